This is an optimization exercise on Yosys and OpenROAD, whose aim is small area, not a production implementation. RTL that was checked went through simulation tests only; none was proved equivalent to the original. Runs are listed by start time; runs that overlapped did not see each other's results, and the first one shown may already differ from the original design. Not every run is shown, and edits may drop behaviour that the tests do not exercise. The RTL of runs 1 and 4 to 7 was laid out without a check of its function. Power is estimated from default activity; no workload was simulated.

### flow/run.sh
#!/bin/bash
# synth_recipe.tcl (not shown) runs the flow's synth.tcl, then flattens the netlist and writes it again
# the make line also repeats each setting of config.mk as NAME=value (left out here)
make -C /OpenROAD-flow-scripts/flow DESIGN_CONFIG=/design/flow/config.mk WORK_HOME=/design/flow/orfs CLKGATE_MAP_FILE= SYNTH_SCRIPT=/design/flow/synth_recipe.tcl finish
### flow/config.mk
export PLATFORM = sky130hd
export DESIGN_NAME = sd_channel
export DESIGN_NICKNAME = sd_channel
export VERILOG_FILES = /design/flow/design.v
export SDC_FILE = /design/flow/constraint.sdc
export NUM_CORES = 4
export LEC_CHECK = 0
export CAP_MARGIN = 20
export CORE_MARGIN = 2
export CORE_UTILIZATION = 40
export SLEW_MARGIN = 20
### flow/constraint.sdc
create_clock -name core_clock -period 10.0 [get_ports {clk}]
set_input_delay 2.0000 -clock core_clock [delete_from_list [all_inputs] [get_ports {clk}]]
set_output_delay 2.0000 -clock core_clock [all_outputs]
set_load 0.01 [all_outputs]
### flow/design.v
module sd_div #(
  parameter NW = 32,    
  parameter DW = 16,    
  parameter QW = 16     
) (
  input  wire          clk,
  input  wire          rst,
  input  wire          go,
  input  wire [NW-1:0] num,
  input  wire [DW-1:0] den,
  output reg           done,
  output reg  [QW-1:0] q
);
  localparam CW = $clog2(QW + 1);
  reg          busy;
  reg [CW-1:0] cnt;
  reg [DW:0]   rem;
  reg [QW-1:0] low;    
  reg [DW-1:0] d;
  wire [DW:0] trial = {rem[DW-1:0], low[QW-1]};
  wire        ge    = trial >= {1'b0, d};
  always @(posedge clk) begin
    if (rst) begin
      busy <= 1'b0;
      done <= 1'b0;
    end else begin
      done <= 1'b0;
      if (go) begin
        busy <= 1'b1;
        cnt  <= QW[CW-1:0];
        rem  <= {1'b0, num[NW-1:QW]};
        low  <= num[QW-1:0];
        d    <= den;
        q    <= {QW{1'b0}};
      end else if (busy) begin
        rem  <= ge ? trial - {1'b0, d} : trial;
        q    <= {q[QW-2:0], ge};
        low  <= {low[QW-2:0], 1'b0};
        cnt  <= cnt - 1'b1;
        if (cnt == 1) begin
          busy <= 1'b0;
          done <= 1'b1;
        end
      end
    end
  end
endmodule
module sd_channel (
  input  wire        clk,
  input  wire        rst,
  input  wire        start,
  input  wire [9:0]  osr,        
  input  wire [6:0]  fosr,       
  input  wire [3:0]  qual,       
  input  wire        en_hi,
  input  wire        en_lo,
  input  wire [15:0] hi,         
  input  wire [15:0] lo,
  input  wire        bit_valid,
  input  wire        bit_in,
  output reg         main_valid,
  output reg  [23:0] main_code,
  output reg         main_ovr,
  output reg         fast_valid,
  output reg  [15:0] fast_code,
  output reg         trip_hi,
  output reg         trip_lo,
  output reg         lost
);
  reg  [9:0]  r;
  reg  [6:0]  f;
  reg  [4:0]  qn;
  reg         cen_hi, cen_lo;
  reg  [15:0] thr_hi, thr_lo;
  reg  [19:0] r2;
  reg  [27:0] r3;
  reg  [12:0] f2;
  always @(posedge clk) begin
    if (start) begin
      r      <= osr;
      f      <= fosr;
      qn     <= {1'b0, qual} + 5'd1;
      cen_hi <= en_hi;
      cen_lo <= en_lo;
      thr_hi <= hi;
      thr_lo <= lo;
    end
    r2 <= r * r;
    r3 <= r2 * r;
    f2 <= f * f;
  end
  reg running;
  reg take;                  
  always @(*) take = running && bit_valid;
  reg       have_last;
  reg       last_bit;
  reg [8:0] run_len;
  wire       same     = have_last && (bit_in == last_bit);
  wire [8:0] run_next = same ? run_len + 9'd1 : 9'd0;
  wire       stuck    = run_next == 9'd256;
  wire       eval     = take && !stuck;
  always @(posedge clk) begin
    if (rst) begin
      running <= 1'b0;
      lost    <= 1'b0;
    end else if (start) begin
      running <= 1'b1;
      lost    <= 1'b0;
    end else if (take && stuck) begin
      running <= 1'b0;
      lost    <= 1'b1;
    end
  end
  always @(posedge clk) begin
    if (start) begin
      have_last <= 1'b0;
      run_len   <= 9'd0;
    end else if (take) begin
      have_last <= 1'b1;
      last_bit  <= bit_in;
      run_len   <= run_next;
    end
  end
  reg [127:0] hist;          
  reg [6:0]   m1;            
  reg [6:0]   m1d;           
  reg [12:0]  s2;
  reg [6:0]   nbits;         
  wire        b_f   = hist[f - 7'd1];
  wire        b_2f  = hist[{f, 1'b0} - 8'd1];
  wire [6:0]  m1_n  = m1 + bit_in - b_f;
  wire [6:0]  m1d_n = m1d + b_f - b_2f;
  wire [12:0] s2_n  = s2 + m1_n - m1d_n;
  wire        f_full = {1'b0, nbits} >= {f, 1'b0} - 8'd2;
  always @(posedge clk) begin
    if (start) begin
      hist  <= 128'd0;
      m1    <= 7'd0;
      m1d   <= 7'd0;
      s2    <= 13'd0;
      nbits <= 7'd0;
    end else if (take) begin
      hist  <= {hist[126:0], bit_in};
      m1    <= m1_n;
      m1d   <= m1d_n;
      s2    <= s2_n;
      if (nbits != 7'd127) nbits <= nbits + 7'd1;
    end
  end
  reg         fgo;
  reg         fneg;
  reg  [12:0] fabs;
  always @(posedge clk) begin
    if (rst) fgo <= 1'b0;
    else     fgo <= eval && f_full;
    if (eval && f_full) begin
      fneg <= {s2_n, 1'b0} < {1'b0, f2};
      fabs <= ({s2_n, 1'b0} < {1'b0, f2}) ? f2 - {s2_n[11:0], 1'b0}
                                          : {s2_n, 1'b0} - {1'b0, f2};
    end
  end
  wire [31:0] fnum = {fabs, 19'd0} + 7 * f2;
  wire [15:0] fden = 14 * f2;
  wire        fdone;
  wire [15:0] fq;
  sd_div #(.NW(32), .DW(16), .QW(16)) u_fdiv (
    .clk(clk), .rst(rst), .go(fgo), .num(fnum), .den(fden),
    .done(fdone), .q(fq)
  );
  wire [15:0] fcode = fneg ? ((fq > 16'd32768) ? 16'h8000 : 16'd0 - fq)
                           : ((fq > 16'd32767) ? 16'h7fff : fq);
  reg [4:0] hrun, lrun;
  reg       hon, lon;
  wire      above = cen_hi && ($signed(fcode) >= $signed(thr_hi));
  wire      below = cen_lo && ($signed(fcode) <= $signed(thr_lo));
  wire [4:0] hrun_n = (hrun == qn) ? hrun : hrun + 5'd1;
  wire [4:0] lrun_n = (lrun == qn) ? lrun : lrun + 5'd1;
  always @(posedge clk) begin
    if (rst) begin
      fast_valid <= 1'b0;
    end else begin
      fast_valid <= fdone;
    end
    if (start) begin
      hrun <= 5'd0;
      lrun <= 5'd0;
      hon  <= 1'b0;
      lon  <= 1'b0;
    end else if (fdone) begin
      fast_code <= fcode;
      trip_hi   <= 1'b0;
      trip_lo   <= 1'b0;
      if (above) begin
        hrun <= hrun_n;
        if (hrun_n == qn && !hon) begin
          hon     <= 1'b1;
          trip_hi <= 1'b1;
        end
      end else begin
        hrun <= 5'd0;
        hon  <= 1'b0;
      end
      if (below) begin
        lrun <= lrun_n;
        if (lrun_n == qn && !lon) begin
          lon     <= 1'b1;
          trip_lo <= 1'b1;
        end
      end else begin
        lrun <= 5'd0;
        lon  <= 1'b0;
      end
    end
  end
  reg [27:0] i1, i2, i3;
  reg [27:0] z1, z2, z3;
  reg [9:0]  phase;
  reg [1:0]  ndec;           
  reg        comb_go;
  wire [27:0] i1_n = i1 + bit_in;
  wire [27:0] i2_n = i2 + i1_n;
  wire [27:0] i3_n = i3 + i2_n;
  wire        dec  = phase == r - 10'd3;
  wire [27:0] d1 = i3 - z3;
  wire [27:0] d2 = d1 - z1;
  wire [27:0] d3 = d2 - z2;
  always @(posedge clk) begin
    if (rst) comb_go <= 1'b0;
    else     comb_go <= eval && dec;
    if (start) begin
      i1    <= 28'd0;
      i2    <= 28'd0;
      i3    <= 28'd0;
      z1    <= 28'd0;
      z2    <= 28'd0;
      z3    <= 28'd0;
      phase <= 10'd0;
      ndec  <= 2'd0;
    end else begin
      if (take) begin
        i1    <= i1_n;
        i2    <= i2_n;
        i3    <= i3_n;
        phase <= (phase == r - 10'd1) ? 10'd0 : phase + 10'd1;
      end
      if (comb_go) begin
        z3 <= i3;
        z1 <= d1;
        z2 <= d2;
        if (ndec != 2'd2) ndec <= ndec + 2'd1;
      end
    end
  end
  reg        mgo;
  reg        mneg;
  reg [27:0] mabs;
  always @(posedge clk) begin
    if (rst) mgo <= 1'b0;
    else     mgo <= comb_go && ndec == 2'd2;
    if (comb_go) begin
      mneg <= {d3, 1'b0} < {1'b0, r3};
      mabs <= ({d3, 1'b0} < {1'b0, r3}) ? r3 - {d3[26:0], 1'b0}
                                        : {d3, 1'b0} - {1'b0, r3};
    end
  end
  wire [55:0] mnum = {mabs, 27'd0} + 7 * r3;
  wire [31:0] mden = 14 * r3;
  wire        mdone;
  wire [23:0] mq;
  sd_div #(.NW(56), .DW(32), .QW(24)) u_mdiv (
    .clk(clk), .rst(rst), .go(mgo), .num(mnum), .den(mden),
    .done(mdone), .q(mq)
  );
  wire        mclamp = mneg ? (mq > 24'h800000) : (mq > 24'h7fffff);
  wire [23:0] mcode  = mneg ? (mclamp ? 24'h800000 : 24'd0 - mq)
                            : (mclamp ? 24'h7fffff : mq);
  reg [1:0] clamp_hist;
  always @(posedge clk) begin
    if (rst) begin
      main_valid <= 1'b0;
    end else begin
      main_valid <= mdone;
    end
    if (start) begin
      clamp_hist <= 2'b00;
    end else if (mdone) begin
      main_code  <= mcode;
      main_ovr   <= mclamp || clamp_hist != 2'b00;
      clamp_hist <= {clamp_hist[0], mclamp};
    end
  end
endmodule
==> run notes, run 1 <==
run status no timing/DRC/antenna violations; syn_nets 7332; EDFF count, synth 326; ANT cells 0; Crit. End Element flop; Multi-input gate area 37500 sq um; Critical Path Start Type flop; height of the die 388 microns; Total Nets Final 7326; #FFs+latches synth 762; HPWL Detailed 97200 microns; initial core utilization 0.402; busiest grt layer met2; Distinct cells, synth 86; max reg flops 128; IO Pins 106; vias 43800; hold buffers post-CTS 0; hold crit path type flop to flop; met3 usage 0.0211; Reg area 18500 sq um; GRT met2 Usage 0.296; Hold Path Sink m1[0]; Worst Tran Pin Value 1.12 ns; # clock sinks 762; worst skew pair latency 0.71 ns; GRT Total Usage 0.175; Synth Flop Type dfxtp_1; total core area 147000 sq um; met1 GRT Util 0.235; global placement routability congestion 0.878; synthesized instance count 6427; hold depth 2; drt drc 0; DR iter-0 viols 2455; Synth area leaders edfxtp_1 (17%), dfxtp_1 (15%), ha_1 (12%), fa_1 (9.7%), nand2_1 (4.9%); CTS tree done; Req. time, crit path 10.44 ns; Worst Skew 0.0434 ns; top cell type's share of synthesized area 0.166; R2R Setup Slk 1.13 ns; Worst-path clk slew 0.06 ns; CTS Buf Count 91; final core occ 0.444; Seq/Total Area, Yosys 0.313; setup TNS 0 ns; unrepaired setup endpoints after global routing no; vias per cell 5.20; Worst Path Arrival 9.31 ns; Worst Setup Slack post-DPL 1.18 ns; post-cts gate resize count 0; Final setup viols 0; largest net degree at the start of global routing 207; CP dominant cell by count a21oi_1; Site Rows 141; wirelength, routed 132000 microns; postcts setup bufs 0; Ys Warns 3; ANT nets after route 0; Slowest cell on crit path edfxtp_1; reg-to-reg startpoint f[1]; fin crit period 8.87 ns; crit share post-route 0.887; vias in the first global route 43500; synthesized area 59100 sq um; total grt overflow 0; CP max FO 39; RR Endpoint fabs[4]; max-slew violations 0; Register-to-Register Path Depth 36; most flop-heavy register hist; synth-to-layout area growth 10.6%; fillcell total 14200; cell taking the most area after synthesis edfxtp_1; WL per Instance 15.7 microns; max_slew headroom 0.250; ratio of cells with drive above 1 in the final layout 0.0524; Post-synth top cells nand2_1 (769), inv_1 (578), ha_1 (558); initial antenna violation count 0; Worst path max stage delay 0.54 ns; 1st-pass router iterations 8; post-route setup slack 1.13 ns; ys async rst share 0; crit path kind flop to flop; I/O Buffers 105; Largest regs hist: 128 flops, u_mdiv.rem: 32 flops, u_mdiv.d: 31 flops; hold violation count in the final report 0; Syn Area/Cell 9.19 sq um; clock root cell clkbuf_16; Die Wd 388 microns; global-route wire length before repair 222000 microns; max cap viols 0; DIE AREA 151000 sq um; count leader, synth nand2_1; H-tree levels 3; maximum clock path buffer count 3; worst hold start m1[0]; Max Freq 113 MHz
[cell usage in the layout, fill, tap and decap left out, types with 56 or more instances in the layout]
cell type        count
nor3_1              84
edfxtp_1           326
nor2_1             464
a21oi_1            522
fa_1               287
o21bai_1            62
o21ai_0            182
a21o_1             173
clkbuf_16           92
xnor2_1            304
nand3_1            100
inv_1              578
and2_1             137
nand2_1            768
xor2_1             177
mux4_2              56
nor2b_1             90
dfxtp_1            433
mux2i_1            166
ha_1               558
nand2b_1            56
clkdlybuf4s50_1    103
[critical path: cells and delay by family (launching register included)]
family / cells / cell delay, ns
adder cells (fa/ha/maj): 7 / 2.32
flip-flops: 1 / 0.54
multiplexers: 4 / 1.38
AND/OR/NAND/NOR: 4 / 0.55
XOR/XNOR: 4 / 0.63
AO/OA/AOI/OAI: 12 / 2.13
buffers and inverters: 5 / 1.02
[layer usage]
layer  vias up  wire, microns  share of wire
met5         -              0              0
met3       151           4750          0.036
met4         0           2740          0.021
li1      22100              -              -
met2       721          62100           0.47
met1     20800          62400           0.47
[per-stage QoR]
stage          std cells  hold slack [ns]  area, sq um
3_5_place_dp        8258            0.448        62100
4_1_cts             8422            0.454        65300
3_3_place_gp        8257            0.444        62000
6_report            8422            0.458        65300
5_1_grt             8422            0.481        65300
2_1_floorplan       6427            0.371        59100
[worst max-delay path by stage]
stage                     slack, ns       end  start  cells after the start
after floorplan                0.19   fabs[9]   f[0]                     39
after global placement         1.32   fabs[8]   f[1]                     36
after detailed placement       1.18  fabs[10]   f[1]                     36
after CTS                      1.14   fabs[8]   f[1]                     36
after global routing           0.33   fabs[6]   f[1]                     36
final                          1.13   fabs[4]   f[1]                     36
[cells by family after synthesis]
kind of cell	after synthesis	synth area share
flip-flops	762	0.313
adder cells (fa/ha/maj)	845	0.215
AND/OR/NAND/NOR	1930	0.151
buffers and inverters	833	0.0533
multiplexers	257	0.0563
XOR/XNOR	482	0.0715
AO/OA/AOI/OAI	1318	0.139
[layout make-up]
| type | instances | area share |
|---|---|---|
| Multi-Input combinational cell | 4832 | 0.574 |
| Inverter | 582 | 0.0334 |
| Timing Repair Buffer | 152 | 0.0218 |
| Clock buffer | 113 | 0.0380 |
| Tap cell | 1930 | 0.0370 |
| Clock inverter | 51 | 0.0120 |
| Sequential cell | 762 | 0.284 |
Power of run 1 is not shown: the default activity estimate is doubtful for this run.
==> run 2: changes to the inputs <==
==> flow/design.v (replaced) <==
module sd_div #(
  parameter W = 9             
) (
  input  wire         first,
  input  wire [W-1:0] init,   
  input  wire [W-1:0] rem,    
  input  wire         in,     
  input  wire [W:0]   d,      
  output wire [W-1:0] rem_n,
  output wire         q
);
  wire [W-1:0] prev = first ? init : rem;
  wire [W:0]   t    = {prev, in};
  wire [W:0]   s    = t - d;
  assign q     = t >= d;
  assign rem_n = q ? s[W-1:0] : t[W-1:0];
endmodule
module sd_channel (
  input  wire        clk,
  input  wire        rst,
  input  wire        start,
  input  wire [9:0]  osr,
  input  wire [6:0]  fosr,
  input  wire [3:0]  qual,
  input  wire        en_hi,
  input  wire        en_lo,
  input  wire [15:0] hi,
  input  wire [15:0] lo,
  input  wire        bit_valid,
  input  wire        bit_in,
  output wire        main_valid,
  output wire [23:0] main_code,
  output wire        main_ovr,
  output wire        fast_valid,
  output wire [15:0] fast_code,
  output wire        trip_hi,
  output wire        trip_lo,
  output reg         lost
);
  reg  [9:0]  r;
  reg  [6:0]  f;
  reg  [3:0]  qu;
  reg         cen_hi, cen_lo;
  reg  [15:0] thr_hi, thr_lo;
  always @(posedge clk) begin
    if (start) begin
      r      <= osr;
      f      <= fosr;
      qu     <= qual;
      cen_hi <= en_hi;
      cen_lo <= en_lo;
      thr_hi <= hi;
      thr_lo <= lo;
    end
  end
  wire [9:0] rm1 = r - 10'd1;
  wire [6:0] fm1 = f - 7'd1;
  reg running;
  wire take = running && bit_valid;
  reg       have_last;
  reg       last_bit;
  reg [8:0] run_len;
  wire       same  = have_last && (bit_in == last_bit);
  wire       stuck = same && (run_len == 9'd255);
  wire       eval  = take && !stuck;
  always @(posedge clk) begin
    if (rst) begin
      running <= 1'b0;
      lost    <= 1'b0;
    end else if (start) begin
      running <= 1'b1;
      lost    <= 1'b0;
    end else if (take && stuck) begin
      running <= 1'b0;
      lost    <= 1'b1;
    end
  end
  always @(posedge clk) begin
    if (start) begin
      have_last <= 1'b0;
      run_len   <= 9'd0;
    end else if (take) begin
      have_last <= 1'b1;
      last_bit  <= bit_in;
      run_len   <= same ? run_len + 9'd1 : 9'd0;
    end
  end
  reg       pbit;         
  reg       upd;          
  reg       va, vb, vf;   
  reg [6:0] nb;           
  reg       wr;           
  always @(posedge clk) begin
    if (rst) upd <= 1'b0;
    else     upd <= eval;
    if (eval) begin
      pbit <= bit_in;
      va   <= wr || (nb >= f);
      vb   <= wr || ({1'b0, nb} >= {f, 1'b0});
      vf   <= wr || ({1'b0, nb} + 8'd2 >= {f, 1'b0});
    end
    if (start) begin
      nb <= 7'd0;
      wr <= 1'b0;
    end else if (eval) begin
      nb <= nb + 7'd1;
      if (nb == 7'd127) wr <= 1'b1;
    end
  end
  reg [127:0] hx;
  reg [6:0]   tc;
  reg         hw;         
  reg         pa, pb;     
  wire [6:0] v   = nb - tc;
  wire [6:0] ua  = v - f;
  wire [6:0] ub  = v - {f[5:0], 1'b0};
  wire       wm  = hw && (v[4:0] == 5'd1);
  always @(posedge clk) begin
    if (rst) tc <= 7'd0;
    else     tc <= tc + 7'd1;
    hx <= {hx[0], hx[127:1]};
    if (wm) begin
      case (v[6:5])
        2'd0: hx[127] <= pbit;
        2'd1: hx[31]  <= pbit;
        2'd2: hx[63]  <= pbit;
        default: hx[95] <= pbit;
      endcase
    end
    if (rst || start) hw <= 1'b0;
    else if (eval)    hw <= 1'b1;
    else if (wm)      hw <= 1'b0;
    if (ua[4:0] == 5'd0) pa <= hx[{ua[6:5], 5'd0}];
    if (ub[4:0] == 5'd0) pb <= hx[{ub[6:5], 5'd0}];
  end
  reg signed [8:0]  dd;
  reg signed [13:0] x2;
  wire signed [2:0] sm = pbit ? 3'sd1 : -3'sd1;
  wire signed [2:0] sa = va ? (pa ? 3'sd1 : -3'sd1) : 3'sd0;
  wire signed [2:0] sb = vb ? (pb ? 3'sd1 : -3'sd1) : 3'sd0;
  wire signed [8:0]  dd_n = dd + sm - (sa <<< 1) + sb;
  wire signed [13:0] x2_n = x2 + dd_n;
  always @(posedge clk) begin
    if (start) begin
      dd <= 9'sd0;
      x2 <= 14'sd0;
    end else if (upd) begin
      dd <= dd_n;
      x2 <= x2_n;
    end
  end
  reg [4:0] fc;           
  always @(posedge clk) begin
    if (rst)             fc <= 5'd0;
    else if (upd && vf)  fc <= 5'd27;
    else if (fc != 5'd0) fc <= fc - 5'd1;
  end
  wire       ffirst = fc == 5'd27;
  wire       fsgn   = x2[13];
  wire [4:0] fk     = fc - 5'd21;
  wire       fin    = (fc >= 5'd21) ? x2[fk[2:0]] : 1'b0;
  wire [6:0] fp     = x2[13:7];
  wire [6:0] finit1 = fsgn ? fp + f : fp;
  reg  [5:0]  fr1, fr2;
  reg  [3:0]  fr3;
  reg  [15:0] fsr;
  wire [5:0]  fr1_n, fr2_n;
  wire [3:0]  fr3_n;
  wire        fq1, fq2, fq3;
  sd_div #(.W(6)) u_f1 (.first(ffirst), .init(finit1[5:0]), .rem(fr1), .in(fin),
                        .d(f), .rem_n(fr1_n), .q(fq1));
  sd_div #(.W(6)) u_f2 (.first(ffirst), .init(fsgn ? fm1[5:0] : 6'd0), .rem(fr2), .in(fq1),
                        .d(f), .rem_n(fr2_n), .q(fq2));
  sd_div #(.W(4)) u_f3 (.first(ffirst), .init(fsgn ? 4'd13 : 4'd0), .rem(fr3), .in(fq2),
                        .d(5'd14), .rem_n(fr3_n), .q(fq3));
  always @(posedge clk) begin
    fr1 <= fr1_n;
    fr2 <= fr2_n;
    fr3 <= fr3_n;
    fsr <= {fsr[14:0], fq3};
  end
  wire        finex = (fr1 != 6'd0) || (fr2 != 6'd0);
  wire        fcar  = fsgn ? ({1'b0, fr3} + 5'd6 + finex >= 5'd14) : (fr3 >= 4'd7);
  wire [16:0] fres  = {fsgn, fsr} + fcar;
  wire        fovf  = fres[16] ^ fres[15];
  wire [15:0] fcode = fovf ? (fres[16] ? 16'h8000 : 16'h7fff) : fres[15:0];
  assign fast_valid = fc == 5'd1;
  assign fast_code  = fcode;
  reg [4:0] hrun, lrun;
  wire above = cen_hi && ($signed(fcode) >= $signed(thr_hi));
  wire below = cen_lo && ($signed(fcode) <= $signed(thr_lo));
  assign trip_hi = above && (hrun == {1'b0, qu});
  assign trip_lo = below && (lrun == {1'b0, qu});
  always @(posedge clk) begin
    if (start) begin
      hrun <= 5'd0;
      lrun <= 5'd0;
    end else if (fast_valid) begin
      hrun <= above ? (hrun[4] ? hrun : hrun + 5'd1) : 5'd0;
      lrun <= below ? (lrun[4] ? lrun : lrun + 5'd1) : 5'd0;
    end
  end
  reg  [4:0] mf;
  wire       mf0  = mf == 5'd0;
  wire       fend = mf == 5'd28;
  always @(posedge clk) begin
    if (rst) mf <= 5'd0;
    else     mf <= fend ? 5'd0 : mf + 5'd1;
  end
  reg mpend, mact, mbit;
  always @(posedge clk) begin
    if (rst || start) begin
      mpend <= 1'b0;
      mact  <= 1'b0;
    end else begin
      if (fend) mact <= mpend;
      if (eval)      mpend <= 1'b1;
      else if (fend) mpend <= 1'b0;
    end
    if (fend) mbit <= pbit;
  end
  reg clr, clr2;
  always @(posedge clk) begin
    if (start) begin
      clr  <= 1'b1;
      clr2 <= 1'b0;
    end else if (clr && fend) begin
      if (clr2) clr <= 1'b0;
      clr2 <= 1'b1;
    end
  end
  reg [9:0] pc;           
  reg [1:0] ndec;         
  reg [5:0] mdc;          
  wire      mdec = pc == 10'd0;
  wire      fill = mact && mdec;
  reg [28:0] i1, i2, i3, z1, z2, z3;
  reg [28:0] xs;
  reg        c1, c2, c3, e1, e2, e3;
  wire ci1 = mf0 ? mbit : c1;        
  wire n1  = i1[0] ^ ~mbit ^ ci1;
  wire co1 = (i1[0] & ~mbit) | (i1[0] & ci1) | (~mbit & ci1);
  wire ci2 = mf0 ? 1'b0 : c2;
  wire n2  = i2[0] ^ n1 ^ ci2;
  wire co2 = (i2[0] & n1) | (i2[0] & ci2) | (n1 & ci2);
  wire ci3 = mf0 ? 1'b0 : c3;
  wire n3  = i3[0] ^ n2 ^ ci3;
  wire co3 = (i3[0] & n2) | (i3[0] & ci3) | (n2 & ci3);
  wire bi1 = mf0 ? 1'b1 : e1;        
  wire m1  = n3 ^ ~z3[0] ^ bi1;
  wire eo1 = (n3 & ~z3[0]) | (n3 & bi1) | (~z3[0] & bi1);
  wire bi2 = mf0 ? 1'b1 : e2;
  wire m2  = m1 ^ ~z1[0] ^ bi2;
  wire eo2 = (m1 & ~z1[0]) | (m1 & bi2) | (~z1[0] & bi2);
  wire bi3 = mf0 ? 1'b1 : e3;
  wire m3  = m2 ^ ~z2[0] ^ bi3;
  wire eo3 = (m2 & ~z2[0]) | (m2 & bi3) | (~z2[0] & bi3);
  wire       mfirst = mdc == 6'd56;
  wire       msg    = xs[28];
  wire       min    = (mdc >= 6'd29) && xs[27];
  wire [8:0] minit  = msg ? rm1[8:0] : 9'd0;
  reg  [8:0] mr1, mr2, mr3;
  reg  [3:0] mr4;
  wire [8:0] mr1_n, mr2_n, mr3_n;
  wire [3:0] mr4_n;
  wire       mq1, mq2, mq3, mq4;
  sd_div #(.W(9)) u_m1 (.first(mfirst), .init(minit), .rem(mr1), .in(min),
                        .d(r), .rem_n(mr1_n), .q(mq1));
  sd_div #(.W(9)) u_m2 (.first(mfirst), .init(minit), .rem(mr2), .in(mq1),
                        .d(r), .rem_n(mr2_n), .q(mq2));
  sd_div #(.W(9)) u_m3 (.first(mfirst), .init(minit), .rem(mr3), .in(mq2),
                        .d(r), .rem_n(mr3_n), .q(mq3));
  sd_div #(.W(4)) u_m4 (.first(mfirst), .init(msg ? 4'd13 : 4'd0), .rem(mr4), .in(mq3),
                        .d(5'd14), .rem_n(mr4_n), .q(mq4));
  always @(posedge clk) begin
    c1 <= co1; c2 <= co2; c3 <= co3;
    e1 <= eo1; e2 <= eo2; e3 <= eo3;
    i1 <= {clr ? 1'b0 : (mact ? n1 : i1[0]), i1[28:1]};
    i2 <= {clr ? 1'b0 : (mact ? n2 : i2[0]), i2[28:1]};
    i3 <= {clr ? 1'b0 : (mact ? n3 : i3[0]), i3[28:1]};
    z3 <= {clr ? 1'b0 : (fill ? n3 : z3[0]), z3[28:1]};
    z1 <= {fill ? m1 : z1[0], z1[28:1]};
    z2 <= {fill ? m2 : z2[0], z2[28:1]};
    xs <= fill ? {m3, xs[28:1]} : {xs[27:0], mq4};
    mr1 <= mr1_n;
    mr2 <= mr2_n;
    mr3 <= mr3_n;
    mr4 <= mr4_n;
  end
  always @(posedge clk) begin
    if (start) begin
      pc   <= osr - 10'd3;
      ndec <= 2'd0;
    end else if (mact && fend) begin
      pc <= mdec ? rm1 : pc - 10'd1;
      if (mdec && ndec != 2'd2) ndec <= ndec + 2'd1;
    end
    if (rst)                                    mdc <= 6'd0;
    else if (mact && fend && mdec && ndec == 2'd2) mdc <= 6'd56;
    else if (mdc != 6'd0)                       mdc <= mdc - 6'd1;
  end
  wire        minex = (mr1 != 9'd0) || (mr2 != 9'd0) || (mr3 != 9'd0);
  wire        mcar  = msg ? ({1'b0, mr4} + 5'd6 + minex >= 5'd14) : (mr4 >= 4'd7);
  wire [24:0] mres  = xs[24:0] + mcar;
  wire        movf  = mres[24] ^ mres[23];
  reg [1:0] mch;          
  always @(posedge clk) begin
    if (start)           mch <= 2'b00;
    else if (main_valid) mch <= {mch[0], movf};
  end
  assign main_valid = mdc == 6'd1;
  assign main_code  = movf ? (mres[24] ? 24'h800000 : 24'h7fffff) : mres[23:0];
  assign main_ovr   = movf || (mch != 2'b00);
endmodule
==> run notes, run 2 <==
run status no timing/DRC/antenna violations; worst hold start i3[3]; commonest non-fill, non-tap cell in the layout dfxtp_1; DIE AREA 59600 sq um; worst skew pair latency 0.61 ns; count leader, synth dfxtp_1; Worst Skew 0.0271 ns; unrepaired setup endpoints after global routing no; top cell type's share of synthesized area 0.422; vias 15300; Max Freq 108 MHz; Synth area leaders dfxtp_1 (42%), edfxtp_1 (9.5%), ha_1 (9.3%), xnor2_1 (3.6%), mux2_2 (2.7%); EDFF count, synth 73; CTS Buf Count 56; CP max FO 16; global placement routability congestion 0.854; maximum clock path buffer count 3; height of the die 244 microns; vias in the first global route 15500; Multi-input gate area 10400 sq um; CTS tree done; Worst Path Arrival 7.28 ns; HPWL Detailed 33000 microns; Final setup viols 0; Crit. End Element output pin; max cap viols 0; crit path kind flop to output pin; I/O Buffers 105; fillcell total 5194; Worst path max stage delay 0.66 ns; ANT cells 0; 1st-pass router iterations 5; cell taking the most area after synthesis dfxtp_1; CP dominant cell by count ha_1; synth-to-layout area growth 16.5%; vias per cell 4.95; Tot Pwr 7530 uW; largest net degree at the start of global routing 72; ys async rst share 0; ratio of cells with drive above 1 in the final layout 0.0836; postcts setup bufs 0; crit share post-route 0.928; Reg area 11900 sq um; Req. time, crit path 8.00 ns; drt drc 0; ANT nets after route 0; Peak VDD IR 0.164 mV; Die Wd 244 microns; CP top delay family compound AO/OA/AOI/OAI gates; Placement Cell Area 25000 sq um; #FFs+latches synth 559; H-tree levels 2; Slowest cell on crit path a32oi_2; post-route setup slack 0.715 ns; Site Rows 88; most frequent cells in the layout dfxtp_1 (486), ha_1 (171), inv_1 (153), nor2_1 (150), nand2_1 (129); max_slew headroom 0.300; global-route wire length before repair 77700 microns; max reg flops 128; synthesized instance count 2151; IO Pins 106; Synth Flop Type dfxtp_1; Worst Tran Pin Value 1.05 ns; fin crit period 9.28 ns; pwr dens 280 nW/um^2; total core area 57400 sq um; syn_nets 2411; Hold Path Sink i3[2]; Register-to-Register Path Depth 31; initial core utilization 0.402; synthesized area 23100 sq um; R2R Setup Slk 2.36 ns; initial antenna violation count 0; final core occ 0.468; setup TNS 0 ns; Syn Area/Cell 10.7 sq um; most flop-heavy register hx; hold crit path type flop to flop; Post-synth top cells dfxtp_1 (486), ha_1 (171), inv_1 (153); RR Endpoint mr4[2]; clock root cell clkbuf_16; Total Nets Final 2536; Distinct cells, synth 83; reg-to-reg startpoint mdc[0]; WP buf/inv 2; wirelength, routed 46700 microns; WL per Instance 15.1 microns; total grt overflow 0; Critical Path Start Type flop; # clock sinks 559; GRT Total Usage 0.157; Seq/Total Area, Yosys 0.517; Worst Setup Slack post-DPL 0.972 ns; max-slew violations 0; DR iter-0 viols 682; Worst-path clk slew 0.06 ns; hold violation count in the final report 0; post-layout instance area 26900 sq um; Leak 0.0111 uW; Ys Warns 1; hold depth 0
run 2: cell types whose count changed in the layout (fill, tap and decap cells not counted), sizes merged, moves of 75 or more:
cell,delta
inv,-429
nor2,-319
a21o,-116
edfxtp,-253
nand2,-641
fa,-258
xor2,-112
a21oi,-408
and2,-131
xnor2,-208
mux2i,-123
ha,-387
o21ai,-75
run 2: layout make-up:
type	instances	area share
Tap cell	765	0.0356
Clock inverter	25	0.00983
Clock buffer	77	0.0611
Inverter	154	0.0215
Sequential cell	559	0.444
Multi-Input combinational cell	1388	0.386
Timing Repair Buffer	117	0.0424
run 2: stage by stage:
| stage | hold slack (ns) | instances |
|---|---|---|
| final | 0.305 | 3085 |
| after global routing | 0.318 | 3085 |
| after detailed placement | 0.312 | 2983 |
| after global placement | 0.311 | 2983 |
| after floorplan | 0.310 | 2151 |
| after CTS | 0.297 | 3085 |
run 2: what timing repair did:
action / in CTS / in global routing
hold buffers: 0 / 0
gates resized for setup: 0 / 2
setup endpoints to repair: 0 / 2
run 2: how the worst max path moves through the flow:
stage	cells after the start	slack, ns	endpoint	from
2_1_floorplan	26	2.77	trip_hi	fr1[1]
5_1_grt	26	0.007	trip_hi	fr2[2]
3_3_place_gp	26	1.14	trip_lo	fr2[2]
3_5_place_dp	26	0.97	trip_lo	fr2[2]
4_1_cts	26	0.29	trip_lo	fr2[2]
6_report	26	0.72	trip_lo	fr2[2]
run 2: worst register-to-register path: cells and delay by family, from the launching register on:
family / cells / cell delay (ns)
AOI/OAI and AO/OA: 15 / 2.95
adders and majority gates: 6 / 1.92
buffers and inverters: 1 / 0.07
DFF: 1 / 0.35
muxes: 1 / 0.17
and+or+nand+nor: 8 / 2.09
run 2: power by group:
| part | total [uW] | internal [uW] | leakage [uW] | switching [uW] |
|---|---|---|---|---|
| logic | 2580 | 1260 | 0.00553 | 1330 |
| registers | 2830 | 2550 | 0.00466 | 277 |
| clock network | 2120 | 1230 | 0.000939 | 884 |
run 2: cell families after synthesis:
group,after synthesis,synth area share
buffers and inverters,204,0.0342
AOI/OAI and AO/OA,379,0.102
and+or+nand+nor,543,0.117
DFF,559,0.517
xor gates and xnor gates,162,0.0615
adders and majority gates,200,0.118
muxes,104,0.0503
run 2: metal layers:
layer,up-vias,share of wire,global-route usage
met1,7287,0.49,0.213
met4,0,0.020,0.0416
li1,7714,-,-
met3,65,0.032,0.0261
met5,-,0,0
met2,195,0.46,0.260
==> run 3: changes to the inputs <==
--- a/flow/config.mk
+++ b/flow/config.mk
@@ -7,5 +7,6 @@
 export LEC_CHECK = 0
+export ABC_AREA = 1
 export CAP_MARGIN = 20
 export CORE_MARGIN = 2
-export CORE_UTILIZATION = 40
+export CORE_UTILIZATION = 60
 export SLEW_MARGIN = 20
==> run notes, run 3 <==
run status no timing/DRC/antenna violations; R2R Setup Slk 2.32 ns; ys async rst share 0; Peak VDD IR 0.193 mV; most flop-heavy register hx; crit share post-route 0.870; ANT cells 0; synthesized instance count 2540; drt drc 0; worst skew pair latency 0.63 ns; max cap viols 0; crit path kind flop to output pin; Crit. End Element output pin; initial core utilization 0.605; commonest non-fill, non-tap cell in the layout dfxtp_1; Critical Path Start Type flop; Site Rows 72; postcts setup bufs 0; Leak 0.0121 uW; hold violation count in the final report 0; Synth Flop Type dfxtp_1; ANT nets after route 0; CP dominant cell by count ha_1; unrepaired setup endpoints after global routing no; total core area 38500 sq um; Syn Area/Cell 9.17 sq um; count leader, synth dfxtp_1; 1st-pass router iterations 7; CTS Buf Count 55; max reg flops 128; Worst-path clk slew 0.06 ns; Register-to-Register Path Depth 32; Critical Path Source fr2[0]; fillcell total 3024; global placement routability congestion 0.883; largest net degree at the start of global routing 75; Total Nets Final 2930; synth-to-layout area growth 14.8%; EDFF count, synth 73; Req. time, crit path 8.00 ns; syn_nets 2800; reg-to-reg startpoint mdc[0]; Max Freq 115 MHz; H-tree levels 2; post-cts gate resize count 0; pwr dens 277 nW/um^2; final hold slack 0.317 ns; Slowest cell on crit path clkdlybuf4s50_1; #FFs+latches synth 559; cell taking the most area after synthesis dfxtp_1; setup TNS 0 ns; fin crit period 8.70 ns; Final setup viols 0; max-slew violations 0; initial antenna violation count 0; synthesized area 23300 sq um; IO Pins 106; hold crit path type flop to flop; maximum clock path buffer count 3; Ys Warns 1; Distinct cells, synth 59; clock root cell clkbuf_16; Worst Path Arrival 6.70 ns; Worst Tran Pin Value 0.979 ns; ratio of cells with drive above 1 in the final layout 0.0513; Cells after DPL 3131; Post-synth top cells dfxtp_1 (486), nand2_1 (413), inv_1 (369); I/O Buffers 105; CTS tree done; end point of the critical path trip_hi; Synth area leaders dfxtp_1 (42%), edfxtp_1 (9.4%), ha_1 (9.2%), nand2_1 (6.7%), inv_1 (5.9%); top cell type's share of synthesized area 0.418; most frequent cells in the layout dfxtp_1 (486), nand2_1 (413), inv_1 (369), o21ai_0 (175), ha_1 (171); DR iter-0 viols 899; global-route wire length before repair 80000 microns; total grt overflow 0; Seq/Total Area, Yosys 0.512; CP max FO 11; hold depth 0; WL per Instance 14.9 microns; post-route setup slack 1.30 ns; vias 16800; height of the die 201 microns; Die Wd 201 microns; Worst Setup Slack post-DPL 1.93 ns; vias per cell 5.19; RR Endpoint mr4[1]; # clock sinks 559; wirelength, routed 48000 microns; Worst Skew 0.0520 ns; HPWL Detailed 33600 microns; Worst path max stage delay 0.54 ns; GRT Total Usage 0.240; DIE AREA 40400 sq um; final core occ 0.695; vias in the first global route 16300; hold buffers post-CTS 0; max_slew headroom 0.346; non-filler instance count after layout 3229
[run 3: cell types whose count changed after synthesis, moves of 40 or more]
cell	change
nand2_1	+284
xnor2_1	-55
inv_1	+216
mux2i_1	-43
nand3_1	+52
a21oi_1	+40
mux2_2	-55
o21ai_0	+68
a21o_1	-46
[run 3: area by class of cell]
type | instances | area (sq um) | area share
repair buffers | 112 | 1100 | 0.0412
inverters | 371 | 1400 | 0.0523
clock inverters | 25 | 292 | 0.0109
well taps | 518 | 648 | 0.0242
flip-flops and latches | 559 | 11900 | 0.446
multi-input cells | 1571 | 9800 | 0.366
clock buffers | 73 | 1580 | 0.0591
[run 3: power breakdown]
group | leakage [uW] | switching [uW] | internal (uW)
sequential | 0.00467 | 208 | 2540
clock | 0.000907 | 899 | 1180
combinational | 0.00657 | 1510 | 1060
[run 3: cells by family after synthesis]
group                    synth area share
XOR/XNOR                           0.0515
buffers and inverters              0.0673
multiplexers                     0.000430
AND/OR/NAND/NOR                     0.151
adder cells (fa/ha/maj)             0.117
AO/OA/AOI/OAI                       0.100
flip-flops                          0.512
[run 3: layer usage]
layer  GRT usage  part of all wire  vias to the layer above
li1            -                 -                     8584
met4      0.0659             0.018                        0
met2       0.404              0.47                      346
met1       0.322              0.47                     7765
met5           0                 0                        -
met3      0.0372             0.044                       70
[run 3: critical path, delay by kind of cell, from the launching register on]
| kind | cells | cell delay, ns |
|---|---|---|
| fa+ha+maj | 5 | 1.10 |
| flops | 1 | 0.31 |
| buf+inv | 3 | 0.67 |
| xor+xnor | 1 | 0.27 |
| simple gates | 16 | 2.70 |
| compound gates | 5 | 1.05 |
[run 3: worst min path at each step]
stage,start,to,slack [ns]
5_1_grt,i2[8],i2[7],0.32
3_3_place_gp,i2[3],i2[2],0.31
6_report,i2[12],i2[11],0.32
4_1_cts,i2[8],i2[7],0.31
2_1_floorplan,hx[1],hx[0],0.31
3_5_place_dp,hx[56],hx[55],0.31
[run 3: stage by stage]
stage               area (sq um)  total power (uW)
floorplan                  23300              4550
global placement           24900              5270
detailed placement         24900              5330
CTS                        26700              7440
global route               26700              7900
finish                     26700              7400
==> run 4: changes to the inputs <==
--- a/flow/design.v
+++ b/flow/design.v
@@ -7,3 +7,3 @@
   input  wire         in,     
-  input  wire [W:0]   d,      
+  input  wire [W:0]   dm1,    
   output wire [W-1:0] rem_n,
@@ -13,4 +13,4 @@
   wire [W:0]   t    = {prev, in};
-  wire [W:0]   s    = t - d;
-  assign q     = t >= d;
+  wire [W+1:0] s    = {1'b0, t} + {1'b1, ~dm1};    
+  assign q     = ~s[W+1];
   assign rem_n = q ? s[W-1:0] : t[W-1:0];
@@ -39,3 +39,3 @@
 );
-  reg  [9:0]  r;
+  reg  [9:0]  rm1;        
   reg  [6:0]  f;
@@ -46,3 +46,3 @@
     if (start) begin
-      r      <= osr;
+      rm1    <= osr_m1;
       f      <= fosr;
@@ -55,3 +55,3 @@
   end
-  wire [9:0] rm1 = r - 10'd1;
+  wire [9:0] osr_m1 = osr - 10'd1;
   wire [6:0] fm1 = f - 7'd1;
@@ -135,13 +135,13 @@
   end
-  reg signed [8:0]  dd;
-  reg signed [13:0] x2;
-  wire signed [2:0] sm = pbit ? 3'sd1 : -3'sd1;
-  wire signed [2:0] sa = va ? (pa ? 3'sd1 : -3'sd1) : 3'sd0;
-  wire signed [2:0] sb = vb ? (pb ? 3'sd1 : -3'sd1) : 3'sd0;
-  wire signed [8:0]  dd_n = dd + sm - (sa <<< 1) + sb;
-  wire signed [13:0] x2_n = x2 + dd_n;
+  reg [8:0]  dd;
+  reg [13:0] x2;
+  wire [3:0]  delta = {2'b00, pbit, 1'b0} - 4'd1
+                    - (va ? (pa ? 4'd2 : 4'd14) : 4'd0)
+                    + (vb ? (pb ? 4'd1 : 4'd15) : 4'd0);
+  wire [8:0]  dd_n  = dd + {{5{delta[3]}}, delta};
+  wire [13:0] x2_n  = x2 + {{5{dd_n[8]}}, dd_n};
   always @(posedge clk) begin
     if (start) begin
-      dd <= 9'sd0;
-      x2 <= 14'sd0;
+      dd <= 9'd0;
+      x2 <= 14'd0;
     end else if (upd) begin
@@ -170,7 +170,7 @@
   sd_div #(.W(6)) u_f1 (.first(ffirst), .init(finit1[5:0]), .rem(fr1), .in(fin),
-                        .d(f), .rem_n(fr1_n), .q(fq1));
+                        .dm1(fm1), .rem_n(fr1_n), .q(fq1));
   sd_div #(.W(6)) u_f2 (.first(ffirst), .init(fsgn ? fm1[5:0] : 6'd0), .rem(fr2), .in(fq1),
-                        .d(f), .rem_n(fr2_n), .q(fq2));
+                        .dm1(fm1), .rem_n(fr2_n), .q(fq2));
   sd_div #(.W(4)) u_f3 (.first(ffirst), .init(fsgn ? 4'd13 : 4'd0), .rem(fr3), .in(fq2),
-                        .d(5'd14), .rem_n(fr3_n), .q(fq3));
+                        .dm1(5'd13), .rem_n(fr3_n), .q(fq3));
   always @(posedge clk) begin
@@ -181,4 +181,6 @@
   end
-  wire        finex = (fr1 != 6'd0) || (fr2 != 6'd0);
-  wire        fcar  = fsgn ? ({1'b0, fr3} + 5'd6 + finex >= 5'd14) : (fr3 >= 4'd7);
+  wire        finex = (fr1_n != 6'd0) || (fr2_n != 6'd0);
+  reg         fcar;
+  always @(posedge clk)
+    fcar <= fsgn ? ({1'b0, fr3_n} + 5'd6 + finex >= 5'd14) : (fr3_n >= 4'd7);
   wire [16:0] fres  = {fsgn, fsr} + fcar;
@@ -233,4 +235,4 @@
   reg [1:0] ndec;         
-  reg [5:0] mdc;          
-  wire      mdec = pc == 10'd0;
+  reg [6:0] mdc;          
+  wire      mdec = pc == 10'd2;
   wire      fill = mact && mdec;
@@ -239,2 +241,4 @@
   reg        c1, c2, c3, e1, e2, e3;
+  reg        icy;         
+  wire       inc, icin;
   wire ci1 = mf0 ? mbit : c1;        
@@ -257,5 +261,5 @@
   wire eo3 = (m2 & ~z2[0]) | (m2 & bi3) | (~z2[0] & bi3);
-  wire       mfirst = mdc == 6'd56;
+  wire       mfirst = mdc == 7'd85;
   wire       msg    = xs[28];
-  wire       min    = (mdc >= 6'd29) && xs[27];
+  wire       min    = (mdc >= 7'd58) && xs[27];
   wire [8:0] minit  = msg ? rm1[8:0] : 9'd0;
@@ -267,9 +271,9 @@
   sd_div #(.W(9)) u_m1 (.first(mfirst), .init(minit), .rem(mr1), .in(min),
-                        .d(r), .rem_n(mr1_n), .q(mq1));
+                        .dm1(rm1), .rem_n(mr1_n), .q(mq1));
   sd_div #(.W(9)) u_m2 (.first(mfirst), .init(minit), .rem(mr2), .in(mq1),
-                        .d(r), .rem_n(mr2_n), .q(mq2));
+                        .dm1(rm1), .rem_n(mr2_n), .q(mq2));
   sd_div #(.W(9)) u_m3 (.first(mfirst), .init(minit), .rem(mr3), .in(mq2),
-                        .d(r), .rem_n(mr3_n), .q(mq3));
+                        .dm1(rm1), .rem_n(mr3_n), .q(mq3));
   sd_div #(.W(4)) u_m4 (.first(mfirst), .init(msg ? 4'd13 : 4'd0), .rem(mr4), .in(mq3),
-                        .d(5'd14), .rem_n(mr4_n), .q(mq4));
+                        .dm1(5'd13), .rem_n(mr4_n), .q(mq4));
   always @(posedge clk) begin
@@ -283,3 +287,4 @@
     z2 <= {fill ? m2 : z2[0], z2[28:1]};
-    xs <= fill ? {m3, xs[28:1]} : {xs[27:0], mq4};
+    xs <= fill ? {m3, xs[28:1]} : inc ? {xs[0] ^ icin, xs[28:1]} : {xs[27:0], mq4};
+    icy <= icin & xs[0];
     mr1 <= mr1_n;
@@ -291,11 +296,11 @@
     if (start) begin
-      pc   <= osr - 10'd3;
+      pc   <= osr_m1;
       ndec <= 2'd0;
     end else if (mact && fend) begin
-      pc <= mdec ? rm1 : pc - 10'd1;
+      pc <= (pc == 10'd0) ? rm1 : pc - 10'd1;
       if (mdec && ndec != 2'd2) ndec <= ndec + 2'd1;
     end
-    if (rst)                                    mdc <= 6'd0;
-    else if (mact && fend && mdec && ndec == 2'd2) mdc <= 6'd56;
-    else if (mdc != 6'd0)                       mdc <= mdc - 6'd1;
+    if (rst)                                       mdc <= 7'd0;
+    else if (mact && fend && mdec && ndec == 2'd2) mdc <= 7'd85;
+    else if (mdc != 7'd0)                          mdc <= mdc - 7'd1;
   end
@@ -303,4 +308,5 @@
   wire        mcar  = msg ? ({1'b0, mr4} + 5'd6 + minex >= 5'd14) : (mr4 >= 4'd7);
-  wire [24:0] mres  = xs[24:0] + mcar;
-  wire        movf  = mres[24] ^ mres[23];
+  assign inc  = (mdc <= 7'd30) && (mdc >= 7'd2);
+  assign icin = (mdc == 7'd30) ? mcar : icy;
+  wire        movf  = xs[24] ^ xs[23];
   reg [1:0] mch;          
@@ -310,4 +316,4 @@
   end
-  assign main_valid = mdc == 6'd1;
-  assign main_code  = movf ? (mres[24] ? 24'h800000 : 24'h7fffff) : mres[23:0];
+  assign main_valid = mdc == 7'd1;
+  assign main_code  = movf ? (xs[24] ? 24'h800000 : 24'h7fffff) : xs[23:0];
   assign main_ovr   = movf || (mch != 2'b00);
--- a/flow/config.mk
+++ b/flow/config.mk
@@ -7,6 +7,6 @@
 export LEC_CHECK = 0
-export ABC_AREA = 1
 export CAP_MARGIN = 20
 export CORE_MARGIN = 2
-export CORE_UTILIZATION = 60
+export CORE_UTILIZATION = 40
+export CTS_BUF_LIST = sky130_fd_sc_hd__clkbuf_4
 export SLEW_MARGIN = 20
==> run notes, run 4 <==
DR iter-0 viols 679; Comb power frac 0.324; Slowest cell on crit path nand3_1; max-slew violations 0; Peak VDD IR 0.128 mV; commonest non-fill, non-tap cell in the layout dfxtp_1; unrepaired setup endpoints after global routing no; fillcell total 5053; Placement Cell Area 24100 sq um; Worst-path clk slew 0.07 ns; Worst Skew 0.0558 ns; Syn Area/Cell 11.2 sq um; Site Rows 86; clock power share 0.282; total core area 55000 sq um; Worst Tran Pin Value 0.979 ns; height of the die 240 microns; Critical Path Start Type flop; total grt overflow 0; Sequential Power Share 0.394; Crit. End Element flop; Worst Path Arrival 9.50 ns; synthesized area 22200 sq um; largest net degree at the start of global routing 54; vias 14800; CP top delay family compound AO/OA/AOI/OAI gates; WP buf/inv 4; synthesized instance count 1983; CTS tree done; initial antenna violation count 2; H-tree levels 4; postcts setup bufs 0; syn_nets 2235; CP max FO 30; max cap viols 0; Die Wd 240 microns; ratio of cells with drive above 1 in the final layout 0.143; Req. time, crit path 10.81 ns; setup TNS 0 ns; EDFF count, synth 73; Synth area leaders dfxtp_1 (44%), edfxtp_1 (9.9%), ha_1 (9.7%), xnor2_1 (3.2%), mux2_2 (3.1%); #FFs+latches synth 562; HPWL Detailed 29400 microns; hold buffers post-CTS 0; Post-synth top cells dfxtp_1 (489), ha_1 (173), nor2_1 (138); CTS Buf Count 144; hold violation count in the final report 0; global-route wire length before repair 72200 microns; vias in the first global route 15000; Distinct cells, synth 84; DIE AREA 57400 sq um; max_slew headroom 0.343; post-cts gate resize count 0; ys async rst share 0; WL per Instance 14.2 microns; Final setup viols 0; 1st-pass router iterations 5; CP dominant cell by count ha_1; Worst path max stage delay 0.48 ns; hold crit path type flop to flop; I/O Buffers 105; cell taking the most area after synthesis dfxtp_1; Max Freq 115 MHz; vias per cell 4.82; most flop-heavy register hx; fin crit period 8.69 ns; # clock sinks 562; non-filler instance count after layout 3072; wirelength, routed 43500 microns; Net Sw Power 2260 uW; Switching Fraction 0.328; post-layout instance area 26000 sq um; maximum clock path buffer count 3; Cells after DPL 2801; IO Pins 106; most frequent cells in the layout dfxtp_1 (489), clkbuf_4 (216), ha_1 (173), nor2_1 (136), inv_1 (131); synth-to-layout area growth 17.0%; ANT nets after route 0; top cell type's share of synthesized area 0.441; crit path kind flop to flop; Power Internal 4630 uW; run status no timing/DRC/antenna violations; Leak 0.0112 uW; drt drc 0; initial core utilization 0.404; max reg flops 128; count leader, synth dfxtp_1; Ys Warns 1; crit share post-route 0.869; Seq/Total Area, Yosys 0.539; pwr dens 265 nW/um^2; Synth Flop Type dfxtp_1; global placement routability congestion 0.843; worst skew pair latency 0.96 ns; clock root cell clkbuf_4; Total Nets Final 2451; GRT Total Usage 0.156
run 4: cell count changes after synthesis, moves of 28 or more:
| cell | delta |
|---|---|
| nand2_1 | -315 |
| inv_1 | -238 |
| o21ai_0 | -105 |
| nand3_1 | -67 |
| a21oi_1 | -64 |
| mux2_2 | +61 |
| a21o_1 | +51 |
| xor2_1 | -44 |
| xnor2_1 | +39 |
| nor2_1 | -30 |
| mux2i_1 | +28 |
run 4: kinds of logic (layout without fill, tap and decap cells):
family / after synthesis / in the layout / share of synthesized area
fa+ha+maj: 193 / 193 / 0.115
flops: 562 / 562 / 0.539
other cells: 0 / 7 / 0
simple gates: 465 / 465 / 0.104
xor+xnor: 132 / 132 / 0.0530
buf+inv: 178 / 512 / 0.0314
mux: 95 / 95 / 0.0486
compound gates: 358 / 358 / 0.108
run 4: worst reg2reg max path, delay by kind of cell (launching register included):
kind            cells  cell delay, ns
mux                 1            0.32
simple gates        4            1.02
compound gates     18            4.13
flops               1            0.36
buf+inv             4            0.91
fa+ha+maj           6            1.83
run 4: worst paths after layout:
path | from | endpoint | slack [ns] | cells past startpoint
worst max register to register | mdc[1] | mr3[5] | 1.31 | 33
worst min-delay path | hx[25] | hx[24] | 0.31 | 0
worst max-delay path | mdc[1] | mr3[5] | 1.31 | 33
worst min register to register | hx[25] | hx[24] | 0.31 | 0
run 4: power by group through the flow:
stage	clock network [uW]	logic (uW)	registers (uW)
finish	1950	2240	2710
global route	2160	2500	2740
CTS	2040	2240	2710
detailed placement	0	2230	2760
global placement	0	2180	2760
floorplan	0	1660	2690
run 4: stage by stage:
stage	worst slack, ns	total power [uW]	util	hold WS [ns]
6_report	1.31	6890	0.473	0.308
5_1_grt	0.627	7400	0.472	0.297
4_1_cts	1.30	7000	0.472	0.309
3_5_place_dp	1.34	4980	0.438	0.312
3_3_place_gp	1.47	4930	0.438	0.311
2_1_floorplan	2.58	4350	-	0.310
run 4: final cells by class:
| class | count | area, sq um | share of cell area |
|---|---|---|---|
| multi-input combinational | 1243 | 9540 | 0.367 |
| clock inverter | 48 | 260 | 0.0100 |
| clock buffer | 216 | 1620 | 0.0624 |
| sequential | 562 | 12000 | 0.461 |
| tap | 748 | 936 | 0.0360 |
| inverter | 132 | 495 | 0.0191 |
| antenna | 7 | 17.5 | 0.000674 |
| timing repair buffer | 116 | 1130 | 0.0435 |
run 4: layer usage:
metal  up-vias  part of all wire  track usage
li1       7514                 -            -
met1      6956              0.48        0.199
met2       263              0.45        0.243
met3        79             0.044       0.0414
met4         0             0.025       0.0763
met5         -                 0            0
==> run 5: changes to the inputs <==
--- a/flow/config.mk
+++ b/flow/config.mk
@@ -10,3 +10,3 @@
 export CORE_UTILIZATION = 40
-export CTS_BUF_LIST = sky130_fd_sc_hd__clkbuf_4
+export CTS_BUF_LIST = sky130_fd_sc_hd__clkbuf_8
 export SLEW_MARGIN = 20
==> run notes, run 5 <==
Site Rows 86; vias in the first global route 14500; ANT cells 0; WP buf/inv 4; Worst Skew 0.0338 ns; hold violation count in the final report 0; H-tree levels 3; CTS tree done; initial core utilization 0.404; Post-synth top cells dfxtp_1 (489), ha_1 (173), nor2_1 (138); Slowest cell on crit path nand3_1; global placement routability congestion 0.843; crit share post-route 0.871; DR iter-0 viols 670; worst skew pair latency 0.68 ns; hold buffers post-CTS 0; most frequent cells in the layout dfxtp_1 (489), ha_1 (173), inv_1 (148), nor2_1 (136), clkbuf_8 (116); Crit. End Element flop; Seq/Total Area, Yosys 0.539; drt drc 0; post-layout instance area 26100 sq um; Req. time, crit path 10.55 ns; I/O Buffers 105; most flop-heavy register hx; height of the die 240 microns; initial antenna violation count 0; max_slew headroom 0.348; run status no timing/DRC/antenna violations; CP top delay family compound AO/OA/AOI/OAI gates; #FFs+latches synth 562; syn_nets 2235; setup TNS 0 ns; max reg flops 128; ys async rst share 0; HPWL Detailed 29400 microns; synthesized instance count 1983; EDFF count, synth 73; Peak VDD IR 0.164 mV; total grt overflow 0; max cap viols 0; cell taking the most area after synthesis dfxtp_1; DIE AREA 57400 sq um; GRT Total Usage 0.152; total core area 55000 sq um; maximum clock path buffer count 3; 1st-pass router iterations 5; Total Nets Final 2397; Die Wd 240 microns; Final setup viols 0; Worst Path Arrival 9.26 ns; crit path kind flop to flop; ANT nets after route 0; top cell type's share of synthesized area 0.441; Worst path max stage delay 0.50 ns; final core occ 0.475; CTS Buf Count 90; Critical Path Start Type flop; hold crit path type flop to flop; Leak 0.0112 uW; post-cts gate resize count 0; IO Pins 106; Ys Warns 1; count leader, synth dfxtp_1; Placement Cell Area 24100 sq um; WL per Instance 14.5 microns; vias per cell 4.85; Worst Tran Pin Value 0.971 ns; Syn Area/Cell 11.2 sq um; postcts setup bufs 0; Worst-path clk slew 0.06 ns; pwr dens 272 nW/um^2; Synth area leaders dfxtp_1 (44%), edfxtp_1 (9.9%), ha_1 (9.7%), xnor2_1 (3.2%), mux2_2 (3.1%); ratio of cells with drive above 1 in the final layout 0.110; Synth Flop Type dfxtp_1; fin crit period 8.71 ns; largest net degree at the start of global routing 54; fillcell total 4943; global-route wire length before repair 71400 microns; final hold slack 0.308 ns; CP max FO 30; # clock sinks 562; synthesized area 22200 sq um; commonest non-fill, non-tap cell in the layout dfxtp_1; wirelength, routed 42900 microns; unrepaired setup endpoints after global routing no; max-slew violations 0; Max Freq 115 MHz; vias 14400; synth-to-layout area growth 17.6%; CP dominant cell by count ha_1; clock root cell clkbuf_8; Distinct cells, synth 84
run 5: cell counts after synthesis:
No cell type changed its count.
run 5: cells by family after synthesis:
family / share of synthesized area
DFF: 0.539
and+or+nand+nor: 0.104
AOI/OAI and AO/OA: 0.108
adders and majority gates: 0.115
buffers and inverters: 0.0314
xor gates and xnor gates: 0.0530
muxes: 0.0486
run 5: worst reg2reg max path, delay by kind of cell, from the launching register on:
family / cells / cell delay, ns
AND/OR/NAND/NOR: 4 / 1.03
adder cells (fa/ha/maj): 6 / 1.84
multiplexers: 1 / 0.33
buffers and inverters: 4 / 0.91
flip-flops: 1 / 0.36
AO/OA/AOI/OAI: 18 / 4.11
run 5: final timing paths:
| kind | startpoint | endpoint | slack (ns) | cells past startpoint |
|---|---|---|---|---|
| max | mdc[1] | mr3[3] | 1.29 | 33 |
| min | hx[49] | hx[48] | 0.31 | 0 |
| max reg2reg | mdc[1] | mr3[3] | 1.29 | 33 |
| min reg2reg | hx[49] | hx[48] | 0.31 | 0 |
run 5: layout make-up:
class | count | area, sq um | area share
clock buffer | 116 | 1600 | 0.0611
clock inverter | 49 | 454 | 0.0174
inverter | 132 | 495 | 0.0190
multi-input combinational | 1243 | 9540 | 0.365
sequential | 562 | 12000 | 0.458
tap | 748 | 936 | 0.0358
timing repair buffer | 116 | 1130 | 0.0433
run 5: where the power goes:
part / switching [uW] / leakage, uW / total, uW / internal, uW
Combinational: 1130 / 0.00539 / 2230 / 1100
Sequential: 188 / 0.00468 / 2710 / 2530
Clock: 934 / 0.00113 / 2160 / 1220
run 5: stage by stage:
| stage | worst slack, ns | instances | total power [uW] |
|---|---|---|---|
| floorplan | 2.58 | 1983 | 4350 |
| global placement | 1.47 | 2801 | 4930 |
| detailed placement | 1.34 | 2801 | 4980 |
| CTS | 1.32 | 2966 | 7200 |
| global route | 0.663 | 2966 | 7570 |
| finish | 1.29 | 2966 | 7100 |
run 5: per-layer routing:
metal | share of wire | GRT usage | up-vias
met5 | 0 | 0 | -
met4 | 0.028 | 0.0583 | 0
met3 | 0.039 | 0.0332 | 85
met2 | 0.45 | 0.244 | 222
met1 | 0.48 | 0.200 | 6772
li1 | - | - | 7310
==> run 6: changes to the inputs <==
--- a/flow/design.v
+++ b/flow/design.v
@@ -17,2 +17,22 @@
 endmodule
+module sd_add #(
+  parameter W = 8
+) (
+  input  wire [W-1:0] a,
+  input  wire [W-1:0] b,
+  input  wire         ci,
+  output wire [W-1:0] s,
+  output wire         co
+);
+  wire [W:0] c;
+  assign c[0] = ci;
+  genvar i;
+  generate
+    for (i = 0; i < W; i = i + 1) begin : g_bit
+      assign s[i]   = a[i] ^ b[i] ^ c[i];
+      assign c[i+1] = (a[i] & b[i]) | (c[i] & (a[i] ^ b[i]));
+    end
+  endgenerate
+  assign co = c[W];
+endmodule
 module sd_channel (
@@ -55,4 +75,6 @@
   end
-  wire [9:0] osr_m1 = osr - 10'd1;
-  wire [6:0] fm1 = f - 7'd1;
+  wire [9:0] osr_m1;
+  wire [6:0] fm1;
+  sd_add #(.W(10)) u_osr_m1 (.a(osr), .b(10'h3ff), .ci(1'b0), .s(osr_m1), .co());
+  sd_add #(.W(7))  u_fm1    (.a(f),   .b(7'h7f),   .ci(1'b0), .s(fm1),    .co());
   reg running;
@@ -77,2 +99,4 @@
   end
+  wire [8:0] run_inc;
+  sd_add #(.W(9)) u_run (.a(run_len), .b(9'd0), .ci(1'b1), .s(run_inc), .co());
   always @(posedge clk) begin
@@ -84,3 +108,3 @@
       last_bit  <= bit_in;
-      run_len   <= same ? run_len + 9'd1 : 9'd0;
+      run_len   <= same ? run_inc : 9'd0;
     end
@@ -92,2 +116,8 @@
   reg       wr;           
+  wire       nb_ge_f, nb_ge_2f, nb_ge_2fm2;
+  wire [6:0] nb_inc;
+  sd_add #(.W(7)) u_nbf   (.a(nb), .b(~f), .ci(1'b1), .s(), .co(nb_ge_f));
+  sd_add #(.W(8)) u_nb2f  (.a({1'b0, nb}), .b(~{f, 1'b0}), .ci(1'b1), .s(), .co(nb_ge_2f));
+  sd_add #(.W(8)) u_nb2f2 (.a({1'b0, nb}), .b(~{fm1, 1'b0}), .ci(1'b1), .s(), .co(nb_ge_2fm2));
+  sd_add #(.W(7)) u_nbi   (.a(nb), .b(7'd0), .ci(1'b1), .s(nb_inc), .co());
   always @(posedge clk) begin
@@ -97,5 +127,5 @@
       pbit <= bit_in;
-      va   <= wr || (nb >= f);
-      vb   <= wr || ({1'b0, nb} >= {f, 1'b0});
-      vf   <= wr || ({1'b0, nb} + 8'd2 >= {f, 1'b0});
+      va   <= wr || nb_ge_f;
+      vb   <= wr || nb_ge_2f;
+      vf   <= wr || nb_ge_2fm2;
     end
@@ -105,3 +135,3 @@
     end else if (eval) begin
-      nb <= nb + 7'd1;
+      nb <= nb_inc;
       if (nb == 7'd127) wr <= 1'b1;
@@ -113,5 +143,7 @@
   reg         pa, pb;     
-  wire [6:0] v   = nb - tc;
-  wire [6:0] ua  = v - f;
-  wire [6:0] ub  = v - {f[5:0], 1'b0};
+  wire [6:0] v, ua, ub, tc_inc;
+  sd_add #(.W(7)) u_v   (.a(nb), .b(~tc), .ci(1'b1), .s(v), .co());
+  sd_add #(.W(7)) u_ua  (.a(v), .b(~f), .ci(1'b1), .s(ua), .co());
+  sd_add #(.W(7)) u_ub  (.a(v), .b(~{f[5:0], 1'b0}), .ci(1'b1), .s(ub), .co());
+  sd_add #(.W(7)) u_tci (.a(tc), .b(7'd0), .ci(1'b1), .s(tc_inc), .co());
   wire       wm  = hw && (v[4:0] == 5'd1);
@@ -119,3 +151,3 @@
     if (rst) tc <= 7'd0;
-    else     tc <= tc + 7'd1;
+    else     tc <= tc_inc;
     hx <= {hx[0], hx[127:1]};
@@ -140,4 +172,6 @@
                     + (vb ? (pb ? 4'd1 : 4'd15) : 4'd0);
-  wire [8:0]  dd_n  = dd + {{5{delta[3]}}, delta};
-  wire [13:0] x2_n  = x2 + {{5{dd_n[8]}}, dd_n};
+  wire [8:0]  dd_n;
+  wire [13:0] x2_n;
+  sd_add #(.W(9))  u_dd (.a(dd), .b({{5{delta[3]}}, delta}), .ci(1'b0), .s(dd_n), .co());
+  sd_add #(.W(14)) u_x2 (.a(x2), .b({{5{dd_n[8]}}, dd_n}), .ci(1'b0), .s(x2_n), .co());
   always @(posedge clk) begin
@@ -152,2 +186,4 @@
   reg [4:0] fc;           
+  wire [4:0] fc_dec;
+  sd_add #(.W(5)) u_fcd (.a(fc), .b(5'h1f), .ci(1'b0), .s(fc_dec), .co());
   always @(posedge clk) begin
@@ -155,3 +191,3 @@
     else if (upd && vf)  fc <= 5'd27;
-    else if (fc != 5'd0) fc <= fc - 5'd1;
+    else if (fc != 5'd0) fc <= fc_dec;
   end
@@ -162,3 +198,5 @@
   wire [6:0] fp     = x2[13:7];
-  wire [6:0] finit1 = fsgn ? fp + f : fp;
+  wire [6:0] fpf;
+  sd_add #(.W(7)) u_fpf (.a(fp), .b(f), .ci(1'b0), .s(fpf), .co());
+  wire [6:0] finit1 = fsgn ? fpf : fp;
   reg  [5:0]  fr1, fr2;
@@ -191,2 +229,5 @@
   reg [4:0] hrun, lrun;
+  wire [4:0] hrun_inc, lrun_inc;
+  sd_add #(.W(5)) u_hri (.a(hrun), .b(5'd0), .ci(1'b1), .s(hrun_inc), .co());
+  sd_add #(.W(5)) u_lri (.a(lrun), .b(5'd0), .ci(1'b1), .s(lrun_inc), .co());
   wire above = cen_hi && ($signed(fcode) >= $signed(thr_hi));
@@ -200,4 +241,4 @@
     end else if (fast_valid) begin
-      hrun <= above ? (hrun[4] ? hrun : hrun + 5'd1) : 5'd0;
-      lrun <= below ? (lrun[4] ? lrun : lrun + 5'd1) : 5'd0;
+      hrun <= above ? (hrun[4] ? hrun : hrun_inc) : 5'd0;
+      lrun <= below ? (lrun[4] ? lrun : lrun_inc) : 5'd0;
     end
@@ -205,2 +246,4 @@
   reg  [4:0] mf;
+  wire [4:0] mf_inc;
+  sd_add #(.W(5)) u_mfi (.a(mf), .b(5'd0), .ci(1'b1), .s(mf_inc), .co());
   wire       mf0  = mf == 5'd0;
@@ -209,3 +252,3 @@
     if (rst) mf <= 5'd0;
-    else     mf <= fend ? 5'd0 : mf + 5'd1;
+    else     mf <= fend ? 5'd0 : mf_inc;
   end
@@ -235,3 +278,7 @@
   reg [1:0] ndec;         
-  reg [6:0] mdc;          
+  reg [6:0] mdc;
+  wire [9:0] pc_dec;
+  wire [6:0] mdc_dec;
+  sd_add #(.W(10)) u_pcd (.a(pc), .b(10'h3ff), .ci(1'b0), .s(pc_dec), .co());
+  sd_add #(.W(7))  u_mdd (.a(mdc), .b(7'h7f), .ci(1'b0), .s(mdc_dec), .co());          
   wire      mdec = pc == 10'd2;
@@ -299,3 +346,3 @@
     end else if (mact && fend) begin
-      pc <= (pc == 10'd0) ? rm1 : pc - 10'd1;
+      pc <= (pc == 10'd0) ? rm1 : pc_dec;
       if (mdec && ndec != 2'd2) ndec <= ndec + 2'd1;
@@ -304,3 +351,3 @@
     else if (mact && fend && mdec && ndec == 2'd2) mdc <= 7'd85;
-    else if (mdc != 7'd0)                          mdc <= mdc - 7'd1;
+    else if (mdc != 7'd0)                          mdc <= mdc_dec;
   end
--- a/flow/config.mk
+++ b/flow/config.mk
@@ -10,3 +10,5 @@
 export CORE_UTILIZATION = 40
-export CTS_BUF_LIST = sky130_fd_sc_hd__clkbuf_8
+export CTS_BUF_LIST = sky130_fd_sc_hd__clkbuf_16
+export CTS_CLUSTER_DIAMETER = 80
+export CTS_CLUSTER_SIZE = 28
 export SLEW_MARGIN = 20
==> run notes, run 6 <==
Worst Path Arrival 7.93 ns; Leak 0.0105 uW; max_slew headroom 0.327; synthesized instance count 1845; max reg flops 128; hold violation count in the final report 0; EDFF count, synth 73; total grt overflow 0; met3 wire length 1120 microns; post-cts gate resize count 0; Syn Area/Cell 11.8 sq um; pwr dens 272 nW/um^2; Peak VDD IR 0.169 mV; global placement routability congestion 0.816; max layer used met4; syn_nets 2128; setup TNS 0 ns; CTS Buf Count 34; top cell type's share of synthesized area 0.449; I/O Buffers 105; Tot Pwr 6730 uW; ratio of cells with drive above 1 in the final layout 0.0834; Max Freq 134 MHz; CP max FO 32; Worst Tran Pin Value 1.00 ns; ys async rst share 0; initial antenna violation count 0; Post-synth top cells dfxtp_1 (489), ha_1 (173), inv_1 (161); Req. time, crit path 10.46 ns; initial core utilization 0.405; unrepaired setup endpoints after global routing no; met1 WL 18900 microns; Synth area leaders dfxtp_1 (45%), edfxtp_1 (10%), ha_1 (9.9%), fa_1 (4.6%), inv_1 (2.8%); largest net degree at the start of global routing 52; H-tree levels 2; Final setup viols 0; Critical Path Start Type flop; total core area 53800 sq um; Placement Cell Area 23600 sq um; hold buffers post-CTS 0; max-slew violations 0; wirelength, routed 38900 microns; most flop-heavy register hx; most frequent cells in the layout dfxtp_1 (489), ha_1 (173), inv_1 (165), nor2_1 (123), clkdlybuf4s50_1 (104); worst skew pair latency 0.57 ns; vias in the first global route 13100; GRT Total Usage 0.141; Site Rows 85; Seq/Total Area, Yosys 0.550; #FFs+latches synth 562; global-route wire length before repair 65500 microns; maximum clock path buffer count 3; post-layout instance area 24700 sq um; Crit. End Element flop; DIE AREA 56400 sq um; Die Wd 237 microns; drt drc 0; synth-to-layout area growth 13.3%; height of the die 237 microns; IO Pins 106; Worst Skew 0.0309 ns; HPWL Detailed 27500 microns; DR iter-0 viols 543; hold crit path type flop to flop; cell taking the most area after synthesis dfxtp_1; crit share post-route 0.748; vias 12800; max cap viols 0; Ys Warns 1; Synth Flop Type dfxtp_1; clock root cell clkbuf_16; commonest non-fill, non-tap cell in the layout dfxtp_1; crit path kind flop to flop; CTS tree done; met2 WL post-DR 18200 microns; fin crit period 7.48 ns; count leader, synth dfxtp_1; ANT nets after route 0; # clock sinks 562; 1st-pass router iterations 5; Worst-path clk slew 0.10 ns; postcts setup bufs 0; WL per Instance 14.6 microns; synthesized area 21800 sq um; ANT cells 0; vias per cell 4.82; Distinct cells, synth 82; run status no timing/DRC/antenna violations; Total Nets Final 2229
[run 6: cells by family (layout without fill, tap and decap cells)]
family | Yosys count | in the layout | share of synthesized area
fa+ha+maj | 223 | 223 | 0.145
flops | 562 | 562 | 0.550
xor+xnor | 78 | 78 | 0.0320
compound gates | 300 | 300 | 0.0963
mux | 87 | 87 | 0.0504
buf+inv | 215 | 336 | 0.0397
simple gates | 380 | 380 | 0.0868
[run 6: per-stage QoR]
stage | hold WS (ns) | setup WS [ns] | util | cells
floorplan | 0.310 | 3.13 | - | 1845
CTS | 0.294 | 2.46 | 0.459 | 2661
global placement | 0.312 | 2.83 | 0.438 | 2605
global route | 0.297 | 1.89 | 0.459 | 2662
detailed placement | 0.312 | 2.57 | 0.438 | 2605
finish | 0.300 | 2.52 | 0.459 | 2662
[run 6: where the power goes]
part | internal [uW] | leakage (uW) | switching (uW)
Combinational | 1270 | 0.00523 | 1210
Clock | 691 | 0.000564 | 828
Sequential | 2540 | 0.00468 | 192
[run 6: cell type report]
class                      count  area (sq um)
clock inverter                21           253
multi-input combinational   1068          8960
timing repair buffer         116          1150
tap                          696           871
sequential                   562         12000
inverter                     164           616
clock buffer                  35           876
fill                        4899         29100
[run 6: layer usage]
metal / vias to the layer above / GRT usage
met5: - / 0
met4: 0 / 0.0349
met3: 43 / 0.0260
met2: 105 / 0.236
met1: 6163 / 0.190
li1: 6526 / -
[run 6: path summary, 6_finish.rpt]
kind	from	endpoint	slack [ns]	cells after the start
setup reg to reg	mdc[1]	mr3[1]	2.52	27
hold / removal	i2[16]	i2[15]	0.30	0
setup / recovery	mdc[1]	mr3[1]	2.52	27
hold reg to reg	i2[16]	i2[15]	0.30	0
[run 6: critical path, cell delays in order, from the launching register on]
cell,delay [ns]
dfxtp_1,0.35
inv_1,0.10
ha_1,0.18
and4_1,0.21
nand3_1,0.10
buf_4,0.26
a22o_1,0.31
fa_1,0.43
a21o_1,0.19
a21oi_2,0.17
o21ai_1,0.15
o41ai_4,0.30
o21ai_2,0.28
ha_1,0.29
fa_1,0.41
a21o_1,0.19
a21oi_2,0.16
o21ai_1,0.12
o41ai_2,0.29
o21ai_1,0.42
ha_1,0.38
fa_1,0.41
a21o_1,0.19
a21oi_2,0.17
o21ai_1,0.12
o41ai_2,0.32
o21ai_1,0.41
mux2_1,0.43
==> run 7: changes to the inputs <==
--- a/flow/config.mk
+++ b/flow/config.mk
@@ -10,5 +10,5 @@
 export CORE_UTILIZATION = 40
-export CTS_BUF_LIST = sky130_fd_sc_hd__clkbuf_16
-export CTS_CLUSTER_DIAMETER = 80
-export CTS_CLUSTER_SIZE = 28
+export CTS_BUF_LIST = sky130_fd_sc_hd__clkbuf_8
+export CTS_CLUSTER_DIAMETER = 60
+export CTS_CLUSTER_SIZE = 16
 export SLEW_MARGIN = 20
==> run notes, run 7 <==
run status no timing/DRC/antenna violations; Die Wd 237 microns; Tot Pwr 6560 uW; Worst Tran Pin Value 1.02 ns; unrepaired setup endpoints after global routing no; hold buffers post-CTS 0; wirelength, routed 39300 microns; I/O Buffers 105; maximum clock path buffer count 3; initial antenna violation count 0; max reg flops 128; ratio of cells with drive above 1 in the final layout 0.0926; clock root cell clkbuf_8; top cell type's share of synthesized area 0.449; vias in the first global route 13200; ANT cells 0; Critical Path Start Type flop; Ys Warns 1; global placement routability congestion 0.816; met2 WL post-DR 18200 microns; Leak 0.0104 uW; syn_nets 2128; commonest non-fill, non-tap cell in the layout dfxtp_1; cell taking the most area after synthesis dfxtp_1; crit path kind flop to output pin; most flop-heavy register hx; fin crit period 7.57 ns; Synth Flop Type dfxtp_1; Req. time, crit path 8.00 ns; Worst Skew 0.0436 ns; Synth area leaders dfxtp_1 (45%), edfxtp_1 (10%), ha_1 (9.9%), fa_1 (4.6%), inv_1 (2.8%); setup TNS 0 ns; max_slew headroom 0.321; DIE AREA 56400 sq um; ys async rst share 0; post-cts gate resize count 0; Worst-path clk slew 0.10 ns; global-route wire length before repair 66000 microns; initial core utilization 0.405; HPWL Detailed 27500 microns; count leader, synth dfxtp_1; max layer used met4; Post-synth top cells dfxtp_1 (489), ha_1 (173), inv_1 (161); Crit. End Element output pin; drt drc 0; DR iter-0 viols 477; worst skew pair latency 0.66 ns; hold crit path type flop to flop; Worst Path Arrival 5.57 ns; met3 wire length 1290 microns; # clock sinks 562; Seq/Total Area, Yosys 0.550; H-tree levels 2; total grt overflow 0; largest net degree at the start of global routing 52; pwr dens 267 nW/um^2; CP max FO 17; vias 12900; Peak VDD IR 0.162 mV; ANT nets after route 0; hold violation count in the final report 0; Max Freq 132 MHz; height of the die 237 microns; most frequent cells in the layout dfxtp_1 (489), ha_1 (173), inv_1 (165), nor2_1 (123), clkdlybuf4s50_1 (104); synth-to-layout area growth 12.6%; Distinct cells, synth 82; synthesized instance count 1845; postcts setup bufs 0; vias per cell 4.82; GRT Total Usage 0.142; Syn Area/Cell 11.8 sq um; max cap viols 0; total core area 53800 sq um; CTS tree done; synthesized area 21800 sq um; Total Nets Final 2244; EDFF count, synth 73; CTS Buf Count 49; IO Pins 106; crit share post-route 0.757; met1 WL 19000 microns; #FFs+latches synth 562; 1st-pass router iterations 5; Site Rows 85; max-slew violations 0; WL per Instance 14.6 microns; Final setup viols 0
run 7: cell counts after synthesis:
No cell type changed its count.
run 7: routing by layer:
metal	vias to the layer above	track usage
met5	-	0
met4	0	0.0377
met3	56	0.0275
met2	136	0.236
met1	6198	0.191
li1	6549	-
run 7: power by group:
part	internal (uW)	switching, uW	total, uW
Combinational	1270	1210	2480
Sequential	2540	192	2730
Clock	555	793	1350
run 7: cell families (layout without fill, tap and decap cells):
family,after synthesis,count (layout),synth area share
AOI/OAI and AO/OA,300,300,0.0963
xor gates and xnor gates,78,78,0.0320
adders and majority gates,223,223,0.145
buffers and inverters,215,356,0.0397
DFF,562,562,0.550
muxes,87,87,0.0504
and+or+nand+nor,380,380,0.0868
run 7: path summary, 6_finish.rpt:
kind                              from  slack [ns]  cells past startpoint       to
worst max-delay path            x2[13]        2.43                     10  trip_lo
worst min register to register   z3[7]        0.30                      0    z3[6]
worst max register to register  mdc[1]        2.53                     27   mr3[1]
worst min-delay path             z3[7]        0.30                      0    z3[6]
run 7: worst max-delay path: stages (launching register included):
cell             delay [ns]
dfxtp_1                0.79
inv_1                  0.45
a32oi_2                0.93
a21oi_1                0.31
ha_1                   0.42
nand4_1                0.18
nor4_1                 0.43
a31oi_1                0.15
a211oi_2               0.46
and3_1                 0.25
clkdlybuf4s50_1        0.54
run 7: area by class of cell:
type / instances / area (sq um)
Inverter: 164 / 616
Fill cell: 4921 / 29300
Clock buffer: 51 / 702
Tap cell: 696 / 871
Multi-Input combinational cell: 1068 / 8960
Timing Repair Buffer: 116 / 1150
Clock inverter: 25 / 260
Sequential cell: 562 / 12000
run 7: per-stage QoR:
stage	hold WS, ns	instance area [sq um]	utilization	cells	setup slack, ns
after floorplan	0.310	21800	-	1845	3.13
after global placement	0.312	23600	0.438	2605	2.83
after detailed placement	0.312	23600	0.438	2605	2.57
after CTS	0.308	24500	0.455	2681	2.34
after global routing	0.304	24500	0.456	2682	1.88
final	0.296	24500	0.456	2682	2.43
==> run 8: changes to the inputs <==
--- a/flow/design.v
+++ b/flow/design.v
@@ -13,4 +13,6 @@
   wire [W:0]   t    = {prev, in};
-  wire [W+1:0] s    = {1'b0, t} + {1'b1, ~dm1};    
-  assign q     = ~s[W+1];
+  wire [W:0]   s;                                   
+  wire         c;
+  sd_add #(.W(W+1)) u_sub (.a(t), .b(~dm1), .ci(1'b0), .s(s), .co(c));
+  assign q     = c;
   assign rem_n = q ? s[W-1:0] : t[W-1:0];
@@ -81,6 +83,6 @@
   wire take = running && bit_valid;
-  reg       have_last;
-  reg       last_bit;
-  reg [8:0] run_len;
-  wire       same  = have_last && (bit_in == last_bit);
+  reg        pbit;        
+  reg  [8:0] run_len;
+  wire       have_last;
+  wire       same  = have_last && (bit_in == pbit);
   wire       stuck = same && (run_len == 9'd255);
@@ -102,12 +104,5 @@
   always @(posedge clk) begin
-    if (start) begin
-      have_last <= 1'b0;
-      run_len   <= 9'd0;
-    end else if (take) begin
-      have_last <= 1'b1;
-      last_bit  <= bit_in;
-      run_len   <= same ? run_inc : 9'd0;
-    end
+    if (start)     run_len <= 9'd0;
+    else if (take) run_len <= same ? run_inc : 9'd0;
   end
-  reg       pbit;         
   reg       upd;          
@@ -116,2 +111,3 @@
   reg       wr;           
+  assign have_last = wr || (nb != 7'd0);
   wire       nb_ge_f, nb_ge_2f, nb_ge_2fm2;
==> run notes, run 8 <==
initial antenna violation count 0; Distinct cells, synth 65; pwr dens 258 nW/um^2; unrepaired setup endpoints after global routing yes; commonest non-fill, non-tap cell in the layout dfxtp_1; Req. time, crit path 10.53 ns; CTS tree done; Leak 0.0101 uW; Syn Area/Cell 12.0 sq um; Fail Reasons negative setup slack; vias in the first global route 12500; ys async rst share 0; max cap viols 0; Site Rows 83; DIE AREA 54100 sq um; top cell type's share of synthesized area 0.467; hold crit path type flop to flop; vias per cell 4.75; Critical Path Source mdc[1]; total grt overflow 0; final core occ 0.467; Synth area leaders dfxtp_1 (47%), edfxtp_1 (10%), ha_1 (8.6%), fa_1 (7.5%), inv_1 (3.1%); Crit. End Element flop; DR iter-0 viols 609; Final setup viols 9; Power Internal 4160 uW; ANT nets after route 0; largest net degree at the start of global routing 73; Slowest cell on crit path fa_2; most frequent cells in the layout dfxtp_1 (485), inv_1 (169), ha_1 (139), nor2_1 (118), clkdlybuf4s50_1 (104); crit share post-route 1.03; hold buffers post-CTS 0; Worst-path clk slew 0.10 ns; max_slew headroom 0.435; Post-synth top cells dfxtp_1 (488), inv_1 (174), ha_1 (143); worst skew pair latency 0.64 ns; HPWL Detailed 25700 microns; 1st-pass router iterations 5; most flop-heavy register hx; Worst Path Arrival 10.79 ns; wirelength, routed 37200 microns; drt drc 0; run status finished with violations; Comb power frac 0.342; count leader, synth dfxtp_1; worst hold start hx[40]; Ys Warns 1; ANT cells 0; Worst Tran Pin Value 0.848 ns; Die Wd 233 microns; Net Sw Power 2050 uW; I/O Buffers 105; hold violation count in the final report 0; ratio of cells with drive above 1 in the final layout 0.114; fin crit period 10.27 ns; vias 12300; #FFs+latches synth 560; global placement routability congestion 0.802; IO Pins 106; # clock sinks 560; GRT Total Usage 0.141; reg-to-reg startpoint mdc[1]; CP dominant cell by count fa_2; cell taking the most area after synthesis dfxtp_1; fillcell total 4788; Sequential Power Share 0.439; max reg flops 128; WL per Instance 14.4 microns; Seq/Total Area, Yosys 0.571; Worst path max stage delay 0.43 ns; R2R Setup Slk -0.27 ns; crit path kind flop to flop; Synth Flop Type dfxtp_1; synthesized area 20900 sq um; postcts setup bufs 0; Switching Fraction 0.330; H-tree levels 2; total core area 51500 sq um; syn_nets 2017; Critical Path Start Type flop; Reg area 11900 sq um; maximum clock path buffer count 3; Peak VDD IR 0.116 mV; synth-to-layout area growth 14.9%; initial core utilization 0.406; CP max FO 3; global-route wire length before repair 62700 microns; Worst Skew 0.0255 ns; Multi-input gate area 8270 sq um; clock power share 0.219; EDFF count, synth 72; Tot Pwr 6200 uW; height of the die 233 microns; clock root cell clkbuf_8; synthesized instance count 1736; final hold slack 0.310 ns; Max Freq 97.4 MHz; max-slew violations 0; Total Nets Final 2157; post-route setup slack -0.266 ns; CTS Buf Count 50
==> run 8: changes by cell type after synthesis, moves of 17 or more <==
cell	before	now
ha_1	173	143
mux2i_1	22	51
fa_1	50	78
mux2_4	27	0
nand2_1	93	71
a22oi_1	3	24
mux2_2	19	40
xnor2_1	49	31
a22o_1	27	10
==> run 8: layout make-up <==
class / count / share of cell area
repair buffers: 140 / 0.0552
flip-flops and latches: 560 / 0.497
well taps: 680 / 0.0354
clock buffers: 51 / 0.0292
clock inverters: 30 / 0.0121
inverters: 175 / 0.0275
multi-input cells: 949 / 0.344
==> run 8: metal layers <==
layer	part of all wire	up-vias	track usage
met4	0.024	0	0.0438
met5	0	-	0
met3	0.033	66	0.0256
met1	0.49	5918	0.193
met2	0.46	141	0.228
li1	-	6150	-
==> run 8: worst paths after layout <==
kind / end / cells past startpoint
max: mr3[8] / 41
min: hx[39] / 0
max reg2reg: mr3[8] / 41
min reg2reg: hx[39] / 0
==> run 8: cell families (layout without fill, tap and decap cells) <==
| group | after synthesis | after routing | synth area share |
|---|---|---|---|
| flops | 560 | 560 | 0.571 |
| simple gates | 321 | 321 | 0.0738 |
| compound gates | 262 | 262 | 0.0820 |
| buf+inv | 227 | 396 | 0.0416 |
| fa+ha+maj | 221 | 221 | 0.160 |
| mux | 95 | 95 | 0.0503 |
| xor+xnor | 50 | 50 | 0.0216 |
==> run 8: critical path: cells and delay by family (launching register included) <==
| kind | cells | cell delay [ns] |
|---|---|---|
| AOI/OAI and AO/OA | 4 | 0.65 |
| adders and majority gates | 27 | 8.41 |
| muxes | 1 | 0.27 |
| DFF | 1 | 0.37 |
| buffers and inverters | 9 | 0.47 |
==> run 8: power by group through the flow <==
stage / Combinational (uW) / Clock, uW / Sequential [uW]
2_1_floorplan: 1490 / 0 / 2710
3_3_place_gp: 2060 / 0 / 2770
3_5_place_dp: 2120 / 0 / 2770
4_1_cts: 2140 / 1420 / 2720
5_1_grt: 2410 / 1510 / 2760
6_report: 2120 / 1360 / 2720
==> run 8: what timing repair did <==
| action | CTS | global route |
|---|---|---|
| gates resized for setup | 6 | 8 |
| setup endpoints to repair | 10 | 10 |
| pin swaps | 5 | 3 |
| cloned | 0 | 1 |
==> run 8: stage by stage <==
stage	cells	setup WS, ns	area (sq um)	setup TNS [ns]
final	2585	-0.266	24000	-1.73
after global routing	2585	-0.586	24000	-4.97
after CTS	2583	-0.306	24000	-2.48
after detailed placement	2502	-0.415	23000	-3.80
after global placement	2502	-0.245	23000	-2.11
after floorplan	1736	-0.437	21100	-2.36
==> run 9: changes to the inputs <==
==> flow/flow/run.sh (new file) <==
#!/bin/bash
# The standard layout (standard.sh, standard synthesis unchanged), with
# two placement/CTS choices passed to ORFS through its own variables:
#  - every input and output port is still buffered, by buf_1 rather than the
#    delay buffer buffer_ports picks by default;
#  - clock tree synthesis without dummy loads.
# make's full output goes to standard_flow.log; each ORFS step keeps its own
# log under orfs/logs/.
set -euo pipefail
export BUFFER_PORTS_ARGS="-buffer_cell sky130_fd_sc_hd__buf_1"
export CTS_ARGS="-sink_clustering_enable -repair_clock_nets -dont_use_dummy_load -sink_clustering_size 16 -sink_clustering_max_diameter 60 -buf_list sky130_fd_sc_hd__clkbuf_8"
bash standard.sh finish > standard_flow.log 2>&1
==> flow/standard.sh (new file) <==
#!/bin/bash
# synth_recipe.tcl (not shown) runs the flow's synth.tcl, then flattens the netlist and writes it again
# the make line also repeats each setting of config.mk as NAME=value (left out here)
make -C /OpenROAD-flow-scripts/flow DESIGN_CONFIG=/design/flow/config.mk WORK_HOME=/design/flow/orfs CLKGATE_MAP_FILE= SYNTH_SCRIPT=/design/flow/synth_recipe.tcl "${@:-finish}"
removed: flow/run.sh
==> run notes, run 9 <==
Ys Warns 1; Slowest cell on crit path fa_2; GRT Total Usage 0.142; hold violation count in the final report 0; clock root cell clkbuf_8; unrepaired setup endpoints after global routing yes; Comb power frac 0.340; ANT cells 0; most frequent cells in the layout dfxtp_1 (484), inv_1 (164), ha_1 (139), nor2_1 (118), buf_1 (104); maximum clock path buffer count 3; Final setup viols 9; DR iter-0 viols 516; non-filler instance count after layout 2556; clock power share 0.190; Worst-path clk slew 0.10 ns; Post-synth top cells dfxtp_1 (488), inv_1 (174), ha_1 (143); Distinct cells, synth 65; crit path kind flop to flop; post-layout instance area 23100 sq um; # clock sinks 560; WP buf/inv 10; Sequential Power Share 0.470; CP dominant cell by count fa_2; Site Rows 83; Crit. End Element flop; fillcell total 4814; global placement routability congestion 0.823; WL per Instance 14.6 microns; DIE AREA 54100 sq um; Worst Tran Pin Value 0.895 ns; Synth Flop Type dfxtp_1; Max Freq 97.8 MHz; Power Internal 3870 uW; Worst Path Arrival 10.74 ns; syn_nets 2017; Synth area leaders dfxtp_1 (47%), edfxtp_1 (10%), ha_1 (8.6%), fa_1 (7.5%), inv_1 (3.1%); fin crit period 10.23 ns; synthesized area 20900 sq um; largest net degree at the start of global routing 57; cell taking the most area after synthesis dfxtp_1; EDFF count, synth 72; hold crit path type flop to flop; Critical Path Source mdc[5]; wirelength, routed 37300 microns; CTS Buf Count 48; I/O Buffers 105; most flop-heavy register hx; max reg flops 128; #FFs+latches synth 560; Net Sw Power 1940 uW; final hold slack 0.284 ns; worst hold start i1[15]; vias in the first global route 12400; Worst Skew 0.0533 ns; height of the die 233 microns; IO Pins 106; total grt overflow 0; Tot Pwr 5800 uW; vias 12200; reg-to-reg startpoint mdc[5]; Req. time, crit path 10.52 ns; count leader, synth dfxtp_1; vias per cell 4.76; CP max FO 4; CP top delay family adder cells; synthesized instance count 1736; Worst path max stage delay 0.37 ns; H-tree levels 2; initial antenna violation count 0; top cell type's share of synthesized area 0.467; synth-to-layout area growth 10.4%; hold buffers post-CTS 0; max-slew violations 0; CTS tree done; HPWL Detailed 26100 microns; Total Nets Final 2159; Fail Reasons negative setup slack; ANT nets after route 0; Worst Setup Slack post-DPL -0.374 ns; commonest non-fill, non-tap cell in the layout dfxtp_1; total core area 51500 sq um; ratio of cells with drive above 1 in the final layout 0.105; Die Wd 233 microns; pwr dens 251 nW/um^2; initial core utilization 0.406; max cap viols 0; 1st-pass router iterations 4; Peak VDD IR 0.131 mV; max_slew headroom 0.403; Placement Cell Area 22300 sq um; Switching Fraction 0.334; Leak 0.00968 uW; Cells after DPL 2505; drt drc 0; Seq/Total Area, Yosys 0.571; Syn Area/Cell 12.0 sq um; crit share post-route 1.02; worst skew pair latency 0.63 ns; run status finished with violations; ys async rst share 0; global-route wire length before repair 62300 microns; post-route setup slack -0.227 ns; Critical Path Start Type flop
run 9: cell type report:
| class | count | area (sq um) | share of cell area |
|---|---|---|---|
| Inverter | 175 | 662 | 0.0287 |
| Multi-Input combinational cell | 949 | 8280 | 0.359 |
| Clock buffer | 48 | 661 | 0.0286 |
| Sequential cell | 560 | 11900 | 0.517 |
| Tap cell | 680 | 851 | 0.0368 |
| Timing Repair Buffer | 144 | 702 | 0.0304 |
run 9: power groups by stage:
stage	logic (uW)	registers, uW	clock network [uW]
floorplan	1490	2710	0
global placement	1890	2770	0
detailed placement	1960	2770	0
CTS	2000	2730	1170
global route	2250	2760	1250
finish	1970	2730	1100
run 9: worst register-to-register path, delay by kind of cell (launching register included):
kind,cells,cell delay [ns]
mux,1,0.33
buf+inv,10,0.59
flops,1,0.34
compound gates,4,0.44
simple gates,3,0.44
fa+ha+maj,26,8.00
run 9: worst paths after layout:
check | slack [ns] | end | depth (start not counted)
hold / removal | 0.28 | i1[14] | 0
hold reg to reg | 0.28 | i1[14] | 0
setup / recovery | -0.23 | mr3[8] | 44
setup reg to reg | -0.23 | mr3[8] | 44
run 9: cell families after synthesis:
logic type	after synthesis	share of synthesized area
adders and majority gates	221	0.160
xor gates and xnor gates	50	0.0216
and+or+nand+nor	321	0.0738
muxes	95	0.0503
AOI/OAI and AO/OA	262	0.0820
buffers and inverters	227	0.0416
DFF	560	0.571
run 9: through the flow:
stage                     utilization  TNS, ns
after detailed placement        0.434    -3.21
after global routing            0.448    -4.77
after global placement          0.434    -2.19
final                           0.448    -1.56
after floorplan                     -    -2.36
after CTS                       0.448    -1.60
run 9: layer usage:
| metal | vias to the layer above | global-route usage | wire (microns) |
|---|---|---|---|
| li1 | 6121 | - | - |
| met1 | 5828 | 0.194 | 18100 |
| met2 | 177 | 0.225 | 16800 |
| met3 | 52 | 0.0332 | 1640 |
| met4 | 0 | 0.0406 | 739 |
| met5 | - | 0 | 0 |
run 9: timing repair:
| item | CTS | global route |
|---|---|---|
| setup buffers | 1 | 1 |
| pin swaps | 9 | 5 |
| endpoints found under the setup margin | 10 | 10 |
| gates cloned | 1 | 0 |
| resized for setup | 16 | 1 |
==> run 10: changes to the inputs <==
--- a/flow/design.v
+++ b/flow/design.v
@@ -13,6 +13,4 @@
   wire [W:0]   t    = {prev, in};
-  wire [W:0]   s;                                   
-  wire         c;
-  sd_add #(.W(W+1)) u_sub (.a(t), .b(~dm1), .ci(1'b0), .s(s), .co(c));
-  assign q     = c;
+  wire [W+1:0] s    = {1'b0, t} + {1'b1, ~dm1};    
+  assign q     = ~s[W+1];
   assign rem_n = q ? s[W-1:0] : t[W-1:0];
==> flow/run.sh (new file) <==
#!/bin/bash
# synth_recipe.tcl (not shown) runs the flow's synth.tcl, then flattens the netlist and writes it again
# the make line also repeats each setting of config.mk as NAME=value (left out here)
make -C /OpenROAD-flow-scripts/flow DESIGN_CONFIG=/design/flow/config.mk WORK_HOME=/design/flow/orfs CLKGATE_MAP_FILE= SYNTH_SCRIPT=/design/flow/synth_recipe.tcl finish
removed: flow/flow/run.sh
removed: flow/standard.sh
==> run notes, run 10 <==
run status no timing/DRC/antenna violations; IO Pins 106; global placement routability congestion 0.825; crit share post-route 0.820; Synth area leaders dfxtp_1 (45%), ha_1 (10%), edfxtp_1 (10%), fa_1 (4.6%), inv_1 (2.8%); worst skew pair latency 0.65 ns; vias 12900; clock power share 0.206; Total Nets Final 2219; DIE AREA 56000 sq um; Comb power frac 0.381; Die Wd 237 microns; max cap viols 0; top cell type's share of synthesized area 0.451; initial core utilization 0.403; vias per cell 4.86; Final setup viols 0; ANT nets after route 0; HPWL Detailed 28000 microns; crit path kind flop to flop; global-route wire length before repair 66900 microns; Switching Fraction 0.335; CTS Buf Count 48; commonest non-fill, non-tap cell in the layout dfxtp_1; pwr dens 271 nW/um^2; Ys Warns 1; synth-to-layout area growth 12.8%; Distinct cells, synth 75; Peak VDD IR 0.123 mV; height of the die 237 microns; ratio of cells with drive above 1 in the final layout 0.0967; post-layout instance area 24400 sq um; most flop-heavy register hx; total core area 53700 sq um; Power Internal 4390 uW; EDFF count, synth 72; maximum clock path buffer count 3; Req. time, crit path 10.54 ns; wirelength, routed 39900 microns; 1st-pass router iterations 5; Placement Cell Area 23400 sq um; Worst Path Arrival 8.74 ns; max-slew violations 0; max reg flops 128; CP dominant cell by count o21ai_1; hold violation count in the final report 0; largest net degree at the start of global routing 49; #FFs+latches synth 560; Worst-path clk slew 0.10 ns; Sequential Power Share 0.414; fillcell total 4888; post-cts gate resize count 0; Worst path max stage delay 0.44 ns; Synth Flop Type dfxtp_1; I/O Buffers 105; final core occ 0.455; most frequent cells in the layout dfxtp_1 (488), ha_1 (174), inv_1 (172), nor2_1 (116), clkdlybuf4s50_1 (104); unrepaired setup endpoints after global routing no; cell taking the most area after synthesis dfxtp_1; drt drc 0; Worst Tran Pin Value 1.08 ns; count leader, synth dfxtp_1; hold buffers post-CTS 0; ANT cells 0; hold crit path type flop to flop; WL per Instance 15.0 microns; Critical Path Start Type flop; Site Rows 85; Max Freq 122 MHz; CP max FO 19; initial antenna violation count 0; synthesized instance count 1816; CTS tree done; vias in the first global route 13300; Seq/Total Area, Yosys 0.551; Net Sw Power 2220 uW; H-tree levels 2; postcts setup bufs 0; syn_nets 2100; DR iter-0 viols 603; Syn Area/Cell 11.9 sq um; setup TNS 0 ns; GRT Total Usage 0.145; total grt overflow 0; Worst Skew 0.0323 ns; Leak 0.0103 uW; Post-synth top cells dfxtp_1 (488), ha_1 (174), inv_1 (163); Slowest cell on crit path fa_1; # clock sinks 560; synthesized area 21700 sq um; Crit. End Element flop; max_slew headroom 0.275; clock root cell clkbuf_8; fin crit period 8.20 ns; ys async rst share 0
-- run 10: cell type report --
| type | count | area, sq um | area share |
|---|---|---|---|
| clock inverter | 27 | 277 | 0.0113 |
| tap | 696 | 871 | 0.0357 |
| clock buffer | 52 | 716 | 0.0293 |
| sequential | 560 | 11900 | 0.489 |
| inverter | 164 | 616 | 0.0252 |
| timing repair buffer | 116 | 1130 | 0.0463 |
| multi-input combinational | 1045 | 8880 | 0.364 |
-- run 10: stage by stage --
| stage | power (uW) | std cells | hold slack [ns] | setup WS (ns) |
|---|---|---|---|---|
| 2_1_floorplan | 4580 | 1816 | 0.310 | 3.13 |
| 3_3_place_gp | 5240 | 2581 | 0.312 | 2.21 |
| 3_5_place_dp | 5300 | 2581 | 0.312 | 1.89 |
| 4_1_cts | 6690 | 2660 | 0.318 | 1.85 |
| 5_1_grt | 7070 | 2660 | 0.325 | 1.28 |
| 6_report | 6610 | 2660 | 0.308 | 1.80 |
-- run 10: cell families (layout without fill, tap and decap cells) --
| kind of cell | count (synthesis) | count (layout) | share of synthesized area |
|---|---|---|---|
| and+or+nand+nor | 349 | 349 | 0.0802 |
| DFF | 560 | 560 | 0.551 |
| buffers and inverters | 211 | 359 | 0.0395 |
| xor gates and xnor gates | 80 | 80 | 0.0330 |
| muxes | 93 | 93 | 0.0535 |
| AOI/OAI and AO/OA | 299 | 299 | 0.0961 |
| adders and majority gates | 224 | 224 | 0.147 |
-- run 10: critical path: cells and delay by family, from the launching register on --
kind	cells	cell delay, ns
multiplexers	1	0.43
buffers and inverters	3	0.66
AO/OA/AOI/OAI	16	3.78
flip-flops	1	0.39
AND/OR/NAND/NOR	3	0.70
adder cells (fa/ha/maj)	6	2.12
-- run 10: worst paths after layout --
| check | startpoint | to | slack [ns] | depth (start not counted) |
|---|---|---|---|---|
| worst max register to register | mdc[1] | mr3[7] | 1.80 | 29 |
| worst min register to register | z3[12] | z3[11] | 0.31 | 0 |
| worst min-delay path | z3[12] | z3[11] | 0.31 | 0 |
| worst max-delay path | mdc[1] | mr3[7] | 1.80 | 29 |
-- run 10: per-layer routing --
layer	up-vias	global-route usage	wire length, microns
li1	6479	-	-
met1	6212	0.189	18900
met2	153	0.245	18800
met3	75	0.0218	1160
met4	0	0.0501	1070
met5	-	0	0
-- run 10: power groups by stage --
stage | Sequential (uW) | Clock [uW] | Combinational, uW
2_1_floorplan | 2720 | 0 | 1850
3_3_place_gp | 2780 | 0 | 2460
3_5_place_dp | 2780 | 0 | 2520
4_1_cts | 2730 | 1420 | 2530
5_1_grt | 2770 | 1510 | 2800
6_report | 2730 | 1360 | 2520
==> run 11: changes to the inputs <==
==> flow/flow/run.sh (new file) <==
#!/bin/bash
# The standard layout (standard.sh, standard synthesis unchanged), with
# two placement/CTS choices passed to ORFS through its own variables:
#  - every input and output port is still buffered, by buf_1 rather than the
#    delay buffer buffer_ports picks by default;
#  - clock tree synthesis without dummy loads.
# make's full output goes to standard_flow.log; each ORFS step keeps its own
# log under orfs/logs/.
set -euo pipefail
export BUFFER_PORTS_ARGS="-buffer_cell sky130_fd_sc_hd__buf_1"
export CTS_ARGS="-sink_clustering_enable -repair_clock_nets -dont_use_dummy_load -sink_clustering_size 16 -sink_clustering_max_diameter 60 -buf_list sky130_fd_sc_hd__clkbuf_8"
bash standard.sh finish > standard_flow.log 2>&1
==> flow/standard.sh (new file) <==
#!/bin/bash
# synth_recipe.tcl (not shown) runs the flow's synth.tcl, then flattens the netlist and writes it again
# the make line also repeats each setting of config.mk as NAME=value (left out here)
make -C /OpenROAD-flow-scripts/flow DESIGN_CONFIG=/design/flow/config.mk WORK_HOME=/design/flow/orfs CLKGATE_MAP_FILE= SYNTH_SCRIPT=/design/flow/synth_recipe.tcl "${@:-finish}"
removed: flow/run.sh
==> run notes, run 11 <==
Peak VDD IR 0.0987 mV; Sequential Power Share 0.445; Comb power frac 0.377; CP dominant cell by count o21ai_1; WP buf/inv 3; pwr dens 262 nW/um^2; Worst Skew 0.0907 ns; syn_nets 2100; Worst Path Arrival 8.40 ns; #FFs+latches synth 560; total grt overflow 0; global placement routability congestion 0.844; Req. time, crit path 10.49 ns; Max Freq 127 MHz; hold violation count in the final report 0; Crit. End Element flop; IO Pins 106; ys async rst share 0; DIE AREA 56000 sq um; ANT nets after route 0; cell taking the most area after synthesis dfxtp_1; largest net degree at the start of global routing 49; CP max FO 29; ANT cells 0; hold buffers post-CTS 0; CTS Buf Count 47; post-layout instance area 23400 sq um; maximum clock path buffer count 3; synth-to-layout area growth 8.19%; post-cts gate resize count 0; max-slew violations 0; Die Wd 237 microns; fin crit period 7.90 ns; postcts setup bufs 0; most flop-heavy register hx; Post-synth top cells dfxtp_1 (488), ha_1 (174), inv_1 (163); total core area 53700 sq um; DR iter-0 viols 604; synthesized area 21700 sq um; Worst Setup Slack post-DPL 2.25 ns; final core occ 0.436; Worst-path clk slew 0.09 ns; unrepaired setup endpoints after global routing no; Critical Path Start Type flop; EDFF count, synth 72; clock power share 0.177; height of the die 237 microns; count leader, synth dfxtp_1; vias in the first global route 13100; Seq/Total Area, Yosys 0.551; most frequent cells in the layout dfxtp_1 (488), ha_1 (174), inv_1 (163), nor2_1 (116), buf_1 (104); CTS tree done; drt drc 0; Synth Flop Type dfxtp_1; I/O Buffers 105; Final setup viols 0; max_slew headroom 0.282; synthesized instance count 1816; WL per Instance 14.9 microns; max reg flops 128; GRT Total Usage 0.143; Switching Fraction 0.341; post-route setup slack 2.10 ns; Synth area leaders dfxtp_1 (45%), ha_1 (10%), edfxtp_1 (10%), fa_1 (4.6%), inv_1 (2.8%); initial antenna violation count 0; top cell type's share of synthesized area 0.451; initial core utilization 0.403; ratio of cells with drive above 1 in the final layout 0.0864; CP top delay family compound AO/OA/AOI/OAI gates; vias 12800; Worst Tran Pin Value 1.07 ns; Site Rows 85; HPWL Detailed 27600 microns; Slowest cell on crit path nand3_1; H-tree levels 2; wirelength, routed 39200 microns; run status no timing/DRC/antenna violations; clock root cell clkbuf_8; vias per cell 4.87; Placement Cell Area 22800 sq um; Worst path max stage delay 0.49 ns; Total Nets Final 2219; Leak 0.00984 uW; global-route wire length before repair 66100 microns; setup TNS 0 ns; Syn Area/Cell 11.9 sq um; hold crit path type flop to flop; crit share post-route 0.790; Tot Pwr 6150 uW; Net Sw Power 2100 uW; Power Internal 4050 uW; max cap viols 0; worst skew pair latency 0.64 ns; # clock sinks 560; crit path kind flop to flop; Distinct cells, synth 75; Ys Warns 1; commonest non-fill, non-tap cell in the layout dfxtp_1; 1st-pass router iterations 8
## run 11: cell types whose count changed in the layout (fill, tap and decap cells not counted), moves of 4 or more
cell,change
buf_1,+104
clkdlybuf4s50_1,-104
inv_1,-9
inv_8,-7
clkbuf_8,-5
inv_6,-4
## run 11: metrics by stage
step	hold WS [ns]	std cells
final	0.284	2629
after CTS	0.289	2628
after global placement	0.311	2581
after detailed placement	0.312	2581
after floorplan	0.310	1816
after global routing	0.288	2629
## run 11: area by class of cell
class / instances / area [sq um]
Sequential cell: 560 / 11900
Fill cell: 4957 / 30300
Tap cell: 696 / 871
Clock buffer: 47 / 647
Multi-Input combinational cell: 1045 / 8870
Inverter: 164 / 616
Timing Repair Buffer: 117 / 492
## run 11: power groups by stage
stage	registers [uW]	logic, uW	clock network (uW)
finish	2740	2320	1090
global route	2770	2600	1230
CTS	2740	2340	1150
detailed placement	2790	2330	0
global placement	2780	2250	0
floorplan	2720	1850	0
## run 11: logic make-up (layout without fill, tap and decap cells)
group | Yosys count | after routing | share of synthesized area
flops | 560 | 560 | 0.551
simple gates | 349 | 349 | 0.0802
compound gates | 299 | 299 | 0.0961
fa+ha+maj | 224 | 224 | 0.147
buf+inv | 211 | 328 | 0.0395
mux | 93 | 93 | 0.0535
xor+xnor | 80 | 80 | 0.0330
## run 11: routing by layer
layer	vias up	wire length, microns	share of wire	track usage
met1	6138	18600	0.47	0.187
met3	57	1310	0.033	0.0289
met4	0	900	0.023	0.0447
met5	-	0	0	0
li1	6441	-	-	-
met2	159	18400	0.47	0.239
## run 11: worst reg2reg max path, delay by kind of cell, from the launching register on
kind                     cells  cell delay (ns)
AO/OA/AOI/OAI               16             3.54
adder cells (fa/ha/maj)      6             1.82
buffers and inverters        3             0.65
flip-flops                   1             0.35
multiplexers                 1             0.46
AND/OR/NAND/NOR              3             0.96
## run 11: worst paths after layout
check                             start       to  slack [ns]  depth (start not counted)
worst max-delay path             mdc[1]   mr3[0]        2.10                         29
worst min-delay path            hx[112]  hx[111]        0.28                          0
worst max register to register   mdc[1]   mr3[0]        2.10                         29
worst min register to register  hx[112]  hx[111]        0.28                          0
==> run 12: changes to the inputs <==
--- a/flow/design.v
+++ b/flow/design.v
@@ -277,3 +277,3 @@
   sd_add #(.W(7))  u_mdd (.a(mdc), .b(7'h7f), .ci(1'b0), .s(mdc_dec), .co());          
-  wire      mdec = pc == 10'd2;
+  wire      mdec = pc == 10'd3;
   wire      fill = mact && mdec;
@@ -337,3 +337,3 @@
     if (start) begin
-      pc   <= osr_m1;
+      pc   <= 10'd0;
       ndec <= 2'd0;
==> run notes, run 12 <==
run status no timing/DRC/antenna violations; initial core utilization 0.407; Reg area 11800 sq um; Total Nets Final 2242; worst skew pair latency 0.64 ns; CP top delay family compound AO/OA/AOI/OAI gates; CP max FO 33; CTS tree done; most frequent cells in the layout dfxtp_1 (498), ha_1 (175), inv_1 (165), nor2_1 (113), buf_1 (104); Register-to-Register Path Depth 36; CTS Buf Count 48; reg-to-reg startpoint mdc[1]; Synth Flop Type dfxtp_1; vias 12900; Post-synth top cells dfxtp_1 (498), ha_1 (175), inv_1 (165); IO Pins 106; unrepaired setup endpoints after global routing no; I/O Buffers 105; mux cell area share after synthesis 0.0519; total core area 52900 sq um; end point of the critical path mr3[6]; max-slew violations 0; commonest non-fill, non-tap cell in the layout dfxtp_1; synthesized area 21500 sq um; DR iter-0 viols 516; Ys Warns 1; Final setup viols 0; ratio of cells with drive above 1 in the final layout 0.0808; initial antenna violation count 2; max_slew headroom 0.358; Site Rows 84; wirelength, routed 38700 microns; DIE AREA 55600 sq um; CP dominant cell by count a21oi_1; Max Freq 124 MHz; CP Depth 36; Worst-path clk slew 0.10 ns; H-tree levels 2; top cell type's share of synthesized area 0.464; maximum clock path buffer count 3; 1st-pass router iterations 5; GRT Total Usage 0.140; WL per Instance 14.6 microns; max reg flops 128; vias per cell 4.88; HPWL Detailed 26900 microns; postcts setup bufs 0; Multi-input gate area 8830 sq um; WP buf/inv 7; largest net degree at the start of global routing 69; Critical Path Source mdc[1]; post-cts gate resize count 0; cell taking the most area after synthesis dfxtp_1; Slowest cell on crit path fa_1; # clock sinks 560; global-route wire length before repair 64700 microns; post-synthesis xor/xnor area fraction 0.0328; hold crit path type flop to flop; vias in the first global route 12900; Worst Skew 0.0841 ns; final hold slack 0.270 ns; combinational family with the most area after synthesis adder cells; Adder-Cell Fraction of Synth Area 0.148; Crit. End Element flop; crit path kind flop to flop; fillcell total 4910; Worst path max stage delay 0.44 ns; Distinct cells, synth 78; count leader, synth dfxtp_1; synth-to-layout area growth 8.39%; ys async rst share 0; most flop-heavy register hx; fin crit period 8.06 ns; setup TNS 0 ns; drt drc 0; R2R Setup Slk 1.94 ns; max cap viols 0; clock root cell clkbuf_8; hold buffers post-CTS 0; Peak VDD IR 0.122 mV; simple-gate area share of the yosys netlist 0.0805; height of the die 236 microns; Compound-Gate Fraction of Synth Area 0.0970; synthesized instance count 1838; Worst Path Arrival 8.55 ns; global placement routability congestion 0.847; ANT nets after route 0; Synth area leaders dfxtp_1 (46%), ha_1 (10%), edfxtp_1 (8.7%), fa_1 (4.7%), mux2_2 (3.6%); pwr dens 261 nW/um^2; RR Endpoint mr3[6]; crit share post-route 0.806; Seq/Total Area, Yosys 0.550; Worst Tran Pin Value 0.962 ns; hold violation count in the final report 0; Die Wd 236 microns; Leak 0.00979 uW; Req. time, crit path 10.49 ns; Critical Path Start Type flop; syn_nets 2123; EDFF count, synth 62; #FFs+latches synth 560; total grt overflow 0; Syn Area/Cell 11.7 sq um
==> run 12: changes by cell type after synthesis, moves of 9 or more <==
cell,previous run,this run
nand2_1,85,76
dfxtp_1,488,498
a211oi_1,20,30
xnor2_1,56,47
edfxtp_1,72,62
a21oi_2,15,0
mux2_2,34,68
mux2_4,26,0
==> run 12: worst min path at each step <==
stage,from,endpoint,slack (ns),depth (start not counted)
6_report,i2[13],i2[12],0.27,0
5_1_grt,i2[13],i2[12],0.27,0
4_1_cts,i2[13],i2[12],0.26,0
3_5_place_dp,hx[122],hx[121],0.31,0
3_3_place_gp,hx[112],hx[111],0.31,0
2_1_floorplan,hx[1],hx[0],0.31,0
==> run 12: per-layer routing <==
| metal | global-route usage | share of wire | up-vias |
|---|---|---|---|
| li1 | - | - | 6539 |
| met1 | 0.189 | 0.48 | 6095 |
| met2 | 0.227 | 0.45 | 196 |
| met3 | 0.0284 | 0.044 | 65 |
| met4 | 0.0413 | 0.023 | 2 |
| met5 | 0 | 0.00028 | - |
==> run 12: logic make-up after synthesis <==
| family | after synthesis |
|---|---|
| and+or+nand+nor | 349 |
| buffers and inverters | 217 |
| muxes | 98 |
| AOI/OAI and AO/OA | 310 |
| DFF | 560 |
| adders and majority gates | 225 |
| xor gates and xnor gates | 79 |
==> run 12: layout make-up <==
class / instances / area share
Tap cell: 688 / 0.0369
Timing Repair Buffer: 118 / 0.0213
Multi-Input combinational cell: 1061 / 0.379
Antenna cell: 1 / 0.000107
Sequential cell: 560 / 0.507
Inverter: 168 / 0.0270
Clock buffer: 48 / 0.0283
==> run 12: through the flow <==
step | util | total power (uW) | instance area, sq um | std cells | setup slack, ns
3_3_place_gp | 0.428 | 4940 | 22700 | 2595 | 2.21
2_1_floorplan | - | 4470 | 21500 | 1838 | 2.96
5_1_grt | 0.441 | 6530 | 23300 | 2644 | 1.40
4_1_cts | 0.441 | 6150 | 23300 | 2643 | 1.95
6_report | 0.441 | 6070 | 23300 | 2644 | 1.94
3_5_place_dp | 0.428 | 5020 | 22700 | 2595 | 2.01
==> run 12: where the power goes <==
group / leakage, uW / internal (uW) / switching, uW
clock network: 0.000345 / 428 / 675
logic: 0.00480 / 1040 / 1210
registers: 0.00465 / 2530 / 188
total: 0.00979 / 4000 / 2080
==> run 13: changes to the inputs <==
--- a/flow/flow/run.sh
+++ b/flow/flow/run.sh
@@ -10,3 +10,3 @@
 export BUFFER_PORTS_ARGS="-buffer_cell sky130_fd_sc_hd__buf_1"
-export CTS_ARGS="-sink_clustering_enable -repair_clock_nets -dont_use_dummy_load -sink_clustering_size 16 -sink_clustering_max_diameter 60 -buf_list sky130_fd_sc_hd__clkbuf_8"
+export CTS_ARGS="-sink_clustering_enable -repair_clock_nets -dont_use_dummy_load -sink_clustering_size 9 -sink_clustering_max_diameter 45 -buf_list sky130_fd_sc_hd__clkbuf_4"
 bash standard.sh finish > standard_flow.log 2>&1
--- a/flow/config.mk
+++ b/flow/config.mk
@@ -10,5 +10,5 @@
 export CORE_UTILIZATION = 40
-export CTS_BUF_LIST = sky130_fd_sc_hd__clkbuf_8
-export CTS_CLUSTER_DIAMETER = 60
-export CTS_CLUSTER_SIZE = 16
+export CTS_BUF_LIST = sky130_fd_sc_hd__clkbuf_4
+export CTS_CLUSTER_DIAMETER = 45
+export CTS_CLUSTER_SIZE = 9
 export SLEW_MARGIN = 20
==> run notes, run 13 <==
global-route wire length before repair 65400 microns; max_slew headroom 0.360; synthesized instance count 1838; initial antenna violation count 3; Leak 0.00982 uW; max reg flops 128; hold crit path type flop to flop; synthesized area 21500 sq um; total grt overflow 0; Ys Warns 1; met1 WL 18600 microns; CP top delay family compound AO/OA/AOI/OAI gates; I/O Buffers 105; crit path kind flop to flop; pwr dens 259 nW/um^2; count leader, synth dfxtp_1; Max Freq 124 MHz; DR iter-0 viols 438; hold buffers post-CTS 0; Seq/Total Area, Yosys 0.550; Worst Path Arrival 8.73 ns; most frequent cells in the layout dfxtp_1 (498), ha_1 (175), inv_1 (165), nor2_1 (113), buf_1 (104); max-slew violations 0; Crit. End Element flop; most flop-heavy register hx; Worst Skew 0.106 ns; setup TNS 0 ns; CTS Buf Count 81; height of the die 236 microns; ys async rst share 0; IO Pins 106; Syn Area/Cell 11.7 sq um; Worst-path clk slew 0.10 ns; Post-synth top cells dfxtp_1 (498), ha_1 (175), inv_1 (165); CTS tree done; clock root cell clkbuf_4; post-cts gate resize count 0; ANT nets after route 0; commonest non-fill, non-tap cell in the layout dfxtp_1; crit share post-route 0.807; Distinct cells, synth 78; Tot Pwr 6030 uW; WP buf/inv 7; DIE AREA 55600 sq um; Critical Path Source mdc[1]; Peak VDD IR 0.109 mV; drt drc 0; global placement routability congestion 0.847; # clock sinks 560; HPWL Detailed 26900 microns; CP max FO 33; maximum clock path buffer count 3; Slowest cell on crit path fa_1; syn_nets 2123; R2R Setup Slk 1.93 ns; Critical Path Start Type flop; Final setup viols 0; EDFF count, synth 62; worst skew pair latency 0.81 ns; hold violation count in the final report 0; Total Nets Final 2275; vias 13100; total core area 52900 sq um; run status no timing/DRC/antenna violations; vias in the first global route 13200; reg-to-reg startpoint mdc[1]; worst hold start z1[8]; 1st-pass router iterations 5; GRT Total Usage 0.142; ratio of cells with drive above 1 in the final layout 0.0961; met2 WL post-DR 17400 microns; vias per cell 4.88; Synth Flop Type dfxtp_1; synth-to-layout area growth 8.16%; CP dominant cell by count a21oi_1; H-tree levels 3; met3 wire length 1900 microns; unrepaired setup endpoints after global routing no; Req. time, crit path 10.66 ns; wirelength, routed 39000 microns; Worst Tran Pin Value 0.960 ns; Worst path max stage delay 0.44 ns; Site Rows 84; Die Wd 236 microns; max cap viols 0; max layer used met5; largest net degree at the start of global routing 69; top cell type's share of synthesized area 0.464; fin crit period 8.07 ns; #FFs+latches synth 560; postcts setup bufs 0; initial core utilization 0.407; WL per Instance 14.6 microns; Synth area leaders dfxtp_1 (46%), ha_1 (10%), edfxtp_1 (8.7%), fa_1 (4.7%), mux2_2 (3.6%); cell taking the most area after synthesis dfxtp_1
==> run 13: final timing paths <==
| check | endpoint | cells after the start |
|---|---|---|
| worst max-delay path | mr3[1] | 36 |
| worst min-delay path | z1[7] | 0 |
| worst max register to register | mr3[1] | 36 |
| worst min register to register | z1[7] | 0 |
==> run 13: logic make-up after synthesis <==
family,synth area share
compound gates,0.0970
xor+xnor,0.0328
simple gates,0.0805
mux,0.0519
flops,0.550
buf+inv,0.0394
fa+ha+maj,0.148
==> run 13: cell type report <==
class                      instances  area, sq um
multi-input combinational       1061         8830
tap                              688          861
sequential                       560        11800
timing repair buffer             118          495
clock buffer                      81          608
inverter                         168          631
fill                            4926        29600
antenna                            2         5.00
==> run 13: routing by layer <==
layer  vias up  global-route usage
li1       6629                   -
met1      6098               0.188
met2       258               0.228
met3        83              0.0365
met4         2              0.0479
met5         -                   0
==> run 13: metrics by stage <==
step / std cells / util / setup slack [ns] / hold WS, ns / cell area, sq um
6_report: 2678 / 0.440 / 1.93 / 0.283 / 23300
5_1_grt: 2678 / 0.440 / 1.42 / 0.289 / 23300
4_1_cts: 2676 / 0.440 / 1.95 / 0.289 / 23300
3_5_place_dp: 2595 / 0.428 / 2.01 / 0.312 / 22700
3_3_place_gp: 2595 / 0.428 / 2.21 / 0.313 / 22700
2_1_floorplan: 1838 / - / 2.96 / 0.310 / 21500
==> run 13: where the power goes <==
group	total (uW)	switching (uW)	internal [uW]
combinational	2250	1210	1040
clock	1060	690	372
sequential	2720	189	2530
==> run 14: changes to the inputs <==
--- a/flow/flow/run.sh
+++ b/flow/flow/run.sh
@@ -10,3 +10,3 @@
 export BUFFER_PORTS_ARGS="-buffer_cell sky130_fd_sc_hd__buf_1"
-export CTS_ARGS="-sink_clustering_enable -repair_clock_nets -dont_use_dummy_load -sink_clustering_size 9 -sink_clustering_max_diameter 45 -buf_list sky130_fd_sc_hd__clkbuf_4"
+export CTS_ARGS="-sink_clustering_enable -repair_clock_nets -dont_use_dummy_load -sink_clustering_size 16 -sink_clustering_max_diameter 60 -buf_list sky130_fd_sc_hd__clkbuf_8"
 bash standard.sh finish > standard_flow.log 2>&1
--- a/flow/config.mk
+++ b/flow/config.mk
@@ -9,6 +9,6 @@
 export CORE_MARGIN = 2
-export CORE_UTILIZATION = 40
-export CTS_BUF_LIST = sky130_fd_sc_hd__clkbuf_4
-export CTS_CLUSTER_DIAMETER = 45
-export CTS_CLUSTER_SIZE = 9
+export CORE_UTILIZATION = 60
+export CTS_BUF_LIST = sky130_fd_sc_hd__clkbuf_8
+export CTS_CLUSTER_DIAMETER = 60
+export CTS_CLUSTER_SIZE = 16
 export SLEW_MARGIN = 20
==> run notes, run 14 <==
non-filler instance count after layout 2415; ANT cells 0; final hold slack 0.291 ns; height of the die 193 microns; worst skew pair latency 0.65 ns; total grt overflow 0; Worst Setup Slack post-DPL 2.21 ns; Worst Tran Pin Value 0.908 ns; Worst-path clk slew 0.09 ns; Synth area leaders dfxtp_1 (46%), ha_1 (10%), edfxtp_1 (8.7%), fa_1 (4.7%), mux2_2 (3.6%); fin crit period 7.92 ns; Adder-Cell Fraction of Synth Area 0.148; Critical Path Start Type flop; run status no timing/DRC/antenna violations; count leader, synth dfxtp_1; global placement routability congestion 0.829; Comb power frac 0.372; largest net degree at the start of global routing 66; RR Endpoint mr3[4]; crit path kind flop to flop; Site Rows 69; vias 12900; vias in the first global route 13100; vias per cell 5.36; ANT nets after route 0; simple-gate area share of the yosys netlist 0.0805; synthesized instance count 1838; H-tree levels 2; top cell type's share of synthesized area 0.464; Worst Skew 0.0973 ns; hold buffers post-CTS 0; setup TNS 0 ns; pwr dens 263 nW/um^2; clock root cell clkbuf_8; mux cell area share after synthesis 0.0519; Power Internal 3990 uW; Distinct cells, synth 78; hold crit path type flop to flop; met1 WL 18500 microns; Slowest cell on crit path fa_1; DIE AREA 37400 sq um; DR iter-0 viols 605; post-cts gate resize count 0; ratio of cells with drive above 1 in the final layout 0.0803; EDFF count, synth 62; max-slew violations 0; max layer used met4; Worst path max stage delay 0.44 ns; Final setup viols 0; commonest non-fill, non-tap cell in the layout dfxtp_1; post-synthesis xor/xnor area fraction 0.0328; Req. time, crit path 10.44 ns; crit share post-route 0.792; synth-to-layout area growth 7.00%; initial antenna violation count 1; Critical Path Source mdc[1]; global-route wire length before repair 64200 microns; Peak VDD IR 0.205 mV; Crit. End Element flop; Switching Fraction 0.341; Worst Path Arrival 8.37 ns; Syn Area/Cell 11.7 sq um; Sequential Power Share 0.449; cell taking the most area after synthesis dfxtp_1; wirelength, routed 37900 microns; reg-to-reg startpoint mdc[1]; HPWL Detailed 26600 microns; Leak 0.00979 uW; CP dominant cell by count a21oi_1; combinational family with the most area after synthesis adder cells; Max Freq 126 MHz; ys async rst share 0; Post-synth top cells dfxtp_1 (498), ha_1 (175), inv_1 (165); hold violation count in the final report 0; Seq/Total Area, Yosys 0.550; maximum clock path buffer count 3; syn_nets 2123; total core area 35400 sq um; initial core utilization 0.608; Cells after DPL 2368; R2R Setup Slk 2.08 ns; # clock sinks 560; Die Wd 193 microns; Net Sw Power 2060 uW; end point of the critical path mr3[4]; CP max FO 33; synthesized area 21500 sq um; Tot Pwr 6050 uW; unrepaired setup endpoints after global routing no; IO Pins 106; met2 WL post-DR 16800 microns; Total Nets Final 2241; Ys Warns 1; max_slew headroom 0.395; 1st-pass router iterations 5; postcts setup bufs 0; post-route setup slack 2.08 ns; most frequent cells in the layout dfxtp_1 (498), ha_1 (175), inv_1 (165), nor2_1 (113), buf_1 (104); I/O Buffers 105; clock power share 0.179; #FFs+latches synth 560; WL per Instance 15.7 microns; CTS Buf Count 47; most flop-heavy register hx; drt drc 0; Synth Flop Type dfxtp_1; GRT Total Usage 0.207; Register-to-Register Path Depth 35; CTS tree done; max cap viols 0; met3 wire length 1780 microns; Compound-Gate Fraction of Synth Area 0.0970; max reg flops 128
==> run 14: cell count changes in the layout (fill, tap and decap cells not counted) <==
cell,delta
clkbuf_8,+47
clkbuf_4,-81
diode_2,-2
==> run 14: final cells by class <==
type / count / area [sq um]
clock buffers: 47 / 647
flip-flops and latches: 560 / 11800
well taps: 461 / 577
multi-input cells: 1061 / 8830
inverters: 168 / 631
repair buffers: 118 / 495
fillers: 2775 / 12400
==> run 14: worst min-delay path by stage <==
stage             from      end  slack [ns]  cells past startpoint
2_1_floorplan    hx[1]    hx[0]        0.31                      0
3_3_place_gp    z1[17]   z1[16]        0.31                      0
3_5_place_dp   hx[115]  hx[114]        0.31                      0
4_1_cts          i3[6]    i3[5]        0.30                      0
5_1_grt          i3[6]    i3[5]        0.30                      0
6_report       hx[127]  hx[126]        0.29                      0
==> run 14: metal layers <==
layer  global-route usage  vias up
met4               0.0653        0
li1                     -     6532
met2                0.328      239
met1                0.294     6102
met5                    0        -
met3               0.0335       63
==> run 14: cell families (layout without fill, tap and decap cells) <==
family / Yosys count / count (layout)
multiplexers: 98 / 98
AO/OA/AOI/OAI: 310 / 310
XOR/XNOR: 79 / 79
adder cells (fa/ha/maj): 225 / 225
buffers and inverters: 217 / 333
AND/OR/NAND/NOR: 349 / 349
flip-flops: 560 / 560
==> run 14: through the flow <==
stage | cell area (sq um) | util
3_5_place_dp | 22400 | 0.632
3_3_place_gp | 22400 | 0.632
2_1_floorplan | 21500 | -
5_1_grt | 23000 | 0.650
6_report | 23000 | 0.650
4_1_cts | 23000 | 0.650
==> run 14: power by group through the flow <==
stage	Combinational [uW]	Sequential, uW	Clock [uW]
after floorplan	1770	2700	0
after global placement	2190	2760	0
after detailed placement	2250	2770	0
after CTS	2260	2720	1130
after global routing	2540	2750	1210
final	2250	2720	1080
==> run 14: critical path: cells and delay by family (launching register included) <==
family / cells / cell delay, ns
simple gates: 6 / 0.72
fa+ha+maj: 6 / 1.85
buf+inv: 6 / 1.02
flops: 1 / 0.38
compound gates: 16 / 3.38
mux: 1 / 0.39
==> run 15: changes to the inputs <==
--- a/flow/config.mk
+++ b/flow/config.mk
@@ -7,5 +7,6 @@
 export LEC_CHECK = 0
+export ABC_AREA = 1
 export CAP_MARGIN = 20
 export CORE_MARGIN = 2
-export CORE_UTILIZATION = 60
+export CORE_UTILIZATION = 40
 export CTS_BUF_LIST = sky130_fd_sc_hd__clkbuf_8
==> run notes, run 15 <==
GRT Total Usage 0.145; Worst path max stage delay 0.62 ns; Slowest cell on crit path inv_1; Leak 0.0104 uW; DR iter-0 viols 705; Seq/Total Area, Yosys 0.548; vias 14100; crit share post-route 0.751; Hold Path Sink hx[46]; most flop-heavy register hx; max-slew violations 0; Critical Path Start Type flop; global placement routability congestion 0.889; CTS Buf Count 47; Crit. End Element flop; total grt overflow 0; Peak VDD IR 0.120 mV; hold depth 0; H-tree levels 2; DIE AREA 55900 sq um; WL per Instance 13.1 microns; wirelength, routed 39500 microns; Post-synth top cells dfxtp_1 (498), inv_1 (353), nand2_1 (284); pwr dens 253 nW/um^2; max cap viols 0; synthesized instance count 2190; R2R Setup Slk 2.49 ns; run status no timing/DRC/antenna violations; vias in the first global route 13900; hold buffers post-CTS 0; Req. time, crit path 10.52 ns; Syn Area/Cell 9.86 sq um; Worst Tran Pin Value 0.957 ns; CP dominant cell by count nand2_1; Worst-path clk slew 0.10 ns; maximum clock path buffer count 3; Final setup viols 0; Ys Warns 1; EDFF count, synth 62; CTS tree done; largest net degree at the start of global routing 53; Die Wd 236 microns; height of the die 236 microns; most frequent cells in the layout dfxtp_1 (498), inv_1 (353), nand2_1 (284), o21ai_0 (178), ha_1 (175); hold crit path type flop to flop; Max Freq 133 MHz; synthesized area 21600 sq um; Total Nets Final 2600; worst hold start hx[47]; initial antenna violation count 0; IO Pins 106; syn_nets 2475; commonest non-fill, non-tap cell in the layout dfxtp_1; reg-to-reg startpoint mdc[1]; worst skew pair latency 0.65 ns; clock root cell clkbuf_8; Synth area leaders dfxtp_1 (46%), ha_1 (10%), edfxtp_1 (8.6%), inv_1 (6.1%), nand2_1 (4.9%); drt drc 0; Synth Flop Type dfxtp_1; postcts setup bufs 0; 1st-pass router iterations 5; final hold slack 0.285 ns; global-route wire length before repair 67100 microns; fin crit period 7.51 ns; Worst Skew 0.0909 ns; cell taking the most area after synthesis dfxtp_1; hold violation count in the final report 0; crit path kind flop to flop; post-cts gate resize count 0; count leader, synth dfxtp_1; setup TNS 0 ns; vias per cell 4.69; initial core utilization 0.403; total core area 53600 sq um; ANT nets after route 0; Worst Path Arrival 8.03 ns; CP max FO 30; top cell type's share of synthesized area 0.462; ratio of cells with drive above 1 in the final layout 0.0363; max reg flops 128; I/O Buffers 105; ANT cells 0; final core occ 0.437; RR Endpoint mr3[3]; unrepaired setup endpoints after global routing no; # clock sinks 560; max_slew headroom 0.360; Register-to-Register Path Depth 36; ys async rst share 0; Site Rows 85; #FFs+latches synth 560; Distinct cells, synth 53; non-filler instance count after layout 3009; HPWL Detailed 28500 microns; Cells after DPL 2962; synth-to-layout area growth 8.41%
run 15: changes by cell type after synthesis, sizes merged, moves of 19 or more:
cell / change
inv: +188
nor4: -19
a21oi: +43
nand3: +51
nand2: +210
nor2: +24
o21ai: +131
mux2i: -24
mux2: -68
a22o: -27
a211oi: -28
a21o: -45
run 15: critical path: cells and delay by family (launching register included):
| family | cells | cell delay, ns |
|---|---|---|
| fa+ha+maj | 6 | 2.20 |
| flops | 1 | 0.35 |
| simple gates | 20 | 2.70 |
| compound gates | 8 | 1.41 |
| buf+inv | 2 | 0.70 |
run 15: area by class of cell:
class | count | area [sq um]
fill | 5237 | 30200
tap | 696 | 871
timing repair buffer | 112 | 448
inverter | 357 | 1340
sequential | 560 | 11800
multi-input combinational | 1237 | 8270
clock buffer | 47 | 647
run 15: cell families after synthesis:
| family | share of synthesized area |
|---|---|
| compound gates | 0.0934 |
| xor+xnor | 0.0263 |
| fa+ha+maj | 0.148 |
| buf+inv | 0.0692 |
| flops | 0.548 |
| mux | 0.000927 |
| simple gates | 0.114 |
run 15: worst max-delay path by stage:
stage / from / endpoint / slack [ns] / cells past startpoint
after floorplan: pbit / x2[13] / 3.11 / 23
after global placement: mdc[1] / mr3[6] / 2.76 / 36
after detailed placement: mdc[1] / mr3[3] / 2.53 / 36
after CTS: mdc[1] / mr3[3] / 2.48 / 36
after global routing: mdc[1] / mr3[7] / 1.51 / 36
final: mdc[1] / mr3[3] / 2.49 / 36
run 15: per-stage QoR:
stage / setup WS (ns) / power (uW) / instance area, sq um
after floorplan: 3.11 / 4360 / 21600
after CTS: 2.48 / 6020 / 23400
after global routing: 1.51 / 6470 / 23400
after global placement: 2.76 / 4850 / 22800
final: 2.49 / 5930 / 23400
after detailed placement: 2.53 / 4900 / 22800
run 15: power by group:
group	switching, uW	total (uW)	internal, uW	leakage, uW
logic	1400	2190	795	0.00541
registers	134	2660	2520	0.00466
clock network	664	1080	419	0.000338
run 15: per-layer routing:
metal,part of all wire,up-vias,GRT usage,routed length [microns]
li1,-,7295,-,-
met1,0.48,6526,0.193,19100
met2,0.45,205,0.233,17600
met3,0.043,75,0.0296,1700
met4,0.028,0,0.0491,1120
met5,0,-,0,0
==> run 16: changes to the inputs <==
--- a/flow/design.v
+++ b/flow/design.v
@@ -272,7 +272,5 @@
   reg [1:0] ndec;         
-  reg [6:0] mdc;
+  reg [1:0] mk;           
   wire [9:0] pc_dec;
-  wire [6:0] mdc_dec;
   sd_add #(.W(10)) u_pcd (.a(pc), .b(10'h3ff), .ci(1'b0), .s(pc_dec), .co());
-  sd_add #(.W(7))  u_mdd (.a(mdc), .b(7'h7f), .ci(1'b0), .s(mdc_dec), .co());          
   wire      mdec = pc == 10'd3;
@@ -302,5 +300,5 @@
   wire eo3 = (m2 & ~z2[0]) | (m2 & bi3) | (~z2[0] & bi3);
-  wire       mfirst = mdc == 7'd85;
+  wire       mfirst = (mk == 2'd0) && mf0;
   wire       msg    = xs[28];
-  wire       min    = (mdc >= 7'd58) && xs[27];
+  wire       min    = (mk == 2'd0) && (mf != 5'd28) && xs[27];
   wire [8:0] minit  = msg ? rm1[8:0] : 9'd0;
@@ -343,5 +341,5 @@
     end
-    if (rst)                                       mdc <= 7'd0;
-    else if (mact && fend && mdec && ndec == 2'd2) mdc <= 7'd85;
-    else if (mdc != 7'd0)                          mdc <= mdc_dec;
+    if (rst)                                       mk <= 2'd3;
+    else if (mact && fend && mdec && ndec == 2'd2) mk <= 2'd0;
+    else if (fend && mk != 2'd3)                   mk <= mk + 2'd1;
   end
@@ -349,4 +347,4 @@
   wire        mcar  = msg ? ({1'b0, mr4} + 5'd6 + minex >= 5'd14) : (mr4 >= 4'd7);
-  assign inc  = (mdc <= 7'd30) && (mdc >= 7'd2);
-  assign icin = (mdc == 7'd30) ? mcar : icy;
+  assign inc  = ((mk == 2'd1) && (mf >= 5'd26)) || ((mk == 2'd2) && (mf <= 5'd25));
+  assign icin = ((mk == 2'd1) && (mf == 5'd26)) ? mcar : icy;
   wire        movf  = xs[24] ^ xs[23];
@@ -357,3 +355,3 @@
   end
-  assign main_valid = mdc == 7'd1;
+  assign main_valid = (mk == 2'd2) && (mf == 5'd26);
   assign main_code  = movf ? (xs[24] ? 24'h800000 : 24'h7fffff) : xs[23:0];
--- a/flow/config.mk
+++ b/flow/config.mk
@@ -7,3 +7,2 @@
 export LEC_CHECK = 0
-export ABC_AREA = 1
 export CAP_MARGIN = 20
==> run notes, run 16 <==
max layer used met4; Sequential Power Share 0.473; CP max FO 29; clock power share 0.194; global-route wire length before repair 61500 microns; Seq/Total Area, Yosys 0.557; HPWL Detailed 25900 microns; syn_nets 2078; Worst Setup Slack post-DPL 1.44 ns; max cap viols 0; H-tree levels 2; height of the die 233 microns; Register-to-Register Path Depth 27; maximum clock path buffer count 3; postcts setup bufs 0; vias 12500; CP dominant cell by count o21ai_0; unrepaired setup endpoints after global routing no; EDFF count, synth 62; max reg flops 128; WL per Instance 14.2 microns; post-route setup slack 1.37 ns; Switching Fraction 0.326; hold buffers post-CTS 0; worst hold start z1[10]; CTS tree done; ratio of cells with drive above 1 in the final layout 0.0711; final core occ 0.437; GRT Total Usage 0.139; Leak 0.00956 uW; max-slew violations 0; Worst path max stage delay 0.78 ns; worst skew pair latency 0.65 ns; Max Freq 116 MHz; post-cts gate resize count 0; initial core utilization 0.402; DIE AREA 54500 sq um; Total Nets Final 2198; Req. time, crit path 10.45 ns; Critical Path Start Type flop; IO Pins 106; Peak VDD IR 0.109 mV; clock root cell clkbuf_8; most flop-heavy register hx; Site Rows 84; vias in the first global route 12500; initial antenna violation count 0; Post-synth top cells dfxtp_1 (493), ha_1 (174), inv_1 (167); ANT cells 0; hold depth 0; global placement routability congestion 0.795; setup TNS 0 ns; Synth area leaders dfxtp_1 (47%), ha_1 (10%), edfxtp_1 (8.8%), fa_1 (4.8%), mux2_2 (3.4%); Crit. End Element flop; Die Wd 233 microns; R2R Setup Slk 1.37 ns; reg-to-reg startpoint mf[1]; I/O Buffers 105; RR Endpoint mr3[3]; total core area 52300 sq um; count leader, synth dfxtp_1; drt drc 0; Hold Path Sink z1[9]; met2 WL post-DR 16900 microns; most frequent cells in the layout dfxtp_1 (493), ha_1 (174), inv_1 (167), nor2_1 (112), buf_1 (104); max_slew headroom 0.289; Syn Area/Cell 11.7 sq um; wirelength, routed 37000 microns; Ys Warns 1; largest net degree at the start of global routing 72; crit share post-route 0.863; hold violation count in the final report 0; vias per cell 4.82; fin crit period 8.63 ns; Slowest cell on crit path nand2_1; Net Sw Power 1830 uW; run status no timing/DRC/antenna violations; Worst Path Arrival 9.08 ns; Power Internal 3780 uW; ys async rst share 0; commonest non-fill, non-tap cell in the layout dfxtp_1; total grt overflow 0; top cell type's share of synthesized area 0.469; met3 wire length 1470 microns; pwr dens 246 nW/um^2; ANT nets after route 0; 1st-pass router iterations 5; synthesized area 21000 sq um; Worst Tran Pin Value 1.07 ns; Worst Skew 0.0640 ns; DR iter-0 viols 651; synthesized instance count 1794; cell taking the most area after synthesis dfxtp_1; hold crit path type flop to flop; Final setup viols 0; synth-to-layout area growth 8.64%; CTS Buf Count 47; Comb power frac 0.333; Worst-path clk slew 0.09 ns; met1 WL 17800 microns; Distinct cells, synth 65; # clock sinks 555; crit path kind flop to flop; #FFs+latches synth 555; Synth Flop Type dfxtp_1
run 16: cell type report:
class / count / area [sq um]
sequential: 555 / 11700
inverter: 168 / 631
tap: 688 / 861
timing repair buffer: 117 / 485
multi-input combinational: 1025 / 8510
clock buffer: 47 / 647
fill: 4917 / 29500
run 16: per-stage QoR:
| stage | area (sq um) | power, uW | cells | hold WS [ns] |
|---|---|---|---|---|
| final | 22900 | 5610 | 2600 | 0.277 |
| after global routing | 22900 | 6040 | 2600 | 0.274 |
| after CTS | 22900 | 5690 | 2599 | 0.275 |
| after detailed placement | 22200 | 4570 | 2552 | 0.312 |
| after global placement | 22200 | 4530 | 2552 | 0.312 |
| after floorplan | 21000 | 4110 | 1794 | 0.310 |
run 16: worst max-delay path by stage:
stage          start      to  slack (ns)  cells past startpoint
5_1_grt        mf[0]  mr3[4]        0.51                     27
6_report       mf[1]  mr3[3]        1.37                     27
3_3_place_gp   mf[1]  mr3[4]        1.63                     27
4_1_cts        mf[1]  mr3[3]        1.33                     27
2_1_floorplan  mf[1]  mr3[0]        2.36                     31
3_5_place_dp   mf[1]  mr3[6]        1.44                     27
run 16: kinds of logic after synthesis:
| group | count (synthesis) | synth area share |
|---|---|---|
| compound gates | 288 | 0.0911 |
| xor+xnor | 78 | 0.0331 |
| fa+ha+maj | 224 | 0.151 |
| buf+inv | 214 | 0.0383 |
| flops | 555 | 0.557 |
| mux | 95 | 0.0520 |
| simple gates | 340 | 0.0772 |
run 16: power groups by stage:
stage	Sequential, uW	Combinational, uW	Clock [uW]
3_5_place_dp	2700	1870	0
4_1_cts	2660	1890	1150
6_report	2660	1870	1090
2_1_floorplan	2640	1460	0
3_3_place_gp	2700	1820	0
5_1_grt	2680	2130	1230
run 16: layer usage:
layer,up-vias,global-route usage
li1,6355,-
met1,5982,0.183
met2,143,0.229
met3,60,0.0304
met4,0,0.0396
met5,-,0
run 16: worst max-delay path: cells and delay by family (launching register included):
family / cells / cell delay, ns
AOI/OAI and AO/OA: 16 / 4.13
adders and majority gates: 6 / 1.95
buffers and inverters: 2 / 0.35
DFF: 1 / 0.34
and+or+nand+nor: 2 / 1.41
muxes: 1 / 0.27

-- static timing again, ports no longer ideal --
Ports are ideal in the flow. The routed layouts listed here were re-timed in OpenROAD.
Step 1 (the two cells are an assumption about what drives the block):
set clk [get_ports {clk}]
set_driving_cell -lib_cell sky130_fd_sc_hd__clkbuf_16 $clk
set_driving_cell -lib_cell sky130_fd_sc_hd__buf_2 [delete_from_list [all_inputs] $clk]
Step 2, shift: input delay + t, output delay - t, t = (earliest + latest rising clock arrival at the registers) / 2. This alone moves slack from input paths to output paths.
Three values: ideal, step 1, step 2; two values: the first two.
run | shift t [ns] | setup WS [ns] | clock arrival spread, ns | worst data-port slew with drivers (ns) | pins driven straight from the clock port
run 1 | 0.770 | 1.134 / 1.134 / 1.134 | 0.052 / 0.052 | 0.07 | 1
run 2 | 0.652 | 0.715 / 0.660 / 1.312 | 0.030 / 0.030 | 0.07 | 1
run 3 | 0.656 | 1.304 / 1.247 / 1.903 | 0.052 / 0.052 | 0.08 | 1
run 4 | 0.986 | 1.308 / 1.308 / 1.308 | 0.056 / 0.056 | 0.06 | 1
run 5 | 0.717 | 1.293 / 1.293 / 1.293 | 0.038 / 0.038 | 0.06 | 1
run 6 | 0.608 | 2.524 / 2.513 / 2.524 | 0.040 / 0.040 | 0.06 | 1
run 7 | 0.686 | 2.433 / 2.386 / 2.526 | 0.048 / 0.047 | 0.06 | 1
run 8 | 0.675 | -0.266 / -0.266 / -0.266 | 0.035 / 0.034 | 0.07 | 1
run 9 | 0.657 | -0.227 / -0.227 / -0.227 | 0.057 / 0.056 | 0.08 | 1
run 10 | 0.682 | 1.801 / 1.801 / 1.801 | 0.036 / 0.037 | 0.07 | 1
run 11 | 0.644 | 2.096 / 2.096 / 2.096 | 0.090 / 0.091 | 0.07 | 1
run 12 | 0.648 | 1.936 / 1.936 / 1.936 | 0.087 / 0.087 | 0.08 | 1
run 13 | 0.809 | 1.933 / 1.933 / 1.933 | 0.118 / 0.118 | 0.08 | 1
run 14 | 0.652 | 2.077 / 2.077 / 2.077 | 0.099 / 0.098 | 0.07 | 1
run 15 | 0.654 | 2.490 / 2.490 / 2.490 | 0.107 / 0.106 | 0.06 | 1
run 16 | 0.656 | 1.370 / 1.370 / 1.370 | 0.089 / 0.090 | 0.05 | 1
